Background: an optimization exercise with open tools, aiming at small area, a short achievable clock period and few clock cycles per item. Do not read the settings as production practice. The RTL was checked by simulation tests, not by an equivalence proof against the original design. Order is by start time. A run may have started before the one above it ended, and the first run may already hold edits. Not every run is shown, and edits may drop behaviour that the tests do not exercise.

==> design.v <==
module ftn_iv_perm (
    input  wire         clk,
    input  wire         rst,         
    input  wire [127:0] w,           
    input  wire         in_valid,
    output wire         in_ready,
    input  wire [63:0]  x,           
    output wire         out_valid,
    input  wire         out_ready,
    output wire [63:0]  iv
);
    localparam [1:0] S_IDLE = 2'd0, S_INIT = 2'd1, S_RUN = 2'd2, S_DONE = 2'd3;
    function [63:0] bswap64(input [63:0] v);
        integer i;
        begin
            for (i = 0; i < 8; i = i + 1)
                bswap64[8*i +: 8] = v[63-8*i -: 8];
        end
    endfunction
    function [63:0] rotl(input [63:0] v, input integer b);
        rotl = (v << b) | (v >> (64 - b));
    endfunction
    reg [1:0]  state;
    reg [2:0]  fcnt;         
    reg [2:0]  rcnt;         
    reg [31:0] l_q, r_q;
    reg [63:0] v0, v1, v2, v3;
    wire [63:0] k0 = bswap64(w[127:64]);
    wire [63:0] k1 = bswap64(w[63:0]);
    wire [63:0] m = {8'd5, 16'd0, r_q[7:0], r_q[15:8], r_q[23:16], r_q[31:24], 5'd0, fcnt};
    reg [63:0] p0, p1, p2, p3;
    always @* begin
        p0 = v0; p1 = v1; p2 = v2; p3 = v3;
        if (rcnt == 3'd2) begin
            p0 = p0 ^ m;
            p2 = p2 ^ 64'hff;
        end
    end
    reg [63:0] s0, s1, s2, s3;
    always @* begin
        s0 = p0; s1 = p1; s2 = p2; s3 = p3;
        s0 = s0 + s1; s1 = rotl(s1, 13); s1 = s1 ^ s0; s0 = rotl(s0, 32);
        s2 = s2 + s3; s3 = rotl(s3, 16); s3 = s3 ^ s2;
        s0 = s0 + s3; s3 = rotl(s3, 21); s3 = s3 ^ s0;
        s2 = s2 + s1; s1 = rotl(s1, 17); s1 = s1 ^ s2; s2 = rotl(s2, 32);
    end
    wire [63:0] hash = v0 ^ v1 ^ v2 ^ v3;
    always @(posedge clk) begin
        if (rst) begin
            state <= S_IDLE;
        end else begin
            case (state)
                S_IDLE: if (in_valid) begin
                    l_q   <= x[63:32];
                    r_q   <= x[31:0];
                    fcnt  <= 3'd1;
                    state <= S_INIT;
                end
                S_INIT: begin
                    v0    <= k0 ^ 64'h736f6d6570736575;
                    v1    <= k1 ^ 64'h646f72616e646f6d;
                    v2    <= k0 ^ 64'h6c7967656e657261;
                    v3    <= k1 ^ 64'h7465646279746573 ^ m;
                    rcnt  <= 3'd0;
                    state <= S_RUN;
                end
                S_RUN: begin
                    if (rcnt == 3'd6) begin
                        l_q  <= r_q;
                        r_q  <= l_q ^ hash[31:0];
                        fcnt <= fcnt + 3'd1;
                        state <= (fcnt == 3'd4) ? S_DONE : S_INIT;
                    end else begin
                        v0   <= s0;
                        v1   <= s1;
                        v2   <= s2;
                        v3   <= s3;
                        rcnt <= rcnt + 3'd1;
                    end
                end
                S_DONE: if (out_ready) state <= S_IDLE;
                default: state <= S_IDLE;
            endcase
        end
    end
    assign in_ready  = (state == S_IDLE);
    assign out_valid = (state == S_DONE);
    assign iv        = {l_q, r_q};
endmodule
==> run.sh <==
#!/bin/bash
# synth_recipe.tcl (not shown) runs the flow's synth.tcl, then flattens the netlist and writes it again
# the make line also repeats each setting of config.mk as NAME=value (left out here)
make -C /OpenROAD-flow-scripts/flow DESIGN_CONFIG=/design/flow/config.mk WORK_HOME=/design/flow/orfs CLKGATE_MAP_FILE= SYNTH_SCRIPT=/design/flow/synth_recipe.tcl finish
==> config.mk <==
export PLATFORM = sky130hd
export DESIGN_NAME = ftn_iv_perm
export DESIGN_NICKNAME = ftn_iv_perm
export VERILOG_FILES = /design/flow/design.v
export SDC_FILE = /design/flow/constraint.sdc
export NUM_CORES = 4
export LEC_CHECK = 0
export CAP_MARGIN = 20
export CORE_MARGIN = 2
export CORE_UTILIZATION = 40
export SLEW_MARGIN = 20
==> constraint.sdc <==
create_clock -name core_clock -period 10.0 [get_ports {clk}]
set_input_delay 2.0000 -clock core_clock [delete_from_list [all_inputs] [get_ports {clk}]]
set_output_delay 2.0000 -clock core_clock [all_outputs]
set_load 0.01 [all_outputs]
==> summary.md, run 1 <==
| Metric | Value |
|---|---|
| TNS Setup | 0 ns |
| IO Count | about 260 |
| Critical Path Max Stage Delay | approximately 0.62 ns |
| Worst slew pin tran | 1.33 ns |
| Multi-input gate area | around 22000 µm² |
| Minimum clock period after layout | 9.31 ns |
| Crit end category | register |
| Asr flop ratio synth | 0% |
| Final hold violation count | 0 |
| Clock transition at path regs | roughly 0.06 ns |
| Worst path most repeated cell | xor2_1 |
| Post-Synthesis Cells | between 3000 and 4000 |
| Synth Warn # | 1 |
| Tot GR Track Use | between 40% and 50% |
| Initial Utilization | approximately 40% |
| Drt first pass iters | 6 |
| Max-Cap Viols | 0 |
| Initial drt markers | approximately 4300 |
| Yosys cell types | 88 |
| Most used flip-flop cell after synthesis | edfxtp_1 |
| First-pass GRT wire length | about 240 mm |
| Post-CTS setup buffer count | 0 |
| Crit path DAT | ~9.7 ns |
| Crit path capture | v1[47]$_DFFE_PP_ |
| Number of global-route vias before repair | approximately 29000 |
| Max Clock Freq | roughly 110 MHz |
| CTS tree | done |
| Dpl cells | between 4000 and 5000 |
| Die footprint | ~83000 µm² |
| Crit path max fanout | 45 |
| Syn Area/Cell | just over 9 µm² |
| R2R cell count | 27 |
| Number of synthesized flops with an enable pin | 326 |
| Initial antenna violation count | 15 |
| Non-Filler Instances | just under 5000 |
| Port buffer count | approximately 260 |
| Crit Path Class | reg2reg |
| H-tree depth | 2 |
| Status | finished clean |
| Largest net degree at the start of global routing | approximately 140 |
| Pre-CTS WS | ~1.0 ns |
| Clock Tree Buf Depth | 3 |
| Worst Setup Slack, final | a little under 0.7 ns |
| Number of synthesized register bits | approximately 330 |
| ANT nets after route | 0 |
| Crit path required time | roughly 10 ns |
| Cell area after synthesis | approximately 32000 µm² |
| Placed Area | between 30000 and 40000 µm² |
| Register area share after synthesis | 30.4% |
| Vias per Instance | between 6 and 7 |
| Syn Nets | between 4000 and 5000 |
| Slowest cell on the critical path | xor2_1 |
| Synth-to-Final Area Change | 16.0% |
| WL/cell | around 37 µm |
| Row count | 104 |
| Placed wire-length estimate | 154 mm |
| Ratio of cells with drive above 1 in the final layout | between 6 and 7% |
| Die H | 288 µm |
| Flop2flop setup slack | about 0.7 ns |
| Clock Sinks | between 300 and 400 |
| Critical path origin | rcnt[0]$_SDFFCE_PN0P_ |
| DRC viols | 0 |
| Vias | slightly above 30000 |
| Endpoints failing setup | 0 |
| Hold Crit Class | reg2reg |
| Clock Root Buffer | clkbuf_16 |
| Slew Viols, Final | 0 |
| R2r endpoint | v1[47]$_DFFE_PP_ |
| Worst flop-to-flop path startpoint | rcnt[0]$_SDFFCE_PN0P_ |
| Total gr overflow | 0 |
| RSZ-0062 raised after global routing | no |
| GPL Wtd Cong | 1.12 |
| Nets | between 4000 and 5000 |
| Die width | just under 300 µm |
| Final instance area | 37500 µm² |
| Worst setup SP type | register |
| Skew-Pair Late Insertion Delay | a little over 0.6 ns |
| FILL cells | ~7800 |
| CTS Buf Count | 42 |
| Reg area | around 9800 µm² |
| Core outline area | approximately 80000 µm² |
| Crit share post-route | just over 90% |
| Drt total wl | between 150 and 200 mm |
| Max-Slew Margin vs Limit | 10.9% |
| HP Start | state[0]$_SDFFE_PP0P_ |
| PostCTS Resize Cnt | 0 |
| Post-CTS Hold Fix Bufs | 0 |
| Clock Skews | around 0.035 ns |
## placed cells by master (no fill, tap or decap), types with 42 or more instances in the layout
cell type | Yosys | routed
nand3_1 | 49 | 49
xor2_1 | 306 | 305
buf_4 | 0 | 51
xnor2_1 | 385 | 385
inv_1 | 83 | 82
ha_1 | 259 | 258
nor2_1 | 209 | 209
o21ai_0 | 216 | 216
mux2_2 | 110 | 110
nand2_1 | 302 | 302
a21oi_1 | 358 | 358
clkbuf_16 | 0 | 42
nor2b_1 | 46 | 45
o21bai_1 | 52 | 52
clkdlybuf4s50_1 | 0 | 261
nand4_1 | 48 | 48
a21o_1 | 184 | 184
edfxtp_1 | 326 | 326
## sequential cells by signal, indices dropped and copies added (netlist names)
name   cells
v3        64
v0        64
state      2
v1        64
l_q       32
fcnt       3
r_q       32
rcnt       3
v2        64
## cells in the mapped netlist (all sizes together) (83+ instances only)
| master | number | area (µm²) |
|---|---|---|
| mux2 | 110 | 1240 |
| xor2 | 306 | 2680 |
| clkbuf | 122 | 459 |
| inv | 83 | 312 |
| ha | 259 | 3240 |
| nand2 | 302 | 1130 |
| edfxtp | 326 | 9790 |
| a21o | 184 | 1380 |
| xnor2 | 387 | 3420 |
| o21ai | 233 | 1170 |
| nor2 | 209 | 785 |
| a21oi | 361 | 1820 |
## kinds of logic after synthesis
logic type / synth area share, %
buffers and inverters: 2.72
AO/OA/AOI/OAI: 20.3
adder cells (fa/ha/maj): 10.3
XOR/XNOR: 19.8
multiplexers: 4.85
flip-flops: 30.4
AND/OR/NAND/NOR: 11.7
## worst min-delay path by stage
stage,endpoint,depth (start not counted),slack (ns)
floorplan,state[0]$_SDFFE_PP0P_,2,0.50
global placement,state[0]$_SDFFE_PP0P_,2,0.53
detailed placement,state[0]$_SDFFE_PP0P_,2,0.54
CTS,state[0]$_SDFFE_PP0P_,2,0.55
global route,state[0]$_SDFFE_PP0P_,2,0.58
finish,state[0]$_SDFFE_PP0P_,2,0.55
## layout make-up
| type | count | share of cell area [%] |
|---|---|---|
| Timing Repair Buffer | 315 | 8.11 |
| Antenna cell | 1 | 0.00667 |
| Sequential cell | 328 | 26.2 |
| Clock inverter | 24 | 0.557 |
| Inverter | 84 | 0.847 |
| Multi-Input combinational cell | 2982 | 57.8 |
| Clock buffer | 51 | 2.89 |
| Tap cell | 1060 | 3.54 |
## critical path: cells and delay by family, from the launching register on
kind	cells	cell delay (ns)
AO/OA/AOI/OAI	14	4.23
XOR/XNOR	4	1.60
adder cells (fa/ha/maj)	4	1.38
buffers and inverters	2	0.64
AND/OR/NAND/NOR	2	0.41
flip-flops	1	0.41
multiplexers	1	0.36
## layer usage
layer,GRT usage (%),wire [µm],up-vias
li1,-,-,13300
met1,55.9,71100,15200
met2,60.9,74400,1978
met3,11.5,21200,396
met4,26.0,13600,18
met5,0,140,-
## metrics by stage
stage,util [%],hold WS (ns)
5_1_grt,46.7,0.580
3_5_place_dp,45.1,0.542
4_1_cts,46.7,0.549
2_1_floorplan,-,0.502
6_report,46.7,0.549
3_3_place_gp,45.1,0.529
Testbench counts, summed over its fixed seeds: cycles 54,400, items 1,600.
Power of run 1 is not shown: default switching activity piles up to over one toggle a cycle in this logic, so the estimate is an artifact.
==> inputs of run 2 (changes only) <==
==> design.v (replaced) <==
module ftn_iv_perm (
    input  wire         clk,
    input  wire         rst,         
    input  wire [127:0] w,           
    input  wire         in_valid,
    output wire         in_ready,
    input  wire [63:0]  x,           
    output wire         out_valid,
    input  wire         out_ready,
    output wire [63:0]  iv
);
    function [63:0] bswap64(input [63:0] v);
        integer i;
        begin
            for (i = 0; i < 8; i = i + 1)
                bswap64[8*i +: 8] = v[63-8*i -: 8];
        end
    endfunction
    function [63:0] rotl(input [63:0] v, input integer b);
        rotl = (v << b) | (v >> (64 - b));
    endfunction
    reg        busy;         
    reg        ov;           
    reg [5:0]  rr;           
    reg [1:0]  fi;           
    reg [31:0] l_q, r_q;
    reg [63:0] v0, v1, v2, v3;
    wire [63:0] k0 = bswap64(w[127:64]);
    wire [63:0] k1 = bswap64(w[63:0]);
    wire [39:0] m = {r_q[7:0], r_q[15:8], r_q[23:16], r_q[31:24], 5'd0, fi + 3'd1};
    wire [63:0] p0 = v0 ^ (rr[2] ? {8'd5, 16'd0, m} : 64'd0);
    wire [63:0] p1 = v1;
    wire [63:0] p2 = v2 ^ {56'd0, rr[2] ? 8'hff : 8'h00};
    wire [63:0] p3 = v3 ^ {24'd0, rr[0] ? m : 40'd0};
    reg [63:0] s0, s1, s2, s3;
    always @* begin
        s0 = p0; s1 = p1; s2 = p2; s3 = p3;
        s0 = s0 + s1; s1 = rotl(s1, 13); s1 = s1 ^ s0; s0 = rotl(s0, 32);
        s2 = s2 + s3; s3 = rotl(s3, 16); s3 = s3 ^ s2;
        s0 = s0 + s3; s3 = rotl(s3, 21); s3 = s3 ^ s0;
        s2 = s2 + s1; s1 = rotl(s1, 17); s1 = s1 ^ s2; s2 = rotl(s2, 32);
    end
    wire [31:0] hash = s0[31:0] ^ s1[31:0] ^ s2[31:0] ^ s3[31:0];
    wire last   = rr[5];
    wire accept = in_valid && in_ready;
    wire reload = !busy || last;
    always @(posedge clk) begin
        if (reload) begin
            v0 <= k0 ^ 64'h736f6d6570736575;
            v1 <= k1 ^ 64'h646f72616e646f6d;
            v2 <= k0 ^ 64'h6c7967656e657261;
            v3 <= k1 ^ 64'h7465646279746573 ^ {8'd5, 56'd0};
        end else begin
            v0 <= s0;
            v1 <= s1;
            v2 <= s2;
            v3 <= s3;
        end
        rr <= busy ? {rr[4:0], rr[5]} : 6'b000001;
        if (accept) begin
            l_q <= x[63:32];
            r_q <= x[31:0];
            fi  <= 2'd0;
        end else if (busy && last) begin
            l_q <= r_q;
            r_q <= l_q ^ hash;
            fi  <= fi + 2'd1;
        end
        if (rst) begin
            busy <= 1'b0;
            ov   <= 1'b0;
        end else begin
            if (accept)
                busy <= 1'b1;
            else if (last && fi == 2'd3)
                busy <= 1'b0;
            if (busy && last && fi == 2'd3)
                ov <= 1'b1;
            else if (out_ready)
                ov <= 1'b0;
        end
    end
    assign in_ready  = !busy && (!ov || out_ready);
    assign out_valid = ov;
    assign iv        = {l_q, r_q};
endmodule
==> summary.md, run 2 <==
| Metric | Value |
|---|---|
| Status | finished clean |
| Post-CTS setup buffer count | 0 (unchanged) |
| M2 GR Usage | 64.4% (+3.4 points) |
| Number of synthesized flops with an enable pin | 64 (-80%) |
| Minimum clock period after layout | 9.67 ns (+0.360 ns) |
| Post-Synthesis Cells | 3678 (+3.8%) |
| DRC viols | 0 (unchanged) |
| Asr flop ratio synth | 0% (unchanged) |
| Placed wire-length estimate | 160 mm (+4.3%) |
| CTS Buf Count | 43 (+2.4%) |
| Crit end category | register |
| Most used flip-flop cell after synthesis | dfxtp_1 |
| Initial Utilization | 40.4% (+0.14 points) |
| Number of global-route vias before repair | 28100 (-1.3%) |
| Clock Root Buffer | clkbuf_16 |
| Worst path most repeated cell | a21oi_1 |
| Clock Sinks | 330 (+0.61%) |
| Total gr overflow | 0 (unchanged) |
| Worst slew pin tran | 1.32 ns (-0.0102 ns) |
| Die width | 276 µm (-4.4%) |
| Register area share after synthesis | 24.6% (-5.8 points) |
| WL/cell | 38.0 µm (+2.1%) |
| Crit share post-route | 96.7% (+3.6 points) |
| Hold Crit Class | reg2reg |
| RSZ-0062 raised after global routing | no |
| Worst setup SP type | register |
| Slew Viols, Final | 0 (unchanged) |
| Synth Warn # | 1 (unchanged) |
| Die footprint | 75900 µm² (-8.7%) |
| Die H | 276 µm (-4.4%) |
| Met1 Usage GRT | 59.3% (+3.4 points) |
| Clock Skews | 0.0224 ns (-0.0123 ns) |
| Commonest non-fill, non-tap cells in the layout | nand2_1, xnor2_1, a21oi_1 |
| Cell area after synthesis | 29500 µm² (-8.8%) |
| Tot GR Track Use | 47.3% (+5.1 points) |
| Synth top cells by count | nand2_1, xnor2_1, a21oi_1, xor2_1, o21ai_0 |
| Vias | 31100 (+0.50%) |
| GRT met3 Usage | 16.7% (+5.1 points) |
| H-tree depth | 2 (unchanged) |
| Max-Cap Viols | 0 (unchanged) |
| Dpl cells | 4806 (+0.80%) |
| Largest net degree at the start of global routing | 155 (+9.2%) |
| Max-Slew Margin vs Limit | 11.6% (+0.69 points) |
| Drt first pass iters | 6 (unchanged) |
| Crit Path Class | reg2reg |
| Max Clock Freq | 103 MHz (-3.7%) |
| Row count | 99 (-4.8%) |
| Core outline area | 73000 µm² (-9.1%) |
| Nets | 4345 (+3.2%) |
| GPL Wtd Cong | 1.25 (+12%) |
| Crit path DAT | 10.13 ns (+0.48 ns) |
| Crit path max fanout | 17 (-62%) |
| Post-CTS Hold Fix Bufs | 0 (unchanged) |
| Clock transition at path regs | 0.07 ns (about the same) |
| Synth-to-Final Area Change | 17.8% |
| First-pass GRT wire length | 240 mm (+1.1%) |
| Ratio of cells with drive above 1 in the final layout | 5.68% (-1.3 points) |
| Endpoints failing setup | 0 (unchanged) |
| Syn Nets | 4131 (+3.2%) |
| Clock Tree Buf Depth | 3 (unchanged) |
| Syn Area/Cell | 8.02 µm² (-12%) |
| Non-Filler Instances | 4893 (+0.99%) |
| Synth area leader | dfxtp_1 |
| TNS Setup | 0 ns (unchanged) |
| Most used routing layer | met2 |
| Top post-synthesis cells by area | dfxtp_1, xnor2_1, ha_1 |
| CTS tree | done |
| Port buffer count | 261 (unchanged) |
| FILL cells | 7397 (-5.6%) |
| PostCTS Resize Cnt | 0 (unchanged) |
| Cell family with most CP delay | compound AO/OA/AOI/OAI gates |
| Critical Path Max Stage Delay | 0.73 ns (+0.11 ns) |
| IO Count | 262 (unchanged) |
| Post-synth top area share | 18.1% (-12 points) |
| Final hold violation count | 0 (unchanged) |
| Skew-Pair Late Insertion Delay | 0.61 ns (about the same) |
| Number of synthesized register bits | 330 (+0.61%) |
| Vias per Instance | 6.35 (-0.48%) |
| Initial antenna violation count | 14 (-1) |
| Yosys cell types | 90 (+2.3%) |
| Initial drt markers | 4304 (-0.83%) |
| Crit path required time | 10.46 ns (+0.12 ns) |
| Slowest cell on the critical path | xor2_1 |
| ANT nets after route | 0 (unchanged) |
| Most common cell after layout, fill and taps aside | nand2_1 |
| CP bufs+invs | 2 (unchanged) |
| Drt total wl | 186 mm (+3.1%) |
| Most numerous cell in the Yosys netlist | nand2_1 |
## run 2: cell count changes in the layout (fill, tap and decap cells not counted), sizes merged, moves of 13 or more
cell | previous run | this run
dfxtp | 2 | 266
edfxtp | 326 | 64
nand2 | 302 | 536
mux2 | 110 | 3
o21ai | 233 | 291
nor2 | 209 | 180
buf | 53 | 79
a21o | 184 | 159
o21a | 29 | 47
mux2i | 33 | 16
xor2 | 306 | 290
a21oi | 361 | 346
inv | 84 | 99
nand3 | 49 | 62
## run 2: stage by stage
step	worst slack, ns	cell area [µm²]	utilization [%]	hold WS [ns]
6_report	0.330	34800	47.6	0.436
5_1_grt	0.289	34700	47.6	0.439
4_1_cts	0.948	34700	47.6	0.437
3_5_place_dp	0.982	33200	45.5	0.421
3_3_place_gp	1.02	33200	45.5	0.412
2_1_floorplan	3.25	29500	-	0.412
## run 2: path summary, 6_finish.rpt
check                                      start               end  slack [ns]  cells after the start
worst max-delay path            rr[2]$_SDFF_PN0_    v1[56]$_DFF_P_        0.33                     27
worst min register to register  rr[4]$_SDFF_PN0_  rr[5]$_SDFF_PN0_        0.44                      1
worst max register to register  rr[2]$_SDFF_PN0_    v1[56]$_DFF_P_        0.33                     27
worst min-delay path            rr[4]$_SDFF_PN0_  rr[5]$_SDFF_PN0_        0.44                      1
## run 2: layout make-up
cell class              count  area (µm²)  share of cell area [%]
diodes                      7        17.5                  0.0504
multi-input cells        3083       21200                    61.0
clock buffers              58        1230                    3.55
repair buffers            340        3230                    9.30
well taps                 959        1200                    3.45
flip-flops and latches    330        7250                    20.9
inverters                  94         360                    1.04
clock inverters            22         275                   0.792
## run 2: cells by family (layout without fill, tap and decap cells)
logic type | Yosys count | count (layout) | share of synthesized area [%]
flip-flops | 330 | 330 | 24.6
AO/OA/AOI/OAI | 1110 | 1110 | 23.6
adder cells (fa/ha/maj) | 257 | 257 | 11.0
XOR/XNOR | 682 | 682 | 21.0
other | 0 | 7 | 0
AND/OR/NAND/NOR | 1015 | 1015 | 15.2
buffers and inverters | 265 | 514 | 3.83
multiplexers | 19 | 19 | 0.658
## run 2: worst register-to-register path: stages (launching register included)
cell and delay, ns:
dfxtp_2 0.66, buf_4 0.32, nand2_1 0.11, xnor2_1 0.22, ha_1 0.29, a211oi_1 0.30, o211ai_1 0.24, a211oi_1 0.49
nor3_1 0.10, buf_4 0.18, a21oi_1 0.31, o41ai_1 0.14, xor2_1 0.71, xor2_1 0.73, ha_1 0.48, a21oi_1 0.25
nand2_1 0.08, a21oi_1 0.16, o21ai_0 0.16, a221oi_1 0.65, a21oi_1 0.39, o21ai_0 0.67, a2111oi_2 0.23, or3_1 0.40
a21oi_1 0.18, xor2_1 0.64, xor2_1 0.35, o21ai_0 0.12
## run 2: routing by layer
metal  share of wire, %  routed length, µm
met5              0.020                 37
met4                 10              19100
met3                 12              22800
met2                 38              71400
met1                 39              72700
Testbench counts for the RTL of run 2, summed over its fixed seeds: cycles 40,008, items 1,600.
Power of run 2 is left out for the same reason.
==> inputs of run 3 (changes only) <==
==> design.v (replaced) <==
module ftn_iv_perm (
    input  wire         clk,
    input  wire         rst,         
    input  wire [127:0] w,           
    input  wire         in_valid,
    output wire         in_ready,
    input  wire [63:0]  x,           
    output wire         out_valid,
    input  wire         out_ready,
    output wire [63:0]  iv
);
    function [63:0] bswap64(input [63:0] v);
        integer i;
        begin
            for (i = 0; i < 8; i = i + 1)
                bswap64[8*i +: 8] = v[63-8*i -: 8];
        end
    endfunction
    function [63:0] rotl(input [63:0] v, input integer b);
        rotl = (v << b) | (v >> (64 - b));
    endfunction
    function [39:0] msg(input [31:0] r, input [2:0] i);
        msg = {r[7:0], r[15:8], r[23:16], r[31:24], 5'd0, i};
    endfunction
    function [63:0] add64(input [63:0] a, input [63:0] b);
        reg [63:0] g, p, gg, pp, gn, pn;
        integer i, d, j;
        begin
            g = a & b;
            p = a ^ b;
            gg = g; pp = p;
            for (d = 1; d < 64; d = d * 2) begin
                gn = gg; pn = pp;
                for (i = 0; i < 64; i = i + 1)
                    if ((i / d) % 2 == 1) begin
                        j = (i / d) * d - 1;
                        gn[i] = gg[i] | (pp[i] & gg[j]);
                        pn[i] = pp[i] & pp[j];
                    end
                gg = gn; pp = pn;
            end
            add64 = p ^ {gg[62:0], 1'b0};
        end
    endfunction
    localparam [1:0] EMPTY = 2'd0, BUSY = 2'd1, WAIT = 2'd2;
    reg [63:0] sv0, sv1, sv2, sv3;
    reg [31:0] sl, sr;
    reg [5:0]  sph;          
    reg [1:0]  sfi;          
    reg [1:0]  sst;
    reg        sold;         
    reg [63:0] tv0, tv1, tv2, tv3;
    reg [31:0] tl, tr;
    reg [5:0]  tph;
    reg [1:0]  tfi;
    reg [1:0]  tst;
    reg        told;
    reg [63:0] oq;
    reg        ov;
    wire [63:0] k0 = bswap64(w[127:64]);
    wire [63:0] k1 = bswap64(w[63:0]);
    wire [63:0] i0 = k0 ^ 64'h736f6d6570736575;
    wire [63:0] i1 = k1 ^ 64'h646f72616e646f6d;
    wire [63:0] i2 = k0 ^ 64'h6c7967656e657261;
    wire [63:0] i3 = k1 ^ 64'h7465646279746573 ^ {8'd5, 56'd0};   
    wire [63:0] a  = add64(sv0, sv1);
    wire [63:0] b  = add64(sv2, sv3);
    wire [63:0] h1 = rotl(sv1, 13) ^ a;
    wire [63:0] h0 = rotl(a, 32);
    wire [63:0] h3 = rotl(sv3, 16) ^ b;
    wire [63:0] h2 = b;
    wire [63:0] c  = add64(tv0, tv3);
    wire [63:0] d  = add64(tv2, tv1);
    wire [63:0] n0 = c;
    wire [63:0] n1 = rotl(tv1, 17) ^ d;
    wire [63:0] n2 = rotl(d, 32);
    wire [63:0] n3 = rotl(tv3, 21) ^ c;
    wire [63:0] e  = rotl(tv3, 21) ^ rotl(tv1, 17);
    wire [31:0] rn = tl ^ e[31:0] ^ d[31:0] ^ d[63:32];    
    wire t_last   = tph[5];
    wire t_fin    = tst == BUSY && t_last && tfi == 2'd3;
    wire t_reload = tst == BUSY && t_last && tfi != 2'd3;
    wire s_wait   = sst == WAIT;
    wire can_out  = !ov || out_ready;
    wire t_out    = can_out && ((t_fin && !s_wait) || (tst == WAIT && told));
    assign in_ready = tst == EMPTY || (t_fin && !ov && !s_wait);
    wire accept = in_valid && in_ready && !rst;
    wire [39:0] mt = msg(tr, {1'b0, tfi} + 3'd1);      
    wire [39:0] mn = msg(rn, {1'b0, tfi} + 3'd2);      
    always @(posedge clk) begin
        tv0 <= h0; tv1 <= h1; tv2 <= h2; tv3 <= h3;
        tl  <= sl; tr  <= sr;
        tph <= sph; tfi <= sfi;
        tst <= sst;
        told <= sold || (t_out && tst == WAIT);
        if (accept) begin
            sv0 <= i0; sv1 <= i1; sv2 <= i2;
            sv3 <= i3 ^ {24'd0, msg(x[31:0], 3'd1)};
            sl  <= x[63:32];
            sr  <= x[31:0];
            sph <= 6'b000001;
            sfi <= 2'd0;
            sst <= BUSY;
            sold <= 1'b0;
        end else begin
            if (t_reload) begin
                sv0 <= i0; sv1 <= i1; sv2 <= i2;
                sv3 <= i3 ^ {24'd0, mn};
            end else begin
                sv0 <= n0 ^ (tph[1] ? {8'd5, 16'd0, mt} : 64'd0);
                sv1 <= n1;
                sv2 <= n2 ^ (tph[1] ? 64'hff : 64'd0);
                sv3 <= n3;
            end
            if (tst == BUSY && t_last) begin
                sl <= tr;
                sr <= rn;
            end else begin
                sl <= tl;
                sr <= tr;
            end
            sph <= {tph[4:0], tph[5]};
            sfi <= t_last ? tfi + 2'd1 : tfi;
            if (t_fin)
                sst <= t_out ? EMPTY : WAIT;
            else if (tst == WAIT && t_out)
                sst <= EMPTY;
            else
                sst <= tst;
            sold <= t_fin ? !s_wait : told;
        end
        if (t_out) begin
            oq <= (tst == WAIT) ? {tl, tr} : {tr, rn};
            ov <= 1'b1;
        end else if (out_ready) begin
            ov <= 1'b0;
        end
        if (rst) begin
            sst <= EMPTY;
            tst <= EMPTY;
            ov  <= 1'b0;
        end
    end
    assign out_valid = ov;
    assign iv        = oq;
endmodule
--- a/config.mk
+++ b/config.mk
@@ -9,3 +9,4 @@
 export CORE_MARGIN = 2
 export CORE_UTILIZATION = 40
+export SETUP_SLACK_MARGIN = 5
 export SLEW_MARGIN = 20
==> summary.md, run 3 <==
| Metric | Value |
|---|---|
| Status | finished clean |
| RSZ-0062 raised after global routing | yes |
| ANT nets after route | 0 (unchanged) |
| Total gr overflow | 0 (unchanged) |
| FILL cells | 8270 (+12%) |
| Drt total wl | 148 mm (-21%) |
| Tot GR Track Use | 32.2% (-15 points) |
| Post-CTS Hold Fix Bufs | 0 (unchanged) |
| Worst setup SP type | register |
| TNS Setup | 0 ns (unchanged) |
| Syn Nets | 4109 (-0.53%) |
| Hold Crit Class | reg2reg |
| Crit path capture | in_ready |
| WL/cell | 28.8 µm (-24%) |
| Worst slew pin tran | 1.10 ns (-0.218 ns) |
| Crit end category | output port |
| Initial Utilization | 40.2% (-0.23 points) |
| Most used flip-flop cell after synthesis | dfxtp_1 |
| Initial drt markers | 2771 (-36%) |
| Crit path required time | 8.00 ns (-2.46 ns) |
| Skew-Pair Late Insertion Delay | 0.65 ns (+0.04 ns) |
| Top post-synthesis cells by area | dfxtp_1, ha_1, xor2_1 |
| Minimum clock period after layout | 4.93 ns (-4.74 ns) |
| Post-synth top area share | 38.2% (+20 points) |
| Slew Viols, Final | 0 (unchanged) |
| Row count | 108 (+9.1%) |
| Synth Warn # | 1 (unchanged) |
| Endpoints failing setup | 0 (unchanged) |
| Crit share post-route | 49.3% (-47 points) |
| Worst flop-to-flop path startpoint | tv1[0]$_DFF_P_ |
| Clock Skews | 0.0223 ns (-0.000124 ns) |
| Asr flop ratio synth | 0% (unchanged) |
| Number of synthesized register bits | 727 (+120%) |
| Hold depth | 0 (-1) |
| Final hold violation count | 0 (unchanged) |
| Register area share after synthesis | 43.7% (+19 points) |
| Largest net degree at the start of global routing | 152 (-1.9%) |
| Clock Sinks | 727 (+120%) |
| Critical path origin | tst[0]$_SDFF_PP0_ |
| Crit Path Class | reg2out |
| Synth area leader | dfxtp_1 |
| Synth top cells by count | dfxtp_1, nand2_1, xor2_1, xnor2_1, a21oi_1 |
| DRC viols | 0 (unchanged) |
| Number of synthesized flops with an enable pin | 64 (unchanged) |
| Die footprint | 89300 µm² (+18%) |
| Yosys cell types | 89 (-1.1%) |
| GPL Wtd Cong | 1.05 (-16%) |
| Initial antenna violation count | 5 (-9) |
| CTS tree | done |
| Critical Path Max Stage Delay | 0.58 ns (-0.15 ns) |
| Die width | 299 µm (+8.4%) |
| IO Count | 262 (unchanged) |
| Multi-input gate area | 18900 µm² (-11%) |
| Max-Cap Viols | 0 (unchanged) |
| Syn Area/Cell | 9.55 µm² (+19%) |
| Reg area | 15200 µm² (+110%) |
| Flop2flop setup slack | 5.12 ns (+4.79 ns) |
| Ratio of cells with drive above 1 in the final layout | 4.82% (-0.86 points) |
| Most common cell after layout, fill and taps aside | dfxtp_1 |
| Most numerous cell in the Yosys netlist | dfxtp_1 |
| CTS Buf Count | 79 (+84%) |
| Clock transition at path regs | 0.06 ns (about the same) |
| Max Clock Freq | 203 MHz (+96%) |
| Vias | 28200 (-9.3%) |
| Slowest cell on the critical path | clkdlybuf4s50_1 |
| Vias per Instance | 5.51 (-13%) |
| First-pass GRT wire length | 202 mm (-16%) |
| Number of global-route vias before repair | 27000 (-4.1%) |
| Cell area after synthesis | 34800 µm² (+18%) |
| Crit-path cells | and3b_2 -> buf_8 -> nand2_1 -> a21oi_1 -> inv_1 -> o22ai_1 -> clkdlybuf4s50_1 |
| Commonest non-fill, non-tap cells in the layout | dfxtp_1, nand2_1, xor2_1 |
| H-tree depth | 3 (+1) |
| Crit path DAT | 2.93 ns (-7.20 ns) |
| Nets | 4371 (+0.60%) |
| Core outline area | 86500 µm² (+19%) |
| R2r endpoint | oq[15]$_DFFE_PP_ |
| Clock Tree Buf Depth | 3 (unchanged) |
| Die H | 299 µm (+8.4%) |
| Clock Root Buffer | clkbuf_16 |
| Port buffer count | 261 (unchanged) |
| R2R cell count | 14 (-48%) |
| Crit path max fanout | 62 (+45) |
| Max-Slew Margin vs Limit | 26.0% (+14 points) |
| Synth-to-Final Area Change | 18.7% |
| Drt first pass iters | 9 (+3) |
| Placed wire-length estimate | 122 mm (-24%) |
| Post-Synthesis Cells | 3640 (-1.0%) |
==> run 3: changes by cell type in the layout (fill, tap and decap cells not counted), moves of 28 or more <==
| cell | before | now |
|---|---|---|
| nand3_1 | 62 | 34 |
| dfxtp_1 | 265 | 661 |
| nor2_1 | 180 | 269 |
| clkbuf_16 | 44 | 80 |
| a21o_1 | 159 | 78 |
| o21bai_1 | 41 | 12 |
| a21oi_1 | 345 | 295 |
| nand2_1 | 534 | 448 |
| xnor2_1 | 374 | 299 |
| buf_4 | 77 | 24 |
| o21ai_0 | 271 | 191 |
==> run 3: routing by layer <==
metal	vias up	part of all wire, %	track usage [%]
met5	-	0.020	0
met4	6	6.1	16.6
met2	1075	46	52.8
met3	303	7.1	6.06
met1	13700	41	40.4
li1	13100	-	-
==> run 3: area by class of cell <==
class | count | area share, %
antenna | 1 | 0.00606
tap | 1155 | 3.50
sequential | 727 | 36.8
timing repair buffer | 288 | 6.88
clock inverter | 28 | 0.725
inverter | 82 | 0.746
multi-input combinational | 2724 | 45.9
clock buffer | 111 | 5.42
==> run 3: worst max-delay path: cells and delay by family, from the launching register on <==
| family | cells | cell delay, ns |
|---|---|---|
| AO/OA/AOI/OAI | 2 | 0.43 |
| buffers and inverters | 3 | 0.98 |
| flip-flops | 1 | 0.46 |
| AND/OR/NAND/NOR | 2 | 0.41 |
==> run 3: metrics by stage <==
| step | hold slack, ns | util, % | cell area [µm²] | worst slack (ns) | cells |
|---|---|---|---|---|---|
| 2_1_floorplan | 0.310 | - | 34800 | 5.73 | 3640 |
| 3_3_place_gp | 0.310 | 44.7 | 38700 | 4.62 | 4974 |
| 3_5_place_dp | 0.312 | 44.7 | 38700 | 4.59 | 4974 |
| 4_1_cts | 0.323 | 47.6 | 41200 | 4.95 | 5113 |
| 5_1_grt | 0.329 | 47.7 | 41300 | 4.81 | 5115 |
| 6_report | 0.320 | 47.7 | 41300 | 5.07 | 5116 |
==> run 3: how the worst min path moves through the flow <==
stage / start / to / slack [ns]
2_1_floorplan: sfi[0]$_SDFF_PP0_ / tfi[0]$_DFF_P_ / 0.31
3_5_place_dp: sl[25]$_DFF_P_ / tl[25]$_DFF_P_ / 0.31
3_3_place_gp: sl[30]$_DFF_P_ / tl[30]$_DFF_P_ / 0.31
6_report: sl[15]$_DFF_P_ / tl[15]$_DFF_P_ / 0.32
4_1_cts: sl[15]$_DFF_P_ / tl[15]$_DFF_P_ / 0.32
5_1_grt: sl[20]$_DFF_P_ / tl[20]$_DFF_P_ / 0.33
==> run 3: repair_timing <==
action,in CTS,in global routing
pin swaps,0,1
setup endpoints to repair,4,27
setup buffers,0,2
gates resized for setup,2,10
==> run 3: cell families (layout without fill, tap and decap cells) <==
logic type | after synthesis | count (layout) | synth area share, %
other | 0 | 1 | 0
and+or+nand+nor | 959 | 959 | 12.0
DFF | 727 | 727 | 43.7
xor gates and xnor gates | 619 | 619 | 16.1
AOI/OAI and AO/OA | 850 | 850 | 15.2
muxes | 23 | 23 | 0.666
buffers and inverters | 189 | 509 | 2.05
adders and majority gates | 273 | 273 | 10.3
Testbench counts for the RTL of run 3, summed over its fixed seeds: cycles 38,440, items 1,600.
Power of run 3 is left out for the same reason.
==> inputs of run 4 (changes only) <==
--- a/design.v
+++ b/design.v
@@ -84,6 +84,9 @@
     wire can_out  = !ov || out_ready;
     wire t_out    = can_out && ((t_fin && !s_wait) || (tst == WAIT && told));
-    assign in_ready = tst == EMPTY || (t_fin && !ov && !s_wait);
-    wire accept = in_valid && in_ready && !rst;
+    reg  in_rdy;             
+    wire accept = in_valid && in_rdy && !rst;
+    assign in_ready = in_rdy;
+    wire ov_n     = t_out || (ov && !out_ready);
+    wire s_wait_n = !accept && ((t_fin && !t_out) || (tst == WAIT && !t_out));
     wire [39:0] mt = msg(tr, {1'b0, tfi} + 3'd1);      
     wire [39:0] mn = msg(rn, {1'b0, tfi} + 3'd2);      
@@ -130,4 +133,5 @@
             sold <= t_fin ? !s_wait : told;
         end
+        in_rdy <= sst == EMPTY || (sst == BUSY && sph[5] && sfi == 2'd3 && !ov_n && !s_wait_n);
         if (t_out) begin
             oq <= (tst == WAIT) ? {tl, tr} : {tr, rn};
@@ -137,4 +141,5 @@
         end
         if (rst) begin
+            in_rdy <= 1'b1;
             sst <= EMPTY;
             tst <= EMPTY;
==> flow/run.sh (new file) <==
#!/bin/bash
set -eu
echo "export SETUP_SLACK_MARGIN = 6" >> config.mk
bash standard.sh > standard.log 2>&1
==> standard.sh (new file) <==
#!/bin/bash
# synth_recipe.tcl (not shown) runs the flow's synth.tcl, then flattens the netlist and writes it again
# the make line also repeats each setting of config.mk as NAME=value (left out here)
make -C /OpenROAD-flow-scripts/flow DESIGN_CONFIG=/design/flow/config.mk WORK_HOME=/design/flow/orfs CLKGATE_MAP_FILE= SYNTH_SCRIPT=/design/flow/synth_recipe.tcl "${@:-finish}"
--- a/config.mk
+++ b/config.mk
@@ -9,4 +9,4 @@
 export CORE_MARGIN = 2
 export CORE_UTILIZATION = 40
-export SETUP_SLACK_MARGIN = 5
 export SLEW_MARGIN = 20
+export SETUP_SLACK_MARGIN = 6
removed: run.sh
==> summary.md, run 4 <==
| Metric | Value |
|---|---|
| TNS Setup | 0 ns (unchanged) |
| Register area share after synthesis | 43.6% (-0.062 points) |
| Clock Tree Buf Depth | 3 (unchanged) |
| Total gr overflow | 0 (unchanged) |
| Yosys cell types | 94 (+5.6%) |
| Die width | 299 µm (+0.14%) |
| Syn Area/Cell | 9.60 µm² (+0.55%) |
| Crit path DAT | 4.52 ns (+1.59 ns) |
| Synth Warn # | 1 (unchanged) |
| IO Count | 262 (unchanged) |
| Initial antenna violation count | 3 (-2) |
| Xor/xnor share of the synthesized area | 15.9% (-0.22 points) |
| Minimum clock period after layout | 3.99 ns (-0.947 ns) |
| Final hold violation count | 0 (unchanged) |
| Drt first pass iters | 6 (-3) |
| Number of global-route vias before repair | 27200 (+0.89%) |
| Worst setup SP type | register |
| Drt total wl | 145 mm (-1.8%) |
| CTS tree | done |
| CTS Buf Count | 80 (+1.3%) |
| Post-synthesis mux area share | 0.700% (+0.034 points) |
| Crit path max fanout | 4 (-94%) |
| Vias per Instance | 5.52 (+0.11%) |
| Crit Path Class | reg2reg |
| Top post-synthesis cells by area | dfxtp_1, ha_1, xnor2_1 |
| Tot GR Track Use | 31.5% (-0.72 points) |
| Die footprint | 89500 µm² (+0.27%) |
| Post-synthesis adder-cell area fraction | 10.3% (-0.028 points) |
| Max Clock Freq | 251 MHz (+24%) |
| Endpoints failing setup | 0 (unchanged) |
| Die H | 299 µm (+0.14%) |
| RSZ-0062 raised after global routing | yes |
| H-tree depth | 3 (unchanged) |
| WL/cell | 28.0 µm (-2.9%) |
| Commonest non-fill, non-tap cells in the layout | dfxtp_1, nand2_1, xnor2_1 |
| Clock Skews | 0.0350 ns (+0.0127 ns) |
| Skew-Pair Late Insertion Delay | 0.66 ns (about the same) |
| Worst slew pin tran | 1.13 ns (+0.0280 ns) |
| Row count | 108 (unchanged) |
| Largest net degree at the start of global routing | 79 (-48%) |
| Nets | 4422 (+1.2%) |
| Clock Root Buffer | clkbuf_16 |
| Synth top cells by count | dfxtp_1, nand2_1, xnor2_1, nor2_1, xor2_1 |
| Post-Synthesis Cells | 3630 (-0.27%) |
| Max-Slew Margin vs Limit | 24.0% (-2.0 points) |
| Antenna Cells | 0 (-1) |
| ANT nets after route | 0 (unchanged) |
| Compound-Gate Fraction of Synth Area | 15.3% (+0.15 points) |
| Flop2flop setup slack | 6.01 ns (+0.89 ns) |
| Slew Viols, Final | 0 (unchanged) |
| Number of synthesized register bits | 728 (+0.14%) |
| Post-synthesis simple-gate area fraction | 11.9% (-0.11 points) |
| Core outline area | 86600 µm² (+0.16%) |
| Port buffer count | 261 (unchanged) |
| Cell area after synthesis | 34900 µm² (+0.27%) |
| Ratio of cells with drive above 1 in the final layout | 10.9% (+6.1 points) |
| Synth-to-Final Area Change | 24.2% |
| Most used flip-flop cell after synthesis | dfxtp_1 |
| Crit share post-route | 39.9% (-9.5 points) |
| Initial drt markers | 2761 (-0.36%) |
| FILL cells | 8037 (-2.8%) |
| Asr flop ratio synth | 0% (unchanged) |
| Synth area leader | dfxtp_1 |
| Most numerous cell in the Yosys netlist | dfxtp_1 |
| Syn Nets | 4099 (-0.24%) |
| Status | finished clean |
| Crit end category | register |
| First-pass GRT wire length | 199 mm (-1.6%) |
| GPL Wtd Cong | 1.01 (-4.1%) |
| Max-Cap Viols | 0 (unchanged) |
| Largest family of logic cells by synthesized area | XOR/XNOR gates |
| DRC viols | 0 (unchanged) |
| Number of synthesized flops with an enable pin | 64 (unchanged) |
| Most common cell after layout, fill and taps aside | dfxtp_1 |
| Placed wire-length estimate | 117 mm (-4.1%) |
| Clock Sinks | 728 (+0.14%) |
| Initial Utilization | 40.2% (+0.047 points) |
| Clock transition at path regs | 0.06 ns (about the same) |
| Hold Crit Class | reg2reg |
| Vias | 28500 (+1.2%) |
| Crit path required time | 10.53 ns (+2.53 ns) |
| Post-synth top area share | 38.1% (-0.047 points) |
run 4: path summary, 6_finish.rpt:
kind / start / to / cells past startpoint
min: sr[22]$_DFF_P_ / tr[22]$_DFF_P_ / 0
min reg2reg: sr[22]$_DFF_P_ / tr[22]$_DFF_P_ / 0
max reg2reg: sv1[17]$_DFF_P_ / tv1[46]$_DFF_P_ / 14
max: sv1[17]$_DFF_P_ / tv1[46]$_DFF_P_ / 14
run 4: layer usage:
metal,part of all wire (%),up-vias,GRT usage (%)
met3,6.7,296,5.30
met2,46,1142,51.8
met4,5.9,0,15.7
li1,-,13200,-
met1,41,13900,40.0
met5,0,-,0
run 4: repair_timing:
| item | 4_1_cts | 5_1_grt |
|---|---|---|
| pin swaps | 29 | 36 |
| cloned | 2 | 1 |
| setup buffers | 25 | 35 |
| setup endpoints to repair | 345 | 240 |
| gates resized for setup | 114 | 115 |
| hold buffers | 0 | 0 |
run 4: through the flow:
step           worst slack [ns]  hold WS (ns)  utilization, %  instances  cell area, µm²
4_1_cts                    5.99         0.324            48.9       5138           42400
5_1_grt                    5.92         0.330            50.0       5174           43300
2_1_floorplan              6.31         0.310               -       3630           34900
3_5_place_dp               4.75         0.312            44.7       4963           38800
6_report                   6.01         0.322            50.0       5174           43300
3_3_place_gp               4.76         0.310            44.7       4963           38800
run 4: kinds of logic after synthesis:
kind of cell | count (synthesis)
mux | 24
buf+inv | 210
fa+ha+maj | 273
flops | 728
xor+xnor | 607
compound gates | 823
simple gates | 965
run 4: cell type report:
class	count	area, µm²	area share (%)
sequential	728	15300	35.2
clock inverter	34	409	0.945
timing repair buffer	347	3390	7.84
tap	1155	1450	3.34
clock buffer	114	2290	5.29
multi-input combinational	2694	20100	46.4
inverter	102	392	0.905
run 4: critical path, stage by stage (launching register included):
cell	delay, ns
dfxtp_1	0.65
ha_1	0.38
a21o_1	0.19
a21o_1	0.18
a21oi_2	0.30
o21bai_1	0.17
a32oi_1	0.25
o31ai_2	0.11
buf_4	0.20
a21boi_2	0.34
nor2_2	0.13
o21ai_0	0.23
nand2b_1	0.17
a21oi_2	0.30
xnor3_1	0.25
Testbench counts for the RTL of run 4, summed over its fixed seeds: cycles 38,440, items 1,600.
Power of run 4 is left out for the same reason.
==> inputs of run 5 (changes only) <==
==> flow/run.sh (replaced) <==
#!/bin/bash
set -eu
cat >> config.mk <<'EOF'
export SETUP_SLACK_MARGIN = 6
export BUFFER_PORTS_ARGS = -buffer_cell sky130_fd_sc_hd__buf_1
EOF
bash standard.sh > standard.log 2>&1
--- a/config.mk
+++ b/config.mk
@@ -9,4 +9,7 @@
 export CORE_MARGIN = 2
 export CORE_UTILIZATION = 40
+export CTS_CLUSTER_DIAMETER = 80
+export CTS_CLUSTER_SIZE = 30
 export SLEW_MARGIN = 20
 export SETUP_SLACK_MARGIN = 6
+export BUFFER_PORTS_ARGS = -buffer_cell sky130_fd_sc_hd__buf_1
==> summary.md, run 5 <==
| Metric | Value |
|---|---|
| Vias | 28000 (-1.9%) |
| Synth area leader | dfxtp_1 |
| Drt total wl | 143 mm (-1.5%) |
| Largest net degree at the start of global routing | 82 (+3.8%) |
| Cell area after synthesis | 34900 µm² (unchanged) |
| Drt first pass iters | 7 (+1) |
| Yosys cell types | 94 (unchanged) |
| DRC viols | 0 (unchanged) |
| Commonest non-fill, non-tap cells in the layout | dfxtp_1, nand2_1, xnor2_1 |
| First-pass GRT wire length | 196 mm (-1.8%) |
| Row count | 108 (unchanged) |
| Clock Skews | 0.0311 ns (-0.00392 ns) |
| Syn Area/Cell | 9.60 µm² (unchanged) |
| Core outline area | 86600 µm² (unchanged) |
| Ratio of cells with drive above 1 in the final layout | 7.86% (-3.0 points) |
| Crit share post-route | 40.3% (+0.47 points) |
| Post-synth top area share | 38.1% (unchanged) |
| Most common cell after layout, fill and taps aside | dfxtp_1 |
| TNS Setup | 0 ns (unchanged) |
| Tot GR Track Use | 30.9% (-0.63 points) |
| Crit path required time | 10.52 ns (about the same) |
| CTS Buf Count | 37 (-54%) |
| Die width | 299 µm (unchanged) |
| Clock Root Buffer | clkbuf_16 |
| Hold Crit Class | reg2reg |
| Asr flop ratio synth | 0% (unchanged) |
| Pre-CTS WS | 5.25 ns (+0.496 ns) |
| Most used flip-flop cell after synthesis | dfxtp_1 |
| Register area share after synthesis | 43.6% (unchanged) |
| Slew Viols, Final | 0 (unchanged) |
| GPL Wtd Cong | 1.02 (+1.7%) |
| Skew-Pair Late Insertion Delay | 0.63 ns (-0.03 ns) |
| Max Clock Freq | 248 MHz (-1.2%) |
| Post-Synthesis Cells | 3630 (unchanged) |
| WL/cell | 28.2 µm (+0.57%) |
| Minimum clock period after layout | 4.03 ns (+0.0474 ns) |
| Worst slew pin tran | 0.962 ns (-0.164 ns) |
| H-tree depth | 2 (-1) |
| Crit path max fanout | 4 (unchanged) |
| Status | finished clean |
| Placed wire-length estimate | 118 mm (+1.0%) |
| Nets | 4348 (-1.7%) |
| Most numerous cell in the Yosys netlist | dfxtp_1 |
| Crit end category | register |
| Die H | 299 µm (unchanged) |
| Synth-to-Final Area Change | 13.7% |
| Crit Path Class | reg2reg |
| Final hold violation count | 0 (unchanged) |
| Post-CTS Hold Fix Bufs | 0 (unchanged) |
| Utilization after layout | 45.8% (-4.2 points) |
| Port buffer count | 261 (unchanged) |
| Number of global-route vias before repair | 26600 (-2.1%) |
| Initial antenna violation count | 4 (+1) |
| Hold slack | 0.325 ns (+0.00281 ns) |
| Number of synthesized flops with an enable pin | 64 (unchanged) |
| Clock Tree Buf Depth | 3 (unchanged) |
| Synth top cells by count | dfxtp_1, nand2_1, xnor2_1, nor2_1, xor2_1 |
| Clock transition at path regs | 0.11 ns (+0.05 ns) |
| Vias per Instance | 5.53 (+0.26%) |
| Worst Setup Slack, final | 5.97 ns (-0.0474 ns) |
| Endpoints failing setup | 0 (unchanged) |
| Syn Nets | 4099 (unchanged) |
| Initial drt markers | 2734 (-0.98%) |
| Max-Slew Margin vs Limit | 35.0% (+11 points) |
| Die footprint | 89500 µm² (unchanged) |
| RSZ-0062 raised after global routing | yes |
| Top post-synthesis cells by area | dfxtp_1, ha_1, xnor2_1 |
| Crit path DAT | 4.56 ns (+0.04 ns) |
| Max-Cap Viols | 0 (unchanged) |
| Total gr overflow | 0 (unchanged) |
| Worst setup SP type | register |
| ANT nets after route | 0 (unchanged) |
| Number of synthesized register bits | 728 (unchanged) |
| Clock Sinks | 728 (unchanged) |
| Synth Warn # | 1 (unchanged) |
| IO Count | 262 (unchanged) |
| CTS tree | done |
| Initial Utilization | 40.2% (unchanged) |
run 5: changes by cell type in the layout (fill, tap and decap cells not counted), sizes merged:
cell	change
buf	+232
bufbuf	-1
bufinv	-5
clkbuf	-72
clkdlybuf4s50	-261
clkinv	-10
clkinvlp	-2
diode	+3
inv	+8
nand2	-1
run 5: area by class of cell:
cell class / instances / area, µm²
clock buffers: 42 / 965
repair buffers: 317 / 1420
diodes: 3 / 7.51
flip-flops and latches: 728 / 15200
multi-input cells: 2693 / 19900
inverters: 102 / 387
fillers: 8327 / 47000
well taps: 1155 / 1450
clock inverters: 25 / 332
run 5: what timing repair did:
action,in CTS,in global routing
resized for setup,92,76
pin swaps,15,25
endpoints found under the setup margin,244,149
setup buffers,13,21
endpoints found under the hold margin,0,0
gates cloned,1,0
run 5: worst paths after layout:
path	from	endpoint	slack, ns	cells after the start
setup reg to reg	tv1[0]$_DFF_P_	sv3[16]$_DFF_P_	5.97	14
setup / recovery	tv1[0]$_DFF_P_	sv3[16]$_DFF_P_	5.97	14
hold / removal	sph[1]$_SDFF_PP0_	tph[1]$_DFF_P_	0.33	0
hold reg to reg	sph[1]$_SDFF_PP0_	tph[1]$_DFF_P_	0.33	0
run 5: layer usage:
layer | part of all wire, % | up-vias | track usage [%]
li1 | - | 12900 | -
met1 | 41 | 13700 | 39.3
met2 | 47 | 1065 | 51.5
met3 | 6.9 | 259 | 4.88
met4 | 5.5 | 4 | 13.9
met5 | 0.011 | - | 0
run 5: cell families after synthesis:
group | after synthesis | synth area share [%]
and+or+nand+nor | 965 | 11.9
AOI/OAI and AO/OA | 823 | 15.3
DFF | 728 | 43.6
xor gates and xnor gates | 607 | 15.9
adders and majority gates | 273 | 10.3
buffers and inverters | 210 | 2.29
muxes | 24 | 0.700
run 5: per-stage QoR:
step | cell area [µm²] | std cells
after floorplan | 34900 | 3630
after global placement | 37100 | 4960
after detailed placement | 37100 | 4960
after CTS | 39000 | 5041
after global routing | 39600 | 5062
final | 39600 | 5065
run 5: worst max-delay path: stages (launching register included):
cell       delay [ns]
dfxtp_2          0.36
ha_1             0.14
inv_1            0.05
fa_2             0.37
nor2b_4          0.20
o2111ai_4        0.19
a2111o_1         0.42
nand3_2          0.13
inv_1            0.18
fa_1             0.66
xor2_2           0.32
xnor2_1          0.22
xor2_2           0.15
a211o_1          0.32
a22oi_1          0.22
Power of run 5 is left out for the same reason.
==> inputs of run 6 (changes only) <==
--- a/design.v
+++ b/design.v
@@ -50,4 +50,5 @@
     reg [1:0]  sst;
     reg        sold;         
+    reg        sok;          
     reg [63:0] tv0, tv1, tv2, tv3;
     reg [31:0] tl, tr;
@@ -56,4 +57,5 @@
     reg [1:0]  tst;
     reg        told;
+    reg        tok;
     reg [63:0] oq;
     reg        ov;
@@ -83,5 +85,5 @@
     wire s_wait   = sst == WAIT;
     wire can_out  = !ov || out_ready;
-    wire t_out    = can_out && ((t_fin && !s_wait) || (tst == WAIT && told));
+    wire t_out    = can_out && ((t_fin && !s_wait) || (tst == WAIT && told && tok));
     reg  in_rdy;             
     wire accept = in_valid && in_rdy && !rst;
@@ -97,4 +99,5 @@
         tst <= sst;
         told <= sold || (t_out && tst == WAIT);
+        tok <= sok;
         if (accept) begin
             sv0 <= i0; sv1 <= i1; sv2 <= i2;
@@ -110,11 +113,13 @@
                 sv0 <= i0; sv1 <= i1; sv2 <= i2;
                 sv3 <= i3 ^ {24'd0, mn};
-            end else begin
+            end else if (tst == BUSY && !t_last) begin
                 sv0 <= n0 ^ (tph[1] ? {8'd5, 16'd0, mt} : 64'd0);
                 sv1 <= n1;
                 sv2 <= n2 ^ (tph[1] ? 64'hff : 64'd0);
                 sv3 <= n3;
+            end else begin
+                sv0 <= 64'd0; sv1 <= 64'd0; sv2 <= 64'd0; sv3 <= 64'd0;
             end
-            if (tst == BUSY && t_last) begin
+            if ((tst == BUSY && t_last) || tst == WAIT) begin
                 sl <= tr;
                 sr <= rn;
@@ -132,8 +137,9 @@
                 sst <= tst;
             sold <= t_fin ? !s_wait : told;
+            sok  <= !t_fin && !tok;
         end
         in_rdy <= sst == EMPTY || (sst == BUSY && sph[5] && sfi == 2'd3 && !ov_n && !s_wait_n);
         if (t_out) begin
-            oq <= (tst == WAIT) ? {tl, tr} : {tr, rn};
+            oq <= {tr, rn};
             ov <= 1'b1;
         end else if (out_ready) begin
==> summary.md, run 6 <==
| Metric | Value |
|---|---|
| Synth area leader | dfxtp_1 |
| Post-Synthesis Cells | 3524 (-2.9%) |
| Post-synth top area share | 38.1% (-0.083 points) |
| Crit path required time | 10.50 ns (-0.02 ns) |
| Crit share post-route | 39.9% (-0.40 points) |
| Worst flop-to-flop path startpoint | tv1[38]$_DFF_P_ |
| Core outline area | 86800 µm² (+0.16%) |
| Clock Sinks | 730 (+0.27%) |
| GPL Wtd Cong | 1.03 (+0.58%) |
| Synth-to-Final Area Change | 14.5% |
| Hold Crit Class | reg2reg |
| WL/cell | 28.7 µm (+1.9%) |
| Vias | 28800 (+2.7%) |
| H-tree depth | 2 (unchanged) |
| Cell area after synthesis | 35000 µm² (+0.37%) |
| Clock Root Buffer | clkbuf_16 |
| Initial antenna violation count | 3 (-1) |
| TNS Setup | 0 ns (unchanged) |
| Die footprint | 89800 µm² (+0.36%) |
| Largest net degree at the start of global routing | 102 (+24%) |
| Initial Utilization | 40.3% (+0.086 points) |
| Synth Warn # | 1 (unchanged) |
| Placed wire-length estimate | 116 mm (-1.9%) |
| Worst slew pin tran | 1.05 ns (+0.0899 ns) |
| Crit Path Class | reg2reg |
| Number of global-route vias before repair | 27000 (+1.2%) |
| Number of synthesized flops with an enable pin | 65 (+1.6%) |
| ANT nets after route | 0 (unchanged) |
| Number of synthesized register bits | 730 (+0.27%) |
| Clock Tree Buf Depth | 3 (unchanged) |
| Yosys cell types | 90 (-4.3%) |
| Skew-Pair Late Insertion Delay | 0.62 ns (about the same) |
| Die H | 300 µm (+0.18%) |
| Minimum clock period after layout | 3.99 ns (-0.0401 ns) |
| Most numerous cell in the Yosys netlist | dfxtp_1 |
| Clock transition at path regs | 0.12 ns (about the same) |
| RSZ-0062 raised after global routing | yes |
| R2r endpoint | sv3[14]$_DFF_P_ |
| Initial drt markers | 3072 (+12%) |
| M2 GR Usage | 45.6% (-6.0 points) |
| Worst setup SP type | register |
| Most used flip-flop cell after synthesis | dfxtp_1 |
| Slew Viols, Final | 0 (unchanged) |
| Drt first pass iters | 5 (-2) |
| Synth top cells by count | dfxtp_1, nand2_1, xnor2_1, xor2_1, ha_1 |
| Worst hold endpoint | tph[0]$_DFF_P_ |
| Hold depth | 0 (unchanged) |
| FILL cells | 8314 (-0.16%) |
| Max Clock Freq | 250 MHz (+1.0%) |
| Crit end category | register |
| Asr flop ratio synth | 0% (unchanged) |
| Nets | 4261 (-2.0%) |
| CTS tree | done |
| First-pass GRT wire length | 197 mm (+0.57%) |
| Crit path DAT | 4.49 ns (-0.07 ns) |
| HP Start | sph[0]$_SDFF_PP1_ |
| Ratio of cells with drive above 1 in the final layout | 9.06% (+1.2 points) |
| IO Count | 262 (unchanged) |
| Clock Skews | 0.0344 ns (+0.00330 ns) |
| Syn Area/Cell | 9.93 µm² (+3.4%) |
| Most used routing layer | met2 |
| GRT met3 Usage | 5.20% (+0.32 points) |
| Register area share after synthesis | 43.6% (about the same) |
| R2R cell count | 13 (-1) |
| CTS Buf Count | 36 (-2.7%) |
| Most common cell after layout, fill and taps aside | dfxtp_1 |
| Top post-synthesis cells by area | dfxtp_1, ha_1, xnor2_1 |
| Final hold violation count | 0 (unchanged) |
| Crit path max fanout | 13 (+9) |
| Status | finished clean |
| Total gr overflow | 0 (unchanged) |
| Endpoints failing setup | 0 (unchanged) |
| Row count | 108 (unchanged) |
| Flop2flop setup slack | 6.01 ns (+0.04 ns) |
| Vias per Instance | 5.78 (+4.6%) |
| Die width | 300 µm (+0.18%) |
| Max-Cap Viols | 0 (unchanged) |
| Commonest non-fill, non-tap cells in the layout | dfxtp_1, nand2_1, xnor2_1 |
| DRC viols | 0 (unchanged) |
| Syn Nets | 3993 (-2.6%) |
| Met1 Usage GRT | 43.3% (+3.9 points) |
| Tot GR Track Use | 30.7% (-0.12 points) |
| Drt total wl | 143 mm (about the same) |
| Port buffer count | 261 (unchanged) |
| Max-Slew Margin vs Limit | 29.3% (-5.7 points) |
-- run 6: changes by cell type after synthesis, sizes merged, moves of 12 or more --
cell / delta
nand2: -135
o22ai: +84
nor2: -55
a21oi: -52
a21o: -46
a22o: +23
or3: +19
o21ai: +18
xnor2: -18
mux2i: -14
xnor3: +13
nand2b: +12
-- run 6: area by class of cell --
type	instances	area (µm²)	area share (%)
multi-input combinational	2592	20100	50.2
sequential	730	15300	38.2
timing repair buffer	331	1600	3.99
tap	1155	1450	3.61
clock buffer	47	1020	2.54
inverter	101	387	0.965
clock inverter	17	216	0.540
antenna	2	5.00	0.0125
-- run 6: worst max path at each step --
stage	from	to	slack (ns)	cells past startpoint
2_1_floorplan	out_ready	oq[0]$_DFFE_PP_	6.10	3
3_3_place_gp	rst	sv3[29]$_DFF_P_	4.24	8
3_5_place_dp	rst	sv3[51]$_DFF_P_	4.17	7
4_1_cts	tv1[0]$_DFF_P_	sv3[25]$_DFF_P_	5.98	17
5_1_grt	tv1[0]$_DFF_P_	sv3[25]$_DFF_P_	5.98	17
6_report	tv1[38]$_DFF_P_	sv3[14]$_DFF_P_	6.01	13
-- run 6: metrics by stage --
| stage | utilization [%] | setup slack, ns | area, µm² | std cells | hold WS (ns) |
|---|---|---|---|---|---|
| 5_1_grt | 46.2 | 5.98 | 40000 | 4974 | 0.333 |
| 2_1_floorplan | - | 6.10 | 35000 | 3524 | 0.310 |
| 6_report | 46.2 | 6.01 | 40100 | 4975 | 0.324 |
| 3_3_place_gp | 43.0 | 4.24 | 37300 | 4863 | 0.310 |
| 4_1_cts | 45.5 | 5.98 | 39400 | 4953 | 0.323 |
| 3_5_place_dp | 43.0 | 4.17 | 37300 | 4863 | 0.312 |
-- run 6: timing repair --
action | in CTS | in global routing
cloned | 1 | 0
endpoints found under the setup margin | 377 | 150
resized for setup | 122 | 93
pin swaps | 20 | 20
setup buffers | 25 | 20
hold buffers | 0 | 0
-- run 6: layer usage --
layer / vias to the layer above / part of all wire [%]
li1: 13000 / -
met1: 14100 / 43
met2: 1462 / 42
met3: 287 / 9.7
met4: 0 / 5.8
met5: - / 0
-- run 6: worst max-delay path: stages (launching register included) --
cell and delay, ns:
dfxtp_1 0.43, ha_2 0.38, nand3_1 0.13, nand3b_1 0.27, a221o_1 0.45, a21o_1 0.24, a221oi_4 0.42, o21ai_2 0.22
o311ai_4 0.35, a311oi_4 0.13, buf_4 0.19, xnor2_2 0.19, a221o_1 0.35, o2bb2ai_1 0.12
-- run 6: cells by family (layout without fill, tap and decap cells) --
family                   Yosys count  after routing  synth area share, %
AO/OA/AOI/OAI                    867            867                 16.4
multiplexers                       9              9                0.265
other                              0              2                    0
flip-flops                       730            730                 43.6
AND/OR/NAND/NOR                  829            830                 10.8
buffers and inverters            203            496                 2.20
adder cells (fa/ha/maj)          273            273                 10.3
XOR/XNOR                         613            613                 16.5
Testbench counts for the RTL of run 6, summed over its fixed seeds: cycles 38,440, items 1,600.
Power of run 6 is not shown: the default activity estimate is doubtful for this run.
==> inputs of run 7 (changes only) <==
--- a/design.v
+++ b/design.v
@@ -79,5 +79,6 @@
     wire [63:0] n3 = rotl(tv3, 21) ^ c;
     wire [63:0] e  = rotl(tv3, 21) ^ rotl(tv1, 17);
-    wire [31:0] rn = tl ^ e[31:0] ^ d[31:0] ^ d[63:32];    
+    wire [31:0] rq = tl ^ e[31:0];
+    wire [31:0] rn = (rq ^ d[31:0]) ^ d[63:32];
     wire t_last   = tph[5];
     wire t_fin    = tst == BUSY && t_last && tfi == 2'd3;
@@ -92,5 +93,6 @@
     wire s_wait_n = !accept && ((t_fin && !t_out) || (tst == WAIT && !t_out));
     wire [39:0] mt = msg(tr, {1'b0, tfi} + 3'd1);      
-    wire [39:0] mn = msg(rn, {1'b0, tfi} + 3'd2);      
+    wire [39:0] mq = i3[39:0] ^ msg(rq, {1'b0, tfi} + 3'd2);
+    wire [39:0] mn = (mq ^ msg(d[31:0], 3'd0)) ^ msg(d[63:32], 3'd0);
     always @(posedge clk) begin
         tv0 <= h0; tv1 <= h1; tv2 <= h2; tv3 <= h3;
@@ -112,5 +114,5 @@
             if (t_reload) begin
                 sv0 <= i0; sv1 <= i1; sv2 <= i2;
-                sv3 <= i3 ^ {24'd0, mn};
+                sv3 <= {i3[63:40], mn};
             end else if (tst == BUSY && !t_last) begin
                 sv0 <= n0 ^ (tph[1] ? {8'd5, 16'd0, mt} : 64'd0);
--- a/config.mk
+++ b/config.mk
@@ -9,5 +9,5 @@
 export CORE_MARGIN = 2
 export CORE_UTILIZATION = 40
-export CTS_CLUSTER_DIAMETER = 80
+export CTS_CLUSTER_DIAMETER = 60
 export CTS_CLUSTER_SIZE = 30
 export SLEW_MARGIN = 20
==> summary.md, run 7 <==
| Metric | Value |
|---|---|
| Status | finished clean |
| FILL cells | 8000 (-3.8%) |
| Worst Setup Slack, final | 5.85 ns (-0.160 ns) |
| Most used flip-flop cell after synthesis | dfxtp_1 |
| Worst setup SP type | register |
| Initial drt markers | 3691 (+20%) |
| Most numerous cell in the Yosys netlist | dfxtp_1 |
| Slew Viols, Final | 0 (unchanged) |
| HP Start | sl[3]$_DFF_P_ |
| Pre-CTS WS | 4.33 ns (+0.155 ns) |
| ANT nets after route | 0 (unchanged) |
| Final hold violation count | 0 (unchanged) |
| Initial Utilization | 40.3% (-0.057 points) |
| Ratio of cells with drive above 1 in the final layout | 14.0% (+4.9 points) |
| Die footprint | 87800 µm² (-2.3%) |
| Skew-Pair Late Insertion Delay | 0.67 ns (+0.05 ns) |
| Worst slew pin tran | 1.25 ns (+0.195 ns) |
| Die width | 296 µm (-1.1%) |
| GPL Wtd Cong | 1.03 (-0.30%) |
| Crit path max fanout | 4 (-9) |
| Worst hold endpoint | tl[3]$_DFF_P_ |
| Max-Cap Viols | 0 (unchanged) |
| First-pass GRT wire length | 199 mm (+1.2%) |
| Number of global-route vias before repair | 26400 (-2.2%) |
| Worst flop-to-flop path startpoint | tv1[1]$_DFF_P_ |
| Drt first pass iters | 6 (+1) |
| H-tree depth | 2 (unchanged) |
| Crit share post-route | 41.5% (+1.6 points) |
| Cell area after synthesis | 34200 µm² (-2.3%) |
| Max Clock Freq | 241 MHz (-3.9%) |
| Non-Filler Instances | 4913 (-1.2%) |
| Post-synth top area share | 38.9% (+0.90 points) |
| Hold depth | 0 (unchanged) |
| DRC viols | 0 (unchanged) |
| Placed wire-length estimate | 118 mm (+2.1%) |
| Crit end category | register |
| Core outline area | 84900 µm² (-2.2%) |
| Crit path required time | 10.59 ns (+0.09 ns) |
| Syn Area/Cell | 10.1 µm² (+1.7%) |
| Hold Crit Class | reg2reg |
| Yosys cell types | 87 (-3.3%) |
| Most common cell after layout, fill and taps aside | dfxtp_1 |
| TNS Setup | 0 ns (unchanged) |
| R2R cell count | 16 (+3) |
| IO Count | 262 (unchanged) |
| Clock Tree Buf Depth | 3 (unchanged) |
| Port buffer count | 261 (unchanged) |
| Dpl cells | 4713 (-3.1%) |
| Largest net degree at the start of global routing | 95 (-6.9%) |
| RSZ-0062 raised after global routing | yes |
| Synth area leader | dfxtp_1 |
| Synth-to-Final Area Change | 21.1% |
| Post-Synthesis Cells | 3385 (-3.9%) |
| Clock Root Buffer | clkbuf_16 |
| Asr flop ratio synth | 0% (unchanged) |
| Initial antenna violation count | 7 (+4) |
| Max-Slew Margin vs Limit | 16.3% (-13 points) |
| Total gr overflow | 0 (unchanged) |
| Die H | 296 µm (-1.1%) |
| Endpoints failing setup | 0 (unchanged) |
| Minimum clock period after layout | 4.15 ns (+0.160 ns) |
| Top post-synthesis cells by area | dfxtp_1, ha_1, xnor2_1 |
| Nets | 4190 (-1.7%) |
| CTS tree | done |
| Tot GR Track Use | 32.5% (+1.8 points) |
| Flop2flop setup slack | 5.85 ns (-0.16 ns) |
| Crit Path Class | reg2reg |
| Clock transition at path regs | 0.09 ns (-0.03 ns) |
| Syn Nets | 3854 (-3.5%) |
| Crit path DAT | 4.74 ns (+0.25 ns) |
| Multi-input gate area | 20200 µm² (+0.70%) |
| Row count | 107 (-0.93%) |
| Synth top cells by count | dfxtp_1, nand2_1, xnor2_1, xor2_1, ha_1 |
| Critical path origin | tv1[1]$_DFF_P_ |
| Register area share after synthesis | 44.7% (+1.0 points) |
| WL/cell | 29.8 µm (+3.9%) |
| Drt total wl | 146 mm (+2.6%) |
| CTS Buf Count | 54 (+50%) |
| Synth Warn # | 1 (unchanged) |
| Commonest non-fill, non-tap cells in the layout | dfxtp_1, nand2_1, buf_1 |
| Vias per Instance | 5.75 (-0.60%) |
| Number of synthesized flops with an enable pin | 65 (unchanged) |
| Reg area | 15300 µm² (+0.12%) |
| Vias | 28200 (-1.8%) |
| Clock Skews | 0.0449 ns (+0.0105 ns) |
| Clock Sinks | 730 (unchanged) |
| R2r endpoint | sv3[19]$_DFF_P_ |
| Number of synthesized register bits | 730 (unchanged) |
==> run 7: cell families (layout without fill, tap and decap cells) <==
| group | count (synthesis) | count (layout) | synth area share (%) |
|---|---|---|---|
| compound gates | 844 | 844 | 16.3 |
| simple gates | 744 | 744 | 9.82 |
| flops | 730 | 730 | 44.7 |
| xor+xnor | 601 | 601 | 16.4 |
| fa+ha+maj | 273 | 273 | 10.5 |
| buf+inv | 185 | 566 | 2.03 |
| mux | 8 | 8 | 0.242 |
| other cells | 0 | 3 | 0 |
==> run 7: worst max path at each step <==
| stage | end | slack, ns | depth (start not counted) |
|---|---|---|---|
| 2_1_floorplan | oq[0]$_DFFE_PP_ | 6.10 | 3 |
| 3_3_place_gp | sv3[22]$_DFF_P_ | 4.34 | 8 |
| 3_5_place_dp | sv3[22]$_DFF_P_ | 4.33 | 8 |
| 4_1_cts | sv3[21]$_DFF_P_ | 5.86 | 17 |
| 5_1_grt | sv3[19]$_DFF_P_ | 5.76 | 17 |
| 6_report | sv3[19]$_DFF_P_ | 5.85 | 16 |
==> run 7: cell type report <==
type                       count  share of cell area (%)
sequential                   730                    37.0
tap                         1144                    3.46
antenna                        3                  0.0181
inverter                      88                   0.810
clock buffer                  58                    3.38
timing repair buffer         377                    4.81
multi-input combinational   2470                    48.9
clock inverter                43                    1.63
==> run 7: what timing repair did <==
item                       4_1_cts  5_1_grt
setup buffers                   48       48
setup endpoints to repair      421      182
pin swaps                       72       80
gates resized for setup        212      154
hold buffers                     0        0
==> run 7: per-layer routing <==
layer	global-route usage [%]	wire [µm]	vias to the layer above
li1	-	-	12600
met1	45.8	61400	13800
met2	47.3	60700	1590
met3	5.67	15100	310
met4	17.3	9240	4
met5	0	23	-
==> run 7: stage by stage <==
stage	hold WS (ns)	instance area (µm²)	util, %
3_5_place_dp	0.312	36400	42.9
6_report	0.318	41400	48.8
3_3_place_gp	0.310	36400	42.9
2_1_floorplan	0.310	34200	-
5_1_grt	0.323	41400	48.7
4_1_cts	0.321	40200	47.3
==> run 7: worst max-delay path, stage by stage, from the launching register on <==
cell and delay, ns:
dfxtp_2 0.41, inv_1 0.08, fa_2 0.45, nor2b_4 0.17, o2111ai_4 0.18, a2111oi_4 0.32
buf_4 0.19, o2111ai_4 0.18, a211o_1 0.39, a21bo_4 0.27, a21oi_4 0.30, buf_6 0.16
nor2_4 0.04, xnor2_4 0.26, xnor3_2 0.35, a22o_1 0.22, a21oi_2 0.11
Testbench counts for the RTL of run 7, summed over its fixed seeds: cycles 38,440, items 1,600.
Power of run 7 is not shown: the default activity estimate is doubtful for this run.
==> inputs of run 8 (changes only) <==
--- a/design.v
+++ b/design.v
@@ -50,5 +50,4 @@
     reg [1:0]  sst;
     reg        sold;         
-    reg        sok;          
     reg [63:0] tv0, tv1, tv2, tv3;
     reg [31:0] tl, tr;
@@ -57,5 +56,4 @@
     reg [1:0]  tst;
     reg        told;
-    reg        tok;
     reg [63:0] oq;
     reg        ov;
@@ -86,5 +84,5 @@
     wire s_wait   = sst == WAIT;
     wire can_out  = !ov || out_ready;
-    wire t_out    = can_out && ((t_fin && !s_wait) || (tst == WAIT && told && tok));
+    wire t_out    = can_out && ((t_fin && !s_wait) || (tst == WAIT && told));
     reg  in_rdy;             
     wire accept = in_valid && in_rdy && !rst;
@@ -101,5 +99,4 @@
         tst <= sst;
         told <= sold || (t_out && tst == WAIT);
-        tok <= sok;
         if (accept) begin
             sv0 <= i0; sv1 <= i1; sv2 <= i2;
@@ -115,13 +112,11 @@
                 sv0 <= i0; sv1 <= i1; sv2 <= i2;
                 sv3 <= {i3[63:40], mn};
-            end else if (tst == BUSY && !t_last) begin
+            end else begin
                 sv0 <= n0 ^ (tph[1] ? {8'd5, 16'd0, mt} : 64'd0);
                 sv1 <= n1;
                 sv2 <= n2 ^ (tph[1] ? 64'hff : 64'd0);
                 sv3 <= n3;
-            end else begin
-                sv0 <= 64'd0; sv1 <= 64'd0; sv2 <= 64'd0; sv3 <= 64'd0;
             end
-            if ((tst == BUSY && t_last) || tst == WAIT) begin
+            if (tst == BUSY && t_last) begin
                 sl <= tr;
                 sr <= rn;
@@ -139,9 +134,8 @@
                 sst <= tst;
             sold <= t_fin ? !s_wait : told;
-            sok  <= !t_fin && !tok;
         end
         in_rdy <= sst == EMPTY || (sst == BUSY && sph[5] && sfi == 2'd3 && !ov_n && !s_wait_n);
         if (t_out) begin
-            oq <= {tr, rn};
+            oq <= (tst == WAIT) ? {tl, tr} : {tr, rn};
             ov <= 1'b1;
         end else if (out_ready) begin
==> summary.md, run 8 <==
| Metric | Value |
|---|---|
| Minimum clock period after layout | 4.27 ns (+0.118 ns) |
| Worst path most repeated cell | nor2_4 |
| Synth area leader | dfxtp_1 |
| Hold Crit Class | reg2reg |
| CTS Buf Count | 53 (-1.9%) |
| TNS Setup | 0 ns (unchanged) |
| R2R cell count | 18 (+2) |
| Drt total wl | 151 mm (+3.5%) |
| Crit path max fanout | 129 (+125) |
| Clock Root Buffer | clkbuf_16 |
| Synth top cells by count | dfxtp_1, nand2_1, xnor2_1, xor2_1, nor2_1 |
| Most used flip-flop cell after synthesis | dfxtp_1 |
| Most common cell after layout, fill and taps aside | dfxtp_1 |
| Most numerous cell in the Yosys netlist | dfxtp_1 |
| CTS tree | done |
| Max Clock Freq | 234 MHz (-2.8%) |
| Post-CTS Hold Fix Bufs | 0 (unchanged) |
| Pre-CTS WS | 4.88 ns (+0.546 ns) |
| Drt first pass iters | 6 (unchanged) |
| Ratio of cells with drive above 1 in the final layout | 10.7% (-3.3 points) |
| Register area share after synthesis | 43.7% (-0.98 points) |
| Status | finished clean |
| Clock transition at path regs | 0.10 ns (about the same) |
| First-pass GRT wire length | 206 mm (+3.5%) |
| HP Start | sl[2]$_DFF_P_ |
| Flop2flop setup slack | 5.89 ns (+0.04 ns) |
| Crit share post-route | 42.7% (+1.2 points) |
| ANT nets after route | 0 (unchanged) |
| Clock Sinks | 728 (-0.27%) |
| Dpl cells | 4961 (+5.3%) |
| Worst slew pin tran | 1.07 ns (-0.177 ns) |
| Die H | 299 µm (+0.94%) |
| Worst flop-to-flop path startpoint | tv1[0]$_DFF_P_ |
| DRC viols | 0 (unchanged) |
| Crit path DAT | 4.78 ns (+0.04 ns) |
| Synth Warn # | 1 (unchanged) |
| Asr flop ratio synth | 0% (unchanged) |
| CP bufs+invs | 2 (-1) |
| Top post-synthesis cells by area | dfxtp_1, ha_1, xnor2_1 |
| IO Count | 262 (unchanged) |
| Clock Tree Buf Depth | 3 (unchanged) |
| Syn Nets | 4096 (+6.3%) |
| Placed wire-length estimate | 123 mm (+4.1%) |
| Crit path required time | 10.51 ns (-0.08 ns) |
| R2r endpoint | sv3[12]$_DFF_P_ |
| H-tree depth | 2 (unchanged) |
| Total gr overflow | 0 (unchanged) |
| Slowest cell on the critical path | nor2_1 |
| Vias | 29000 (+2.8%) |
| Initial antenna violation count | 3 (-4) |
| Cell area after synthesis | 34800 µm² (+1.9%) |
| Nets | 4395 (+4.9%) |
| Worst hold endpoint | tl[2]$_DFF_P_ |
| Endpoints failing setup | 0 (unchanged) |
| Skew-Pair Late Insertion Delay | 0.68 ns (about the same) |
| Max-Cap Viols | 0 (unchanged) |
| Port buffer count | 261 (unchanged) |
| GPL Wtd Cong | 1.03 (-0.12%) |
| Max-Slew Margin vs Limit | 28.2% (+12 points) |
| Post-Synthesis Cells | 3627 (+7.1%) |
| Crit Path Class | in2reg |
| Post-synth top area share | 38.2% (-0.79 points) |
| Initial drt markers | 3280 (-11%) |
| Slew Viols, Final | 0 (unchanged) |
| Commonest non-fill, non-tap cells in the layout | dfxtp_1, nand2_1, nor2_1, buf_1, xor2_1 |
| WL/cell | 29.5 µm (-0.84%) |
| RSZ-0062 raised after global routing | yes |
| Cell family with most CP delay | simple AND/OR/NAND/NOR gates |
| Worst setup SP type | input port |
| Initial Utilization | 40.3% (about the same) |
| Clock Skews | 0.0463 ns (+0.00147 ns) |
| Die footprint | 89500 µm² (+1.9%) |
| Critical Path Max Stage Delay | 0.76 ns (+0.31 ns) |
| Hold depth | 0 (unchanged) |
| Row count | 108 (+0.93%) |
| Number of synthesized flops with an enable pin | 64 (-1.5%) |
| Number of global-route vias before repair | 27500 (+4.3%) |
| Syn Area/Cell | 9.60 µm² (-4.9%) |
| Final instance area | 40900 µm² (-1.1%) |
| Tot GR Track Use | 32.8% (+0.31 points) |
| Vias per Instance | 5.66 (-1.5%) |
| Non-Filler Instances | 5128 (+4.4%) |
| Crit end category | register |
| Core outline area | 86500 µm² (+1.9%) |
| Worst Setup Slack, final | 5.73 ns (-0.118 ns) |
| Placed Area | 37100 µm² (+1.9%) |
| Yosys cell types | 87 (unchanged) |
| Largest net degree at the start of global routing | 159 (+67%) |
| Number of synthesized register bits | 728 (-0.27%) |
| Final hold violation count | 0 (unchanged) |
| Synth-to-Final Area Change | 17.4% |
| Crit-path cells | buf_1 -> nand2_1 -> nor2_4 -> nor2_4 -> buf_12 -> nor2_1 -> a21oi_1 |
| Die width | 299 µm (+0.94%) |
[run 8: layout make-up]
| type | count | area (µm²) |
|---|---|---|
| clock buffer | 59 | 1390 |
| timing repair buffer | 345 | 1700 |
| inverter | 89 | 347 |
| antenna | 2 | 5.00 |
| multi-input combinational | 2709 | 20200 |
| tap | 1155 | 1450 |
| sequential | 728 | 15200 |
| fill | 8410 | 45600 |
| clock inverter | 41 | 588 |
[run 8: logic make-up (layout without fill, tap and decap cells)]
logic type | count (synthesis) | in the layout | synth area share (%)
AO/OA/AOI/OAI | 827 | 827 | 15.3
XOR/XNOR | 602 | 602 | 15.9
adder cells (fa/ha/maj) | 273 | 273 | 10.3
buffers and inverters | 193 | 534 | 2.09
flip-flops | 728 | 728 | 43.7
multiplexers | 15 | 15 | 0.445
other | 0 | 2 | 0
AND/OR/NAND/NOR | 989 | 992 | 12.3
[run 8: per-layer routing]
layer / share of wire [%] / track usage (%)
met1: 41 / 43.4
met2: 44 / 51.2
met3: 8.1 / 5.22
met4: 6.8 / 18.4
met5: 0.015 / 0
[run 8: per-stage QoR]
| step | hold slack (ns) | util (%) |
|---|---|---|
| floorplan | 0.310 | - |
| global placement | 0.310 | 42.9 |
| detailed placement | 0.312 | 42.9 |
| CTS | 0.329 | 46.3 |
| global route | 0.334 | 47.3 |
| finish | 0.327 | 47.3 |
[run 8: worst reg2reg max path, stage by stage, from the launching register on]
cell	delay [ns]
dfxtp_4	0.37
ha_4	0.13
inv_2	0.03
fa_2	0.39
nand2b_4	0.18
a21oi_4	0.26
o41ai_4	0.12
buf_6	0.15
o31ai_4	0.18
buf_6	0.18
inv_8	0.06
o21ai_4	0.24
a21oi_4	0.11
xor3_2	0.49
xnor2_2	0.17
xnor3_2	0.44
nand2_1	0.09
o21ai_1	0.07
a221o_1	0.34
[run 8: worst max-delay path by stage]
| stage | from | endpoint | slack (ns) | cells past startpoint |
|---|---|---|---|---|
| after CTS | tv3[1]$_DFF_P_ | sv3[42]$_DFF_P_ | 5.95 | 14 |
| after global placement | rst | sv0[10]$_DFF_P_ | 4.88 | 6 |
| final | in_valid | sv2[31]$_DFF_P_ | 5.73 | 7 |
| after floorplan | out_ready | sst[1]$_SDFF_PP0_ | 6.44 | 5 |
| after global routing | tv1[0]$_DFF_P_ | sv3[12]$_DFF_P_ | 5.83 | 18 |
| after detailed placement | rst | sv0[10]$_DFF_P_ | 4.88 | 6 |
[run 8: repair_timing]
action,in CTS,in global routing
pin swaps,29,73
gates cloned,1,2
setup endpoints to repair,327,159
gates resized for setup,118,121
setup buffers,25,37
Testbench counts for the RTL of run 8, summed over its fixed seeds: cycles 38,440, items 1,600.
Power of run 8 is not shown: default switching activity piles up to over one toggle a cycle in this logic, so the estimate is an artifact.
==> inputs of run 9 (changes only) <==
--- a/design.v
+++ b/design.v
@@ -77,6 +77,5 @@
     wire [63:0] n3 = rotl(tv3, 21) ^ c;
     wire [63:0] e  = rotl(tv3, 21) ^ rotl(tv1, 17);
-    wire [31:0] rq = tl ^ e[31:0];
-    wire [31:0] rn = (rq ^ d[31:0]) ^ d[63:32];
+    wire [31:0] rn = tl ^ e[31:0] ^ d[31:0] ^ d[63:32];    
     wire t_last   = tph[5];
     wire t_fin    = tst == BUSY && t_last && tfi == 2'd3;
@@ -91,6 +90,5 @@
     wire s_wait_n = !accept && ((t_fin && !t_out) || (tst == WAIT && !t_out));
     wire [39:0] mt = msg(tr, {1'b0, tfi} + 3'd1);      
-    wire [39:0] mq = i3[39:0] ^ msg(rq, {1'b0, tfi} + 3'd2);
-    wire [39:0] mn = (mq ^ msg(d[31:0], 3'd0)) ^ msg(d[63:32], 3'd0);
+    wire [39:0] mn = msg(rn, {1'b0, tfi} + 3'd2);      
     always @(posedge clk) begin
         tv0 <= h0; tv1 <= h1; tv2 <= h2; tv3 <= h3;
@@ -111,5 +109,5 @@
             if (t_reload) begin
                 sv0 <= i0; sv1 <= i1; sv2 <= i2;
-                sv3 <= {i3[63:40], mn};
+                sv3 <= i3 ^ {24'd0, mn};
             end else begin
                 sv0 <= n0 ^ (tph[1] ? {8'd5, 16'd0, mt} : 64'd0);
==> flow/run.sh (replaced) <==
#!/bin/bash
set -eu
cat >> config.mk <<'EOF'
export SETUP_SLACK_MARGIN = 6.25
export BUFFER_PORTS_ARGS = -buffer_cell sky130_fd_sc_hd__buf_1
EOF
bash standard.sh > standard.log 2>&1
--- a/config.mk
+++ b/config.mk
@@ -9,7 +9,7 @@
 export CORE_MARGIN = 2
 export CORE_UTILIZATION = 40
-export CTS_CLUSTER_DIAMETER = 60
+export CTS_CLUSTER_DIAMETER = 80
 export CTS_CLUSTER_SIZE = 30
 export SLEW_MARGIN = 20
-export SETUP_SLACK_MARGIN = 6
+export SETUP_SLACK_MARGIN = 6.25
 export BUFFER_PORTS_ARGS = -buffer_cell sky130_fd_sc_hd__buf_1
==> summary.md, run 9 <==
| Metric | Value |
|---|---|
| Status | finished clean |
| Worst flop-to-flop path startpoint | tv1[0]$_DFF_P_ |
| GPL Wtd Cong | 1.02 (-0.16%) |
| Post-synth top area share | 38.1% (about the same) |
| Port buffer count | 261 (unchanged) |
| Synth-to-Final Area Change | 20.8% |
| DRC viols | 0 (unchanged) |
| Placed Area | 37100 µm² (about the same) |
| Cell area after synthesis | 34900 µm² (about the same) |
| Crit share post-route | 39.0% (-3.7 points) |
| Skew-Pair Late Insertion Delay | 0.64 ns (-0.04 ns) |
| R2r endpoint | sv3[23]$_DFF_P_ |
| Clock Skews | 0.0405 ns (-0.00580 ns) |
| Crit end category | register |
| Worst hold endpoint | tph[1]$_DFF_P_ |
| Number of synthesized flops with an enable pin | 64 (unchanged) |
| Syn Nets | 4099 (+0.073%) |
| Max Clock Freq | 257 MHz (+9.6%) |
| Initial Utilization | 40.2% (about the same) |
| Synth top cells by count | dfxtp_1, nand2_1, xnor2_1, nor2_1, xor2_1 |
| Vias | 28500 (-1.7%) |
| IO Count | 262 (unchanged) |
| Yosys cell types | 94 (+8.0%) |
| RSZ-0062 raised after global routing | yes |
| Total gr overflow | 0 (unchanged) |
| H-tree depth | 2 (unchanged) |
| Die width | 299 µm (about the same) |
| Endpoints failing setup | 0 (unchanged) |
| CTS tree | done |
| Max-Cap Viols | 0 (unchanged) |
| Most common cell after layout, fill and taps aside | dfxtp_1 |
| Initial drt markers | 2841 (-13%) |
| Reg area | 15300 µm² (+0.28%) |
| Clock transition at path regs | 0.12 ns (+0.02 ns) |
| Final hold violation count | 0 (unchanged) |
| Synth Warn # | 1 (unchanged) |
| Drt first pass iters | 5 (-1) |
| Most used flip-flop cell after synthesis | dfxtp_1 |
| Largest net degree at the start of global routing | 82 (-48%) |
| Ratio of cells with drive above 1 in the final layout | 14.8% (+4.1 points) |
| WL/cell | 28.1 µm (-4.8%) |
| Final instance area | 42100 µm² (+2.9%) |
| Flop2flop setup slack | 6.10 ns (+0.21 ns) |
| Asr flop ratio synth | 0% (unchanged) |
| Register area share after synthesis | 43.6% (about the same) |
| Crit Path Class | reg2reg |
| Crit-path cells | ha_4 -> inv_2 -> fa_2 -> nor2b_4 -> o2111ai_4 -> a2111o_1 -> nand3_4 -> inv_6 -> o21ai_4 -> a21oi_4 -> o21bai_4 -> xor2_2 -> buf_6 -> xnor2_4 -> xnor3_2 -> a221oi_2 -> o22ai_2 |
| R2R cell count | 17 (-1) |
| Crit path max fanout | 4 (-97%) |
| Row count | 108 (unchanged) |
| Post-Synthesis Cells | 3630 (+0.083%) |
| Vias per Instance | 5.52 (-2.4%) |
| Non-Filler Instances | 5165 (+0.72%) |
| Syn Area/Cell | 9.60 µm² (about the same) |
| Initial antenna violation count | 4 (+1) |
| Commonest non-fill, non-tap cells in the layout | dfxtp_1, nand2_1, buf_1 |
| Die H | 299 µm (about the same) |
| Slowest cell on the critical path | xnor3_2 |
| ANT nets after route | 0 (unchanged) |
| Hold Crit Class | reg2reg |
| Worst setup SP type | register |
| Crit path required time | 10.51 ns (about the same) |
| Minimum clock period after layout | 3.90 ns (-0.372 ns) |
| HP Start | sph[1]$_SDFF_PP0_ |
| Worst Setup Slack, final | 6.10 ns (+0.372 ns) |
| Worst slew pin tran | 0.930 ns (-0.139 ns) |
| Synth area leader | dfxtp_1 |
| First-pass GRT wire length | 197 mm (-4.4%) |
| Number of synthesized register bits | 728 (unchanged) |
| Tot GR Track Use | 31.1% (-1.7 points) |
| Clock Root Buffer | clkbuf_16 |
| Critical path origin | tv1[0]$_DFF_P_ |
| Dpl cells | 4960 (-0.020%) |
| Drt total wl | 145 mm (-4.2%) |
| Die footprint | 89500 µm² (about the same) |
| Max-Slew Margin vs Limit | 37.7% (+9.6 points) |
| Slew Viols, Final | 0 (unchanged) |
| Nets | 4449 (+1.2%) |
| Crit path DAT | 4.41 ns (-0.37 ns) |
| Most numerous cell in the Yosys netlist | dfxtp_1 |
| Clock Tree Buf Depth | 3 (unchanged) |
| Clock Sinks | 728 (unchanged) |
| TNS Setup | 0 ns (unchanged) |
| Multi-input gate area | 21400 µm² (+5.8%) |
| Pre-CTS WS | 5.25 ns (+0.375 ns) |
| Critical Path Max Stage Delay | 0.52 ns (-0.24 ns) |
| Placed wire-length estimate | 118 mm (-4.1%) |
| CTS Buf Count | 37 (-30%) |
| Top post-synthesis cells by area | dfxtp_1, ha_1, xnor2_1 |
| FILL cells | 8104 (-3.6%) |
| Core outline area | 86600 µm² (+0.16%) |
| Number of global-route vias before repair | 27000 (-1.9%) |
| Hold depth | 0 (unchanged) |
[run 9: timing repair]
action                     in CTS  in global routing
gates resized for setup       185                291
cloned                          1                  1
setup buffers                  42                 92
hold buffers                    0                  0
setup endpoints to repair     386                231
pin swaps                      49                122
[run 9: routing by layer]
metal  global-route usage, %  routed length (µm)
met1                    39.2               58900
met2                    51.7               67700
met3                    5.35               10100
met4                    14.6                8530
met5                       0                   8
[run 9: worst max-delay path by stage]
| stage | slack [ns] | endpoint |
|---|---|---|
| 5_1_grt | 5.96 | sv3[23]$_DFF_P_ |
| 3_3_place_gp | 5.27 | sv2[57]$_DFF_P_ |
| 2_1_floorplan | 6.31 | sv3[18]$_DFF_P_ |
| 6_report | 6.10 | sv3[23]$_DFF_P_ |
| 4_1_cts | 6.11 | sv3[31]$_DFF_P_ |
| 3_5_place_dp | 5.25 | sv2[57]$_DFF_P_ |
[run 9: cells by family (layout without fill, tap and decap cells)]
group	Yosys count	count (layout)	synth area share (%)
compound gates	823	823	15.3
other cells	0	2	0
buf+inv	210	586	2.29
xor+xnor	607	607	15.9
mux	24	24	0.700
simple gates	965	967	11.9
fa+ha+maj	273	273	10.3
flops	728	728	43.6
[run 9: layout make-up]
cell class,count,share of cell area [%]
multi-input cells,2694,50.7
repair buffers,417,5.53
well taps,1155,3.43
inverters,102,0.936
diodes,2,0.0119
clock inverters,25,0.787
clock buffers,42,2.29
flip-flops and latches,728,36.3
[run 9: through the flow]
step / hold slack, ns / utilization (%)
after CTS: 0.324 / 45.9
final: 0.318 / 48.6
after floorplan: 0.310 / -
after global routing: 0.323 / 48.6
after global placement: 0.310 / 42.8
after detailed placement: 0.312 / 42.8
[run 9: worst max-delay path: cells and delay by family (launching register included)]
kind            cells  cell delay (ns)
compound gates      7             1.49
xor+xnor            3             0.85
fa+ha+maj           2             0.51
buf+inv             3             0.25
flops               1             0.36
simple gates        2             0.34
Testbench counts for the RTL of run 9, summed over its fixed seeds: cycles 38,440, items 1,600.
Power of run 9 is left out for the same reason.

[afterwards: timing with drivers on the ports]
Ports are ideal in the flow. The routed layouts listed here were re-timed in OpenROAD. Step 1 assumes that a clkbuf_16 drives the clock port and a buf_2 every other input. Step 2 moves the port delays by t, midway between the first and last clock arrival at a register: inputs arrive t later, outputs are due t later. That takes back most of the time a late clock gives input paths. Slacks: ideal ports / drivers / drivers and shift; pairs: ideal ports / drivers.
run | t, ns | setup WS [ns] | hold WS [ns] | cell pins on the clock port's net
run 1 | 0.670 | 0.689 / 0.689 / 0.689 | 0.549 / 0.549 / 0.549 | 1
run 2 | 0.663 | 0.330 / 0.330 / 0.330 | 0.436 / 0.436 / 0.436 | 1
run 3 | 0.702 | 5.068 / 5.001 / 4.750 | 0.320 / 0.320 / 0.320 | 1
run 4 | 0.718 | 6.015 / 6.015 / 5.353 | 0.322 / 0.322 / 0.322 | 1
run 5 | 0.679 | 5.967 / 5.967 / 5.410 | 0.325 / 0.325 / 0.325 | 1
run 6 | 0.678 | 6.007 / 6.007 / 5.498 | 0.324 / 0.324 / 0.324 | 1
run 7 | 0.711 | 5.848 / 5.848 / 5.448 | 0.318 / 0.318 / 0.318 | 1
run 8 | 0.730 | 5.729 / 5.766 / 5.037 | 0.327 / 0.327 / 0.327 | 1
run 9 | 0.685 | 6.102 / 6.102 / 5.668 | 0.318 / 0.318 / 0.318 | 1
After both steps every run listed still meets setup and hold. The setup slack of run 8, which loses most, moves by +0.037 ns with the drivers and by -0.692 ns with both steps.
